Background: an optimization exercise with open tools, aiming at small area, a short achievable clock period and few clock cycles per item. Do not read the settings as production practice. At most, simulation tests tie the RTL to the original design; equivalence was not proved. The runs stand in the order in which they began. Some may have run side by side, so a run need not build on the results above it, and the first need not be the original design. The series may have gaps, and a smaller design here may also do less where the tests do not look. Function not checked in run 1: the RTL went through the layout flow alone.

### design.v
module zd_digest (
    input  wire        clk,
    input  wire        rst,         
    input  wire        cfg_we,
    input  wire [1:0]  cfg_sel,     
    input  wire [63:0] cfg_data,
    input  wire        in_valid,
    output wire        in_ready,
    input  wire [23:0] in_data,
    input  wire        in_signed,   
    output wire        idle,
    output wire [60:0] acc,
    output wire [63:0] pos
);
    localparam [63:0] GOLD = 64'h9E37_79B9_7F4A_7C15;
    reg [63:0] seed_q;
    reg [63:0] pos_q;
    reg [63:0] z0, z1, z2;
    reg [23:0] x1, x2, x3;
    reg        s1, s2, s3;
    reg        xv1, xv2, xv3;
    reg [60:0] s_q, c_q;
    reg [60:0] acc_q;
    reg        rst_q;
    reg        reinit;
    reg        idle_q;
    wire wr_seed = cfg_we && cfg_sel == 2'd0;
    wire wr_pos  = cfg_we && cfg_sel == 2'd1;
    wire wr_acc  = cfg_we && cfg_sel == 2'd2;
    wire accept  = in_valid && !reinit && !cfg_we;
    wire [63:0] npos    = ~pos_q;
    wire [63:0] z0_init = seed_q + (pos_q << 0) + (pos_q << 2) + (pos_q << 4) + (npos << 10) + (pos_q << 15) + (pos_q << 17) + (pos_q << 19) + (pos_q << 22) + (npos << 24) + (npos << 31) + (pos_q << 33) + (npos << 35) + (npos << 38) + (pos_q << 41) + (npos << 43) + (npos << 47) + (npos << 51) + (pos_q << 54) + (npos << 57) + (pos_q << 61) + (pos_q << 63) + 64'ha0400202004a8015;
    wire [63:0] y0  = z0 ^ (z0 >> 30);
    wire [63:0] ny0 = ~z0 ^ (z0 >> 30);
    wire [63:0] y1  = z1 ^ (z1 >> 27);
    wire [63:0] ny1 = ~z1 ^ (z1 >> 27);
    always @(posedge clk) begin
        if (reinit)
            z0 <= z0_init;
        else if (accept)
            z0 <= z0 + GOLD;
        z1 <= (y0 << 0) + (ny0 << 3) + (ny0 << 6) + (ny0 << 9) + (y0 << 11) + (ny0 << 13) + (y0 << 16) + (y0 << 18) + (ny0 << 21) + (y0 << 24) + (ny0 << 26) + (y0 << 29) + (y0 << 32) + (ny0 << 34) + (ny0 << 36) + (ny0 << 39) + (y0 << 43) + (y0 << 46) + (ny0 << 51) + (ny0 << 53) + (ny0 << 55) + (ny0 << 62) + 64'h40a8009404202248;
        z2 <= (ny1 << 0) + (ny1 << 2) + (ny1 << 4) + (y1 << 9) + (y1 << 12) + (y1 << 16) + (ny1 << 20) + (y1 << 22) + (ny1 << 24) + (y1 << 26) + (y1 << 28) + (ny1 << 32) + (ny1 << 34) + (ny1 << 38) + (y1 << 41) + (y1 << 43) + (y1 << 46) + (y1 << 52) + (ny1 << 54) + (y1 << 56) + (y1 << 58) + (y1 << 60) + (y1 << 63) + 64'h0040004501100015;
    end
    wire [63:0] m    = z2 ^ (z2 >> 31);
    wire [61:0] f    = {1'b0, m[60:0]} + {59'd0, m[63:61]};
    wire [60:0] f2   = f[60:0] + {60'd0, f[61]};
    wire [60:0] coef_d = (f2 == 61'd0 || &f2) ? 61'd1 : f2;
    reg  [60:0] coef;
    always @(posedge clk) coef <= coef_d;
    wire [25:0] xb = {{2{s3 & x3[23]}}, x3};    
    wire [26:0] xe = {xb, 1'b0};
    function [60:0] rotl(input [60:0] v, input integer k);
        rotl = (k == 0) ? v : ((v << k) | (v >> (61 - k)));
    endfunction
    reg [60:0] pp [0:12];
    integer i;
    always @(*) begin
        for (i = 0; i < 13; i = i + 1) begin : booth
            reg b0, b1, b2, one, two;
            b0 = xe[2*i];
            b1 = xe[2*i+1];
            b2 = xe[2*i+2];
            one = xv3 & (b1 ^ b0);
            two = xv3 & ((b2 & ~b1 & ~b0) | (~b2 & b1 & b0));
            pp[i] = (({61{one}} & rotl(coef, 2*i)) | ({61{two}} & rotl(coef, 2*i+1)))
                    ^ {61{b2}};
        end
    end
    function [121:0] csa(input [60:0] a, input [60:0] b, input [60:0] c);
        reg [60:0] sm, cy;
        begin
            sm = a ^ b ^ c;
            cy = (a & b) | (a & c) | (b & c);
            csa = {cy[59:0], cy[60], sm};
        end
    endfunction
    wire [121:0] l1a = csa(s_q,   c_q,   pp[0]);
    wire [121:0] l1b = csa(pp[1], pp[2], pp[3]);
    wire [121:0] l1c = csa(pp[4], pp[5], pp[6]);
    wire [121:0] l1d = csa(pp[7], pp[8], pp[9]);
    wire [121:0] l1e = csa(pp[10], pp[11], pp[12]);
    wire [121:0] l2a = csa(l1a[60:0], l1a[121:61], l1b[60:0]);
    wire [121:0] l2b = csa(l1b[121:61], l1c[60:0], l1c[121:61]);
    wire [121:0] l2c = csa(l1d[60:0], l1d[121:61], l1e[60:0]);
    wire [121:0] l3a = csa(l2a[60:0], l2a[121:61], l2b[60:0]);
    wire [121:0] l3b = csa(l2b[121:61], l2c[60:0], l2c[121:61]);
    wire [121:0] l4a = csa(l3a[60:0], l3a[121:61], l3b[60:0]);
    wire [121:0] l5a = csa(l4a[60:0], l4a[121:61], l3b[121:61]);
    wire [121:0] l6a = csa(l5a[60:0], l5a[121:61], l1e[121:61]);
    wire [61:0] ru  = {1'b0, s_q} + {1'b0, c_q};
    wire [61:0] rt  = {1'b0, s_q} + {1'b0, c_q} + 62'd1;
    wire [60:0] res = rt[61] ? rt[60:0] : ru[60:0];
    always @(posedge clk) begin
        x1 <= in_data;
        s1 <= in_signed;
        x2 <= x1;
        s2 <= s1;
        x3 <= x2;
        s3 <= s2;
        acc_q <= res;
        rst_q <= rst;
        if (rst_q) begin
            seed_q <= 64'd0;
            s_q    <= 61'd0;
            c_q    <= 61'd0;
        end else begin
            if (wr_seed) seed_q <= cfg_data;
            if (wr_acc) begin
                s_q <= cfg_data[60:0];
                c_q <= 61'd0;
            end else begin
                s_q <= l6a[60:0];
                c_q <= l6a[121:61];
            end
        end
        if (rst_q)
            pos_q <= 64'd0;
        else if (wr_pos)
            pos_q <= cfg_data;
        else if (accept)
            pos_q <= pos_q + 64'd1;
        if (rst) begin
            xv1    <= 1'b0;
            xv2    <= 1'b0;
            xv3    <= 1'b0;
            reinit <= 1'b1;
            idle_q <= 1'b0;
        end else begin
            xv1    <= accept;
            xv2    <= xv1;
            xv3    <= xv2;
            reinit <= rst_q || wr_seed || wr_pos;
            idle_q <= !(rst_q || accept || xv1 || xv2 || xv3 || wr_acc);
        end
    end
    assign in_ready = !reinit;
    assign idle     = idle_q;
    assign acc      = acc_q;
    assign pos      = pos_q;
endmodule
### run.sh
#!/bin/bash
# synth_recipe.tcl (not shown) runs the flow's synth.tcl, then flattens the netlist and writes it again
# the make line also repeats each setting of config.mk as NAME=value (left out here)
make -C /OpenROAD-flow-scripts/flow DESIGN_CONFIG=/design/flow/config.mk WORK_HOME=/design/flow/orfs CLKGATE_MAP_FILE= SYNTH_SCRIPT=/design/flow/synth_recipe.tcl finish
### config.mk
export PLATFORM = sky130hd
export DESIGN_NAME = zd_digest
export DESIGN_NICKNAME = zd_digest
export VERILOG_FILES = /design/flow/design.v
export SDC_FILE = /design/flow/constraint.sdc
export NUM_CORES = 4
export LEC_CHECK = 0
export ABC_AREA = 1
export CAP_MARGIN = 20
export CORE_MARGIN = 2
export CORE_UTILIZATION = 60
export PLACE_DENSITY = 0.72
export SLEW_MARGIN = 20
### constraint.sdc
create_clock -name core_clock -period 50.0 [get_ports {clk}]
set_input_delay 10.0000 -clock core_clock [delete_from_list [all_inputs] [get_ports {clk}]]
set_output_delay 10.0000 -clock core_clock [all_outputs]
set_load 0.01 [all_outputs]
==> results of run 1 <==
## flip-flops by register name, indices dropped and copies added, names as in the netlist, 24 cells and up
name and cells:
s_q 61, pos_q 64, acc_q 61, x1 24
coef 61, x3 24, c_q 61, z2 64
seed_q 64, z0 64, z1 64, x2 24
## cells by family after synthesis
kind of cell / Yosys count / share of synthesized area [%]
buffers and inverters: 4067 / 12.0
xor gates and xnor gates: 1328 / 9.01
and+or+nand+nor: 3814 / 12.3
muxes: 1 / 0.00775
DFF: 645 / 10.5
adders and majority gates: 3403 / 47.4
AOI/OAI and AO/OA: 1976 / 8.90
## cell usage after synthesis (all sizes together), types with 7 or more instances
master,count,share of area (%)
nand4,139,0.68
o22ai,738,3.6
clkbuf,484,1.4
dfxtp,581,9.0
xor2,1126,7.6
nand3,372,1.5
o221ai,17,0.12
a211oi,7,0.041
nor4,34,0.17
nor2,1135,3.4
a21o,26,0.15
or2,31,0.15
o21a,29,0.17
o21bai,40,0.24
a21oi,466,1.8
a21boi,14,0.081
nor3,123,0.49
o31ai,10,0.058
a31oi,123,0.60
xnor2,202,1.4
fa,2478,38
inv,3483,10
ha,925,9.0
nand3b,8,0.046
and3,7,0.034
o211ai,20,0.12
edfxtp,64,1.5
buf,32,0.19
nand2,1953,5.7
o21ai,465,1.8
clkinv,68,0.26
## layout by cell type (no fill, tap or decap), drive strengths merged, types with 200 or more instances in the layout
cell           instances
inv                 3489
fa                  2478
nand2               1953
nor2                1135
xor2                1126
ha                   925
o22ai                738
dfxtp                581
a21oi                466
o21ai                465
nand3                372
clkdlybuf4s50        221
xnor2                202
buf                  200
## path summary, 6_finish.rpt
kind / endpoint / slack (ns) / from
setup / recovery: pos[39] / 37.64 / pos_q[39]
hold / removal: x3[0] / 0.31 / x2[0]
setup reg to reg: z1[62] / 41.34 / z0[30]
hold reg to reg: x3[0] / 0.31 / x2[0]
## cell type report
cell class	count	area (µm²)
clock inverter	44	567
clock buffer	106	2290
sequential	645	13600
antenna	18	45.0
timing repair buffer	421	3710
multi-input combinational	10500	100000
tap	2838	3550
fill	18700	76800
inverter	3551	13400
## stage by stage
step | std cells | hold WS, ns
after floorplan | 15200 | 0.310
after detailed placement | 18000 | 0.312
after global routing | 18100 | 0.312
after global placement | 18000 | 0.309
after CTS | 18100 | 0.312
final | 18100 | 0.314
## routing by layer
layer / part of all wire, % / routed length [µm] / vias to the layer above / GRT usage [%]
li1: - / - / 46800 / -
met2: 41 / 210000 / 8113 / 66.6
met5: 0.16 / 798 / - / 2.06
met4: 8.0 / 40800 / 34 / 29.6
met3: 14 / 71100 / 1871 / 16.6
met1: 36 / 185000 / 53700 / 60.5
## worst reg2reg max path: cells and delay by family (launching register included)
| family | cells | cell delay [ns] |
|---|---|---|
| flops | 1 | 0.62 |
| fa+ha+maj | 8 | 3.84 |
| xor+xnor | 1 | 0.14 |
| simple gates | 5 | 0.61 |
| buf+inv | 8 | 1.96 |
| compound gates | 8 | 1.42 |
==> notes.md, run 1 <==
Prior to clock tree synthesis, the placed netlist has a worst setup slack of 37.01 ns. Buffers inserted to repair hold after CTS numbered 0. The tools report the kind of start point of the critical path as a flip-flop. The number of library cell types mapped by synthesis is 65.

Counting flops with an async set or reset pin after synthesis yields a share of 0%. The net count of the finished layout is 18700. Of all nets on the critical path, the largest fanout is 11.

After clock tree synthesis, the setup repair step added 0 buffers. In this run the mean area of a mapped cell was 8.48 µm². After detailed routing, the average wire length per cell comes to 28.0 µm.

The run gives 0 as the number of hold violations in the final report. In this run the tool buffered the top-level ports with 221 buffer cells. The first global-routing pass estimated 741000 µm of wire. The data arrival time of the critical path was 2.36 ns; the die footprint was 219000 µm².

At the end of routability-driven placement, the weighted congestion stood at 1.09. In this run, post-CTS repair resized a total of 0 instances. The path class of the tightest hold or removal check is reg -> reg.

The peak clock frequency supported by timing is 80.9 MHz. The critical path in this run is classified as reg -> out. Setup violations remaining at the end of the flow were counted as 0. The final-layout setup total negative slack is 0 ns, and the number of synthesized register bits is 645.

The flow ran to the end and the layout has no timing, DRC or antenna violations. Across the routed clock network, the largest skew measured is 0.0693 ns. The placed instance area is 135000 µm², and the H-tree depth is 3.

The cell count of the worst reg-to-reg path was 30; the total track usage was 46.8%. Cells fill 64.2% of the core in the end. The time the final worst path needs with I/O delays and setup was 12.36 ns; the total vias in the final route was 111000. Counting every sink on the clock net gives 645.

From bottom edge to top edge, the die measures 468 µm. TritonCTS created 81 clock buffers. The tools report the number of antenna violations at the first check in global routing as 32.

Across the run, the number of max-cap violations was 0. The area of the core was 214000 µm². For the worst setup path, the data required time is 40.00 ns. The share of cells above drive strength 1 came out at 4.19%. The worst pin sits at a relative slew slack of 22.7%. The number of cells traversed by the worst hold path was 0; the count of pins on the block boundary was 222. The run gives 60.3% as the initial core utilization.

In this run the cell area of the synthesized design comes to 129000 µm². Summed over all layers, the global routing overflow is 0. In the finished design, the share of the clock period the worst path needs comes to 24.7%. Gate family responsible for the most delay along the worst path: flip-flops. The clock network latency to the later pin of the worst-skew pair was 0.80 ns; the final instance area was 138000 µm².

Setup repair after global routing left no endpoint under its margin. The clock passes through at most 3 buffers. Counting every instance in the synthesized netlist gives 15200. Of the synthesized area, sequential elements account for 10.5%. Detailed placement ended at an HPWL of 408000 µm.

Once detail routing completed, the nets flagged for antenna violations numbered 0. Slew at the pin closest to its max-slew limit: 1.15 ns. Traced cell by cell, the critical path runs through clkdlybuf4s50_1.

The worst path meets setup with 37.64 ns of slack. The number of nets handed over by synthesis was 18700. The cell sitting at the root of the clock tree is a clkbuf_16. Among all flip-flop cells after synthesis, the most frequent one is dfxtp_1. STA classifies the critical path endpoint as an output port. Measured along the x axis, the die boundary spans 468 µm.

TritonCTS built the clock tree. The tools report the maximum number of pins on one net before global-route repair as 99. The first TritonRoute pass finished after 9 iterations.

On the critical path, the stage with the largest delay is an instance of dfxtp_1. Counting flops with a built-in enable in the synthesized netlist gives 64. The Yosys step of the flow raised 2 warnings. The depth of the critical timing path with buffers and inverters included was 1; the site row count was 170.

The number of buffer and inverter stages on the critical path is 1, and the register clock-pin slew on the reported worst setup and hold paths is 0.06 ns. The area growth from synthesis to layout is 6.55%. The peak per-stage delay on the critical path came out at 0.90 ns. Count of final max-slew check failures: 0. In the routed layout, each cell is associated on average with a via count of 6.09. The first routing iteration left 14800 violations.

The routed design has 508000 µm of wire. The tools report the number of global-route vias before repair as 111000. For this run, design rule violations remaining after detail routing come to 0.
Power of run 1 is not shown: default switching activity piles up to over one toggle a cycle in this logic, so the estimate is an artifact.
==> inputs of run 2 (changes only) <==
--- a/design.v
+++ b/design.v
@@ -24,4 +24,5 @@
     reg        rst_q;
     reg        reinit;
+    reg        ready_q;
     reg        idle_q;
     wire wr_seed = cfg_we && cfg_sel == 2'd0;
@@ -29,17 +30,26 @@
     wire wr_acc  = cfg_we && cfg_sel == 2'd2;
     wire accept  = in_valid && !reinit && !cfg_we;
-    wire [63:0] npos    = ~pos_q;
-    wire [63:0] z0_init = seed_q + (pos_q << 0) + (pos_q << 2) + (pos_q << 4) + (npos << 10) + (pos_q << 15) + (pos_q << 17) + (pos_q << 19) + (pos_q << 22) + (npos << 24) + (npos << 31) + (pos_q << 33) + (npos << 35) + (npos << 38) + (pos_q << 41) + (npos << 43) + (npos << 47) + (npos << 51) + (pos_q << 54) + (npos << 57) + (pos_q << 61) + (pos_q << 63) + 64'ha0400202004a8015;
     wire [63:0] y0  = z0 ^ (z0 >> 30);
     wire [63:0] ny0 = ~z0 ^ (z0 >> 30);
     wire [63:0] y1  = z1 ^ (z1 >> 27);
     wire [63:0] ny1 = ~z1 ^ (z1 >> 27);
+    wire        sel = reinit;
+    wire [63:0] v   = sel ? pos_q : y1;
+    wire [63:0] nv  = sel ? ~pos_q : ny1;
+    wire [63:0] vx  = v ^ {64{sel}};
+    wire [63:0] vxn = ~vx;
+    wire [63:0] v_m  = v & ~{64{sel}};
+    wire [63:0] v_g  = v & {64{sel}};
+    wire [63:0] nv_m = nv & ~{64{sel}};
+    wire [63:0] nv_g = nv & {64{sel}};
+    wire [63:0] seed_g = seed_q & {64{sel}};
+    wire [63:0] prod = (vxn << 0) + (vxn << 2) + (vxn << 4) + (v_m << 9) + (nv_g << 10) + (v_m << 12) + (nv_g << 15) + (vx << 16) + (nv_g << 18) + (vxn << 20) + (v << 22) + (nv << 24) + (v_m << 26) + (v_m << 28) + (v_g << 31) + (vxn << 32) + (v_m << 34) + (nv << 35) + (nv << 38) + (v << 41) + (vx << 43) + (v_m << 46) + (nv_g << 47) + (v_g << 51) + (vx << 52) + (vxn << 54) + (nv_m << 56) + (nv << 57) + (nv_m << 59) + (v << 61) + (v << 63) + seed_g + 64'h0b40004901100015 + ({64{sel}} & 64'h950801b87f400000);
     always @(posedge clk) begin
         if (reinit)
-            z0 <= z0_init;
+            z0 <= prod;
         else if (accept)
             z0 <= z0 + GOLD;
         z1 <= (y0 << 0) + (ny0 << 3) + (ny0 << 6) + (ny0 << 9) + (y0 << 11) + (ny0 << 13) + (y0 << 16) + (y0 << 18) + (ny0 << 21) + (y0 << 24) + (ny0 << 26) + (y0 << 29) + (y0 << 32) + (ny0 << 34) + (ny0 << 36) + (ny0 << 39) + (y0 << 43) + (y0 << 46) + (ny0 << 51) + (ny0 << 53) + (ny0 << 55) + (ny0 << 62) + 64'h40a8009404202248;
-        z2 <= (ny1 << 0) + (ny1 << 2) + (ny1 << 4) + (y1 << 9) + (y1 << 12) + (y1 << 16) + (ny1 << 20) + (y1 << 22) + (ny1 << 24) + (y1 << 26) + (y1 << 28) + (ny1 << 32) + (ny1 << 34) + (ny1 << 38) + (y1 << 41) + (y1 << 43) + (y1 << 46) + (y1 << 52) + (ny1 << 54) + (y1 << 56) + (y1 << 58) + (y1 << 60) + (y1 << 63) + 64'h0040004501100015;
+        z2 <= prod;
     end
     wire [63:0] m    = z2 ^ (z2 >> 31);
@@ -126,4 +136,5 @@
             xv3    <= 1'b0;
             reinit <= 1'b1;
+            ready_q <= 1'b0;
             idle_q <= 1'b0;
         end else begin
@@ -132,8 +143,9 @@
             xv3    <= xv2;
             reinit <= rst_q || wr_seed || wr_pos;
+            ready_q <= !(rst_q || wr_seed || wr_pos);
             idle_q <= !(rst_q || accept || xv1 || xv2 || xv3 || wr_acc);
         end
     end
-    assign in_ready = !reinit;
+    assign in_ready = ready_q;
     assign idle     = idle_q;
     assign acc      = acc_q;
==> flow/run.sh (new file) <==
#!/bin/bash
# The standard layout (standard.sh), except that Yosys's synth runs with
# -noabc: its early "abc -fast" pass re-maps the full-adder trees of the RTL
# before extract_fa looks for them, which leaves many inverters between the
# adder cells. Register names and cell types are the same as the standard
# synthesis; the final ABC mapping is unchanged.
set -euo pipefail
bash standard.sh SYNTH_ARGS=-noabc finish > flow_standard.log 2>&1
==> standard.sh (new file) <==
#!/bin/bash
# synth_recipe.tcl (not shown) runs the flow's synth.tcl, then flattens the netlist and writes it again
# the make line also repeats each setting of config.mk as NAME=value (left out here)
make -C /OpenROAD-flow-scripts/flow DESIGN_CONFIG=/design/flow/config.mk WORK_HOME=/design/flow/orfs CLKGATE_MAP_FILE= SYNTH_SCRIPT=/design/flow/synth_recipe.tcl "${@:-finish}"
--- a/config.mk
+++ b/config.mk
@@ -6,8 +6,8 @@
 export NUM_CORES = 4
 export LEC_CHECK = 0
-export ABC_AREA = 1
+export ABC_AREA = 0
 export CAP_MARGIN = 20
 export CORE_MARGIN = 2
-export CORE_UTILIZATION = 60
-export PLACE_DENSITY = 0.72
+export CORE_UTILIZATION = 55
+export PLACE_DENSITY = 0.68
 export SLEW_MARGIN = 20
removed: run.sh
==> run 2 against run 1 <==
Still clean on timing, DRC and antenna; worst setup slack better by 0.15 ns; design area is 15% lower; utilization is 4.7 points lower; register-to-register slack worse by 2.8 ns; global-route usage is 1.1 points higher; critical path depth stayed put; final cell count is 29% lower; clock skew hardly changed; critical path type unchanged.
==> notes.md, run 2 <==
The flow ran to the end and the layout has no timing, DRC or antenna violations. The aggregate routed wire length was 482000 µm (-5.1%). The tools report the data arrival time of the critical path as 2.20 ns (-0.16 ns). The critical path goes through clkdlybuf4s50_1.

For the number of buffers inserted to repair setup after CTS, the log shows 0 (unchanged). The number of vias per cell after detailed routing works out to 6.89 (+13%). The tools report the number of hold violations in the final report as 0 (unchanged).

The logs give 55.5% (-4.8 points) for the initial core utilization and 2 (unchanged) for the total of warnings raised by yosys. The logs give 115000 µm² (-15%) for the placed instance area and 0 (unchanged) for the total congestion overflow after global routing. The run gives 646 (+0.16%) as the clock sink count. The async set-or-reset flop fraction in the synthesized netlist is 0% (unchanged), and the H-tree depth is 3 (unchanged). On the critical path the largest part of the delay comes from buffers and inverters. The logs give 0 (unchanged) for the post-cts gate resize count and 0 (unchanged) for the final setup violation count.

The cell count of the worst reg-to-reg path is 29 (-3.3%), and the final-layout setup total negative slack is 0 ns (unchanged). The number of optimization iterations in the first detailed-route pass is 9 (unchanged), and the number of synthesized register bits is 646 (+0.16%). For the count of pins on the block boundary, the log shows 222 (unchanged). The run gives 0 (unchanged) as the number of nets with antenna violations after detailed routing. TritonCTS built the clock tree.

The worst setup path is captured at an output port. The kind of critical path is reg -> out. For this design, the slowest cell found on the critical path is clkdlybuf4s50_1. The run gives 0.79 ns (about the same) as the clock network latency to the later pin of the worst-skew pair. The count of maximum capacitance violations came out at 0 (unchanged). The buffer depth of the longest clock path came out at 3 (unchanged). The number of buffer and inverter stages on the critical path was 1 (unchanged).

Leaving out fill and tap cells, the most frequent cells in the layout are fa_1, xnor2_1, ha_1, a22oi_1, nand2_1. The largest driver fanout on the critical path works out to 10 (-1). The number of DRC markers after the initial detailed-route iteration is 12000 (-19%). The run gives 19.7% (-3.0 points) as the relative max-transition margin. The quantity of hold-fixing buffers added after cts was 0 (unchanged); the register clock-pin slew on the reported worst setup and hold paths was 0.07 ns (about the same). The share of cells above drive strength 1 came out at 7.13% (+2.9 points). The area of the core was 198000 µm² (-7.7%); the peak per-stage delay on the critical path was 0.74 ns (-0.16 ns). The synthesized design spends more area on one cell type than any other, namely fa_1.

Number of antenna violations at the first check in global routing: 24 (-25%). The logs give 0.0693 ns (-0.0000190 ns) for the clock skew after layout and 12.4% (+1.9 points) for the share of synthesized area occupied by flip-flops and latches. The net count after synthesis is 13400 (-29%). CTS placed an instance of clkbuf_16 at the clock tree root. The tools report the destination of the worst register-to-register timing path as z0[47]. For the global-route wire length before repair, the log shows 689000 µm (-7.1%). The final worst-path cycle share is 24.4% (-0.30 points), and the number of cells traversed by the worst hold path is 0 (unchanged). The average cell area after synthesis was 10.7 µm² (+26%). The commonest cells after synthesis are fa_1, xnor2_1, ha_1, a22oi_1, clkbuf_1.

The die width came out at 451 µm (-3.7%). After synthesis, the cell types taking the most area are fa_1, dfxtp_1, xnor2_1. The synthesized netlist cell count was 10300 (-32%); the total track usage was 47.9% (+1.1 points). The setup slack of the most critical reg-to-reg path is 38.57 ns (-2.77 ns), and the maximum number of pins on one net before global-route repair is 109 (+10%). The class of the tightest hold or removal check was reg -> reg. Time the final worst path needs with I/O delays and setup: 12.20 ns (-0.152 ns). The site row count came out at 163 (-4.1%).

The tools report the startpoint of the lowest-slack hold path as x2[7]. The HPWL after detailed placement is 382000 µm (-6.2%). The path with the worst hold slack has its endpoint at x3[7].

For the total CTS buffers, the log shows 79 (-2.5%). The die footprint is 203000 µm² (-7.3%), and the share of the synthesized area in the top cell type is 41.9% (+3.5 points). The run gives 70.2% (+3.6 points) as the global routing met2 resource utilization. The number of port buffers is 221 (unchanged). The most used flip-flop cell after synthesis is dfxtp_1. The data required time at the worst endpoint is 40.00 ns (about the same), and the number of global-route vias before repair is 92200 (-17%). The final RePlAce weighted congestion is 1.14 (+3.8%), and the count of final max-slew check failures is 0 (unchanged). For the fraction of met3 tracks used by global routing, the log shows 17.2% (+0.56 points). The total vias in the final route was 88600 (-20%); the slew at the pin closest to its max-slew limit was 1.20 ns (+0.0432 ns). The number of library cell types mapped by synthesis was 104 (+60%).

The launching point of the worst reg2reg path was z1[27]. For the DRC violation count after routing, the log shows 0 (unchanged). The area growth from synthesis to layout is 7.28%. The number of synthesized flops with an enable pin is 64 (unchanged). STA classifies the critical path startpoint as a flip-flop. Most common cell in the synthesized netlist: fa_1. The peak clock frequency supported by timing was 81.9 MHz (+1.2%); the vertical die dimension was 451 µm (-3.7%). For the final instance area, the log shows 118000 µm² (-15%).

Final-stage net count: 13200 (-29%). met2 is the most crowded layer. The library cell used most frequently in the layout, excluding fill and tap cells, is fa_1. The post-synthesis cell area was 110000 µm² (-15%). Setup repair after global routing left no endpoint under its margin. For the met1 demand-to-capacity share in global routing, the log shows 58.2% (-2.3 points).

Final routed wire length divided by cell count: 37.5 µm (+34%).
==> run 2: cell count changes in the layout (fill, tap and decap cells not counted), moves of 150 or more <==
| cell | before | now |
|---|---|---|
| nor2_1 | 1077 | 364 |
| o22ai_1 | 738 | 7 |
| xor2_1 | 1115 | 177 |
| fa_1 | 2478 | 2298 |
| o21ai_0 | 454 | 277 |
| a21o_1 | 26 | 205 |
| nand3_1 | 357 | 136 |
| nand2_1 | 1922 | 588 |
| inv_1 | 3420 | 545 |
| xnor2_1 | 194 | 1029 |
| and2_1 | 4 | 154 |
| a22oi_1 | 2 | 684 |
| ha_1 | 925 | 689 |
==> run 2: stage by stage <==
stage | std cells | hold slack (ns) | setup slack [ns] | util (%)
3_3_place_gp | 12700 | 0.310 | 37.38 | 58.0
4_1_cts | 12800 | 0.323 | 37.78 | 59.4
2_1_floorplan | 10300 | 0.310 | 38.06 | -
3_5_place_dp | 12700 | 0.312 | 37.42 | 58.0
5_1_grt | 12800 | 0.327 | 37.80 | 59.5
6_report | 12900 | 0.316 | 37.80 | 59.5
==> run 2: logic make-up after synthesis <==
logic type               synth area share, %
flip-flops                              12.4
XOR/XNOR                                9.97
AND/OR/NAND/NOR                         9.43
adder cells (fa/ha/maj)                 49.8
buffers and inverters                   4.51
multiplexers                            1.47
AO/OA/AOI/OAI                           12.4
==> run 2: cell type report <==
cell class | instances | area (µm²)
Clock inverter | 52 | 668
Tap cell | 2640 | 3300
Clock buffer | 94 | 2120
Sequential cell | 646 | 13600
Multi-Input combinational cell | 8383 | 91700
Timing Repair Buffer | 478 | 4180
Antenna cell | 14 | 35.0
Inverter | 546 | 2050
Fill cell | 16500 | 80100
==> run 2: layer usage <==
| metal | part of all wire, % | wire length, µm | up-vias |
|---|---|---|---|
| met3 | 13 | 63300 | 1898 |
| met4 | 9.7 | 46500 | 22 |
| li1 | - | - | 34600 |
| met1 | 34 | 166000 | 45100 |
| met5 | 0.030 | 144 | - |
| met2 | 43 | 206000 | 6957 |
==> run 2: worst max path at each step <==
stage	start	endpoint	slack [ns]	cells after the start
3_5_place_dp	cfg_we	pos_q[0]	37.42	8
3_3_place_gp	cfg_we	pos_q[41]	37.38	8
6_report	pos_q[39]	pos[39]	37.80	1
5_1_grt	pos_q[39]	pos[39]	37.80	1
4_1_cts	pos_q[39]	pos[39]	37.78	1
2_1_floorplan	cfg_we	z0[0]	38.06	2
Testbench counts for the RTL of run 2, summed over its fixed seeds: cycles 14,953, items 14,281.
Power of run 2 is left out for the same reason.
==> inputs of run 3 (changes only) <==
==> design.v (replaced) <==
module zd_digest (
    input  wire        clk,
    input  wire        rst,         
    input  wire        cfg_we,
    input  wire [1:0]  cfg_sel,     
    input  wire [63:0] cfg_data,
    input  wire        in_valid,
    output wire        in_ready,
    input  wire [23:0] in_data,
    input  wire        in_signed,   
    output wire        idle,
    output wire [60:0] acc,
    output wire [63:0] pos
);
    localparam [63:0] GOLD = 64'h9E37_79B9_7F4A_7C15;
    reg [63:0] seed_q;
    reg [63:0] pos_q;
    reg [63:0] z0, z1, z2;
    reg [23:0] x1, x2;
    reg        s1, s2;
    reg        xv1, xv2;
    reg [12:0] b_one, b_two, b_neg;    
    reg [60:0] s_q;
    reg        rst_q;
    reg        reinit;
    reg        ready_q;
    reg        idle_q;
    wire wr_seed = cfg_we && cfg_sel == 2'd0;
    wire wr_pos  = cfg_we && cfg_sel == 2'd1;
    wire wr_acc  = cfg_we && cfg_sel == 2'd2;
    wire accept  = in_valid && !reinit && !cfg_we;
    wire [63:0] y0  = z0 ^ (z0 >> 30);
    wire [63:0] ny0 = ~z0 ^ (z0 >> 30);
    wire [63:0] p1  = (y0 << 0) + (ny0 << 3) + (ny0 << 6) + (ny0 << 9) + (y0 << 11) + (ny0 << 13) + (y0 << 16) + (y0 << 18) + (ny0 << 21) + (y0 << 24) + (ny0 << 26) + (y0 << 29) + (y0 << 32) + (ny0 << 34) + (ny0 << 36) + (ny0 << 39) + (y0 << 43) + (y0 << 46) + (ny0 << 51) + (ny0 << 53) + (ny0 << 55) + (ny0 << 62) + 64'h40a8009404202248;
    wire [63:0] y1  = z1;
    wire [63:0] ny1 = ~z1;
    wire        sel = reinit;
    wire [63:0] v   = sel ? pos_q : y1;
    wire [63:0] nv  = sel ? ~pos_q : ny1;
    wire [63:0] vx  = v ^ {64{sel}};
    wire [63:0] vxn = ~vx;
    wire [63:0] v_m  = v & ~{64{sel}};
    wire [63:0] v_g  = v & {64{sel}};
    wire [63:0] nv_m = nv & ~{64{sel}};
    wire [63:0] nv_g = nv & {64{sel}};
    wire [63:0] seed_g = seed_q & {64{sel}};
    wire [63:0] prod = (vxn << 0) + (vxn << 2) + (vxn << 4) + (v_m << 9) + (nv_g << 10) + (v_m << 12) + (nv_g << 15) + (vx << 16) + (nv_g << 18) + (vxn << 20) + (v << 22) + (nv << 24) + (v_m << 26) + (v_m << 28) + (v_g << 31) + (vxn << 32) + (v_m << 34) + (nv << 35) + (nv << 38) + (v << 41) + (vx << 43) + (v_m << 46) + (nv_g << 47) + (v_g << 51) + (vx << 52) + (vxn << 54) + (nv_m << 56) + (nv << 57) + (nv_m << 59) + (v << 61) + (v << 63) + seed_g + 64'h0b40004901100015 + ({64{sel}} & 64'h950801b87f400000);
    always @(posedge clk) begin
        if (reinit)
            z0 <= prod;
        else if (accept)
            z0 <= z0 + GOLD;
        z1 <= p1 ^ (p1 >> 27);
        z2 <= prod;
    end
    wire [63:0] m    = z2 ^ (z2 >> 31);
    wire [61:0] f    = {1'b0, m[60:0]} + {59'd0, m[63:61]};
    wire [60:0] f2   = f[60:0] + {60'd0, f[61]};
    wire [60:0] coef_d = (f2 == 61'd0 || &f2) ? 61'd1 : f2;
    reg  [60:0] coef;
    always @(posedge clk) coef <= coef_d;
    wire [25:0] xb = {{2{s2 & x2[23]}}, x2};    
    wire [26:0] xe = {xb, 1'b0};
    function [60:0] rotl(input [60:0] v, input integer k);
        rotl = (k == 0) ? v : ((v << k) | (v >> (61 - k)));
    endfunction
    integer i;
    always @(posedge clk) begin
        for (i = 0; i < 13; i = i + 1) begin
            b_one[i] <= xv2 & (xe[2*i+1] ^ xe[2*i]);
            b_two[i] <= xv2 & ((xe[2*i+2] & ~xe[2*i+1] & ~xe[2*i]) |
                               (~xe[2*i+2] & xe[2*i+1] & xe[2*i]));
            b_neg[i] <= xe[2*i+2];
        end
    end
    reg [60:0] pp [0:12];
    integer j;
    always @(*) begin
        for (j = 0; j < 13; j = j + 1)
            pp[j] = (({61{b_one[j]}} & rotl(coef, 2*j)) | ({61{b_two[j]}} & rotl(coef, 2*j+1)))
                    ^ {61{b_neg[j]}};
    end
    function [121:0] csa(input [60:0] a, input [60:0] b, input [60:0] c);
        reg [60:0] sm, cy;
        begin
            sm = a ^ b ^ c;
            cy = (a & b) | (a & c) | (b & c);
            csa = {cy[59:0], cy[60], sm};
        end
    endfunction
    wire [121:0] l1a = csa(s_q,   pp[0],  pp[1]);
    wire [121:0] l1b = csa(pp[2], pp[3],  pp[4]);
    wire [121:0] l1c = csa(pp[5], pp[6],  pp[7]);
    wire [121:0] l1d = csa(pp[8], pp[9],  pp[10]);
    wire [121:0] l2a = csa(l1a[60:0], l1a[121:61], l1b[60:0]);
    wire [121:0] l2b = csa(l1b[121:61], l1c[60:0], l1c[121:61]);
    wire [121:0] l2c = csa(l1d[60:0], l1d[121:61], pp[11]);
    wire [121:0] l3a = csa(l2a[60:0], l2a[121:61], l2b[60:0]);
    wire [121:0] l3b = csa(l2b[121:61], l2c[60:0], l2c[121:61]);
    wire [121:0] l4a = csa(l3a[60:0], l3a[121:61], l3b[60:0]);
    wire [121:0] l5a = csa(l4a[60:0], l4a[121:61], l3b[121:61]);
    wire [121:0] l6a = csa(l5a[60:0], l5a[121:61], pp[12]);
    wire [60:0] ma  = l6a[60:0];
    wire [60:0] mb  = l6a[121:61];
    wire [61:0] ru  = {1'b0, ma} + {1'b0, mb};
    wire [61:0] rt  = {1'b0, ma} + {1'b0, mb} + 62'd1;
    wire        two_p    = &ma & &mb;
    wire [60:0] acc_next = two_p ? 61'd0 : rt[61] ? rt[60:0] : ru[60:0];
    always @(posedge clk) begin
        x1 <= in_data;
        s1 <= in_signed;
        x2 <= x1;
        s2 <= s1;
        rst_q <= rst;
        if (rst_q) begin
            seed_q <= 64'd0;
            s_q    <= 61'd0;
        end else begin
            if (wr_seed) seed_q <= cfg_data;
            if (wr_acc)
                s_q <= cfg_data[60:0];
            else
                s_q <= acc_next;
        end
        if (rst_q)
            pos_q <= 64'd0;
        else if (wr_pos)
            pos_q <= cfg_data;
        else if (accept)
            pos_q <= pos_q + 64'd1;
        if (rst) begin
            xv1    <= 1'b0;
            xv2    <= 1'b0;
            reinit <= 1'b1;
            ready_q <= 1'b0;
            idle_q <= 1'b0;
        end else begin
            xv1    <= accept;
            xv2    <= xv1;
            reinit <= rst_q || wr_seed || wr_pos;
            ready_q <= !(rst_q || wr_seed || wr_pos);
            idle_q <= !(rst_q || accept || xv1 || xv2);
        end
    end
    assign in_ready = ready_q;
    assign idle     = idle_q;
    assign acc      = s_q;
    assign pos      = pos_q;
endmodule
==> flow/run.sh (replaced) <==
#!/bin/bash
# The standard layout (standard.sh) with two changes:
#  - Yosys's synth runs with -noabc: its early "abc -fast" pass re-maps the
#    full-adder trees of the RTL before extract_fa looks for them, which
#    leaves many inverters between the adder cells. Register names and cell
#    types are the same as the standard synthesis; the final ABC mapping is
#    unchanged.
#  - the port buffers that global placement inserts are buf_4 cells instead
#    of the weakest buffer.
set -euo pipefail
bash standard.sh SYNTH_ARGS=-noabc \
  'BUFFER_PORTS_ARGS=-buffer_cell sky130_fd_sc_hd__buf_4' finish > flow_standard.log 2>&1
==> run 3 against run 2 <==
First-iteration DRC count up 4.7%; clock skew down 0.0024 ns; sequential share of layout area down 1.3 points.
==> notes.md, run 3 <==
The final routed wire length divided by cell count is 38.2 µm (+1.9%). The worst setup path is of the in -> reg kind. STA classifies the critical path startpoint as an input pin.

The total of warnings raised by yosys is 2 (unchanged), and the number of synthesized register bits is 536 (-17%). The tools report the final instance area as 111000 µm² (-5.3%). Buffer depth of the longest clock path: 3 (unchanged).

The run gives 38.07 ns (+0.272 ns) as the slack of the critical path. The clock sink count is 536 (-17%), and the number of DRC markers after the initial detailed-route iteration is 12600 (+4.7%). The register clock-pin slew on the reported worst setup and hold paths is 0.06 ns (about the same), and the final-stage net count is 12800 (-3.3%). The run gives 472000 µm (-2.1%) as the aggregate routed wire length. The post-cts gate resize count was 0 (unchanged). Time the final worst path needs with I/O delays and setup: 11.93 ns (-0.272 ns). The final-layout setup total negative slack was 0 ns (unchanged); the share of cells above drive strength 1 was 7.93% (+0.81 points). The run gives 0 (unchanged) as the number of hold violations in the final report. The run finished with no timing, DRC or antenna violations.

Setup repair after global routing left no endpoint under its margin. The most common flop cell mapped by yosys is dfxtp_1. The average cell area after synthesis is 10.5 µm² (-1.1%). The tools report the number of nets with antenna violations after detailed routing as 0 (unchanged). The run gives 0.0669 ns (-0.00237 ns) as the clock skew after layout. The die footprint came out at 194000 µm² (-4.6%).

The run gives 105000 µm² (-4.6%) as the post-synthesis cell area. Clock root buffer: clkbuf_16. Count of filler cells inserted in the layout: 15800 (-4.1%).

The number of buffers inserted to repair setup after CTS was 0 (unchanged); the number of cells traversed by the worst hold path was 0 (unchanged). The synthesized netlist cell count is 9929 (-3.6%), and the maximum number of pins on one net before global-route repair is 87 (-20%). The relative max-transition margin came out at 12.4% (-7.3 points). The quantity of hold-fixing buffers added after cts is 0 (unchanged). The tools report the launching point of the worst reg2reg path as reinit.

The area of the core is 190000 µm² (-4.2%), and the placed instance area is 109000 µm² (-5.2%). The peak clock frequency supported by timing is 83.8 MHz (+2.3%), and the vertical die dimension is 440 µm (-2.3%). The run gives 88500 (-4.0%) as the number of global-route vias before repair. The library cells used most frequently in the layout, excluding fill and tap cells, are fa_1, xnor2_1, a22oi_1, ha_1, nand2_1.

Count of maximum capacitance violations: 0 (unchanged). The run gives 0 (unchanged) as the final setup violation count. By area the synthesized netlist is led by fa_1, xnor2_1, dfxtp_1. Counting instances in the post-synthesis netlist gives the leading cell types as fa_1, xnor2_1, a22oi_1, ha_1, clkbuf_1. The run gives 86400 (-2.5%) as the total vias in the final route. Number of optimization iterations in the first detailed-route pass: 11 (+2). The tightest min-delay check is of the reg -> reg type. The net count after synthesis is 13000 (-3.2%). The tools report the initial core utilization as 55.2% (-0.27 points). The worst setup timing slack at the placement stage was 37.43 ns (+0.0157 ns); the tightest hold margin was 0.324 ns (+0.00792 ns). For the setup slack of the most critical reg-to-reg path, the log shows 38.08 ns (-0.49 ns).

The number of vias per cell after detailed routing came out at 7.00 (+1.6%). From synthesis to final layout, the design area changed by 6.54%. Slew at the pin closest to its max-slew limit: 1.30 ns (+0.109 ns).

Die width: 440 µm (-2.3%). The async set-or-reset flop fraction in the synthesized netlist is 0% (unchanged). Leaving out fill and tap cells, the most frequent cell in the layout is fa_1. The tools report the total CTS buffers as 70 (-11%). The number of synthesized flops with an enable pin came out at 64 (unchanged). The startpoint identified for the worst hold timing path is x1[17].

The total congestion overflow after global routing came out at 0 (unchanged). For the count of final max-slew check failures, the log shows 0 (unchanged). The share of the synthesized area in the top cell type came out at 42.8% (+0.87 points). The count of pins on the block boundary was 222 (unchanged). Cell accounting for the most synthesized area: fa_1. Number of antenna violations at the first check in global routing: 31 (+29%). TritonCTS built the clock tree.

The final worst-path cycle share is 23.9% (-0.54 points). The largest driver fanout on the critical path was 23 (+13); the clock network latency to the later pin of the worst-skew pair was 0.78 ns (about the same). The H-tree depth is 3 (unchanged), and the total track usage is 49.2% (+1.3 points). The tools report the global-route wire length before repair as 669000 µm (-2.9%). In this run the critical register-to-register path is captured at z0[58]. The share of synthesized area occupied by flip-flops and latches was 10.9% (-1.5 points).

STA classifies the critical path endpoint as a flip-flop. The number of port buffers was 221 (unchanged). For the HPWL after detailed placement, the log shows 374000 µm (-2.2%). Cell count of the worst reg-to-reg path: 29 (unchanged). The number of library cell types mapped by synthesis was 97 (-6.7%).

The data arrival time of the critical path was 12.51 ns (+10.31 ns). The run gives 0 (unchanged) as the DRC violation count after routing. The run gives 160 (-1.8%) as the site row count. The worst hold path terminates at x2[17].

For the final RePlAce weighted congestion, the log shows 1.12 (-1.8%). The most common cell in the synthesized netlist was fa_1. The tools report the data required time at the worst endpoint as 50.58 ns (+10.58 ns).
## run 3: critical path: stages
cell and delay, ns:
buf_4 0.11, nor2b_1 0.31, nand2_1 0.57, nand2_1 0.70, buf_4 0.36, o21ai_0 0.12, a221oi_1 0.26, nor2_1 0.08
## run 3: per-stage QoR
step,utilization (%),cells
after CTS,58.7,12300
final,58.8,12300
after floorplan,-,9929
after detailed placement,57.4,12200
after global placement,57.4,12200
after global routing,58.8,12300
## run 3: layout make-up
cell class | instances | area [µm²] | area share (%)
Sequential cell | 536 | 11500 | 10.3
Timing Repair Buffer | 453 | 3400 | 3.05
Multi-Input combinational cell | 8151 | 88800 | 79.6
Clock inverter | 42 | 584 | 0.524
Tap cell | 2511 | 3140 | 2.82
Clock buffer | 87 | 1950 | 1.75
Antenna cell | 12 | 30.0 | 0.0269
Inverter | 549 | 2070 | 1.85
## run 3: logic make-up (layout without fill, tap and decap cells)
family          count (synthesis)  count (layout)  share of synthesized area (%)
other cells                     0              12                              0
xor+xnor                     1371            1371                           11.5
fa+ha+maj                    2926            2926                           51.1
buf+inv                      1242            1131                           4.54
compound gates               1860            1860                           12.0
simple gates                 1908            1908                           9.12
mux                            86              86                          0.883
flops                         536             536                           10.9
## run 3: worst max-delay path by stage
stage,end,slack [ns],from,cells past startpoint
floorplan,z0[0],38.06,cfg_we,2
global route,z0[62],37.65,reinit,29
finish,pos_q[40],38.07,cfg_sel[1],8
detailed placement,pos_q[2],37.43,cfg_sel[1],8
CTS,pos[9],38.18,pos_q[9],1
global placement,pos_q[2],37.42,cfg_sel[1],8
## run 3: routing by layer
metal	vias up	share of wire [%]	GRT usage [%]
li1	33300	-	-
met1	43700	34	58.5
met4	32	11	39.1
met3	2223	13	18.3
met2	7157	42	71.6
met5	-	0.057	0.372
Testbench counts for the RTL of run 3, summed over its fixed seeds: cycles 14,857, items 14,281.
Power of run 3 is left out for the same reason.
==> inputs of run 4 (changes only) <==
--- a/design.v
+++ b/design.v
@@ -127,5 +127,5 @@
         else if (wr_pos)
             pos_q <= cfg_data;
-        else if (accept)
+        else if (xv1)
             pos_q <= pos_q + 64'd1;
         if (rst) begin
==> flow/run.sh (replaced) <==
#!/bin/bash
# The standard layout (standard.sh) with these changes:
#  - Yosys's synth runs with -noabc: its early "abc -fast" pass re-maps the
#    full-adder trees of the RTL before extract_fa looks for them, which
#    leaves many inverters between the adder cells. Register names and cell
#    types are the same as the standard synthesis; the final ABC mapping is
#    unchanged.
#  - the port buffers that global placement inserts are buf_4 cells instead
#    of the weakest buffer.
#  - after the placement resize step, the flip-flops that drive outputs are
#    upsized to dfxtp_4 (flow/upsize.tcl).
set -euo pipefail
bash standard.sh SYNTH_ARGS=-noabc \
  'BUFFER_PORTS_ARGS=-buffer_cell sky130_fd_sc_hd__buf_4' \
  "POST_RESIZE_TCL=$PWD/flow/upsize.tcl" \
  "${@:-finish}" > flow_standard.log 2>&1
==> flow/upsize.tcl (new file) <==
# POST_RESIZE hook: the flip-flops that drive output ports (through the port
# buffers, and any buffers repair_design put in front of them) get the
# strongest dfxtp size, as timing repair would give them; detailed placement
# legalizes them next.
proc zd_driver { net } {
  if { $net == "NULL" } { return "NULL" }
  foreach it [$net getITerms] {
    if { [$it isOutputSignal] } { return [$it getInst] }
  }
  return "NULL"
}
proc zd_input_net { inst } {
  foreach it [$inst getITerms] {
    if { [$it isInputSignal] } { return [$it getNet] }
  }
  return "NULL"
}
set n 0
foreach bterm [[ord::get_db_block] getBTerms] {
  if { [$bterm getIoType] != "OUTPUT" } { continue }
  set inst [zd_driver [$bterm getNet]]
  for { set k 0 } { $k < 4 && $inst != "NULL" } { incr k } {
    set m [[$inst getMaster] getName]
    if { [string match "sky130_fd_sc_hd__dfxtp_*" $m] } {
      if { $m != "sky130_fd_sc_hd__dfxtp_4" } {
        replace_cell [$inst getName] sky130_fd_sc_hd__dfxtp_4
        incr n
      }
      break
    }
    if { ![string match "sky130_fd_sc_hd__*buf_*" $m] } { break }
    set inst [zd_driver [zd_input_net $inst]]
  }
}
puts "upsize.tcl: $n output flip-flops upsized to dfxtp_4"
==> run 4 against run 3 <==
Register-to-register slack got worse by 0.08 ns; via count fell by 0.96%; largest cell class unchanged; synthesized cell count fell by 0.83%; die area barely moved; highest routed layer unchanged; global-route usage fell by 0.18 points; hold slack improved by 0.0016 ns; design area rose by 0.41%.
==> notes.md, run 4 <==
The flow ran to the end and the layout has no timing, DRC or antenna violations. The site row count was 160 (unchanged). The critical path capture point type was a flip-flop. The post-cts gate resize count is 0 (unchanged), and the share of synthesized area occupied by flip-flops and latches is 10.9% (about the same). In this run the clock root is driven by a clkbuf_16. The tools report the total CTS buffers as 70 (unchanged).

Sorting the synthesized cells by how often they occur yields fa_1, xnor2_1, a22oi_1, ha_1, clkbuf_1. The run gives 9847 (-0.83%) as the synthesized netlist cell count. The final-layout setup total negative slack was 0 ns (unchanged). Relative to the synthesized area, the layout overhead comes to 7.03%.

The buffer depth of the longest clock path came out at 3 (unchanged). The HPWL after detailed placement is 378000 µm (+1.1%). Number of cells traversed by the worst hold path: 0 (unchanged). The min-delay analysis places its worst path in the category reg -> reg.

The end point of the most critical hold path is x2[17]. The post-synthesis cell area is 105000 µm² (about the same), and the time the final worst path needs with I/O delays and setup is 12.00 ns (+0.0672 ns). The number of buffers inserted to repair setup after CTS came out at 0 (unchanged). The worst setup path is of the reg -> reg kind. The number of library cell types mapped by synthesis came out at 101 (+4.1%).

The slowest stage of the critical path is the nor4b_1 cell. The H-tree depth came out at 3 (unchanged). The worst hold path begins at x1[17]. The total congestion overflow after global routing was 0 (unchanged). The run gives 55.2% (about the same) as the initial core utilization. The net count after synthesis is 12900 (-0.63%), and the vertical die dimension is 440 µm (about the same). The logs give 222 (unchanged) for the count of pins on the block boundary and 11900 (-5.2%) for the number of DRC markers after the initial detailed-route iteration. The tools report the global-route wire length before repair as 665000 µm (-0.51%). The number of synthesized flops with an enable pin was 64 (unchanged). In the synthesized netlist the dominant register cell turns out to be dfxtp_1.

The DRC violation count after routing was 0 (unchanged); the clock sink count was 536 (unchanged). The die width was 440 µm (about the same). Average cell area after synthesis: 10.6 µm² (+0.79%). The run gives 190000 µm² (unchanged) as the area of the core. The clock network latency to the later pin of the worst-skew pair was 0.77 ns (about the same); the count of final max-slew check failures was 0 (unchanged). The die footprint is 194000 µm² (about the same). The run gives 107 (+23%) as the maximum number of pins on one net before global-route repair.

Summed over all instances, the cell type with the most area after synthesis is fa_1. Among all cell types in the netlist, the one instantiated most often is fa_1. The tools report the count of maximum capacitance violations as 0 (unchanged). The peak per-stage delay on the critical path was 1.01 ns (+0.31 ns); the final-stage net count was 12700 (-0.45%). TritonCTS built the clock tree. The number of vias per cell after detailed routing works out to 6.97 (-0.50%).

Sorting the synthesized cells by area gives the leading types as fa_1, xnor2_1, dfxtp_1. The library cell used most frequently in the layout, excluding fill and tap cells, is fa_1. The relative max-transition margin was 16.0% (+3.5 points). The run gives 88700 (+0.24%) as the number of global-route vias before repair.

Final worst-path cycle share: 24.0% (+0.13 points). The top cell types in the final layout, fill and taps aside, are fa_1, xnor2_1, a22oi_1, ha_1, inv_1. The number of antenna violations at the first check in global routing is 25 (-19%).

Setup repair after global routing left no endpoint under its margin. Number of hold violations in the final report: 0 (unchanged). The tools report the final setup violation count as 0 (unchanged). The most frequent cell on the critical path was fa_1.

Final RePlAce weighted congestion: 1.12 (about the same). The number of optimization iterations in the first detailed-route pass came out at 12 (+1). The total track usage came out at 49.0% (-0.18 points). STA classifies the critical path startpoint as a flip-flop. The share of cells above drive strength 1 is 9.53% (+1.6 points), and the number of nets with antenna violations after detailed routing is 0 (unchanged). The quantity of hold-fixing buffers added after cts was 0 (unchanged); the data required time at the worst endpoint was 50.46 ns (-0.12 ns). The cell count of the worst reg-to-reg path is 28 (-3.4%), and the register clock-pin slew on the reported worst setup and hold paths is 0.08 ns (+0.02 ns).

The share of the synthesized area in the top cell type is 42.8% (about the same), and the end-of-flow core utilization is 59.0% (+0.24 points). The data arrival time of the critical path was 12.46 ns (-0.05 ns); the largest driver fanout on the critical path was 32 (+39%). The total vias in the final route was 85600 (-0.96%); the aggregate routed wire length was 470000 µm (-0.40%).

The run gives 38.00 ns (-0.08 ns) as the setup slack of the most critical reg-to-reg path. The slew at the pin closest to its max-slew limit is 1.24 ns (-0.0612 ns), and the async set-or-reset flop fraction in the synthesized netlist is 0% (unchanged). Clock skew after layout: 0.0730 ns (+0.00608 ns). The worst register-to-register path ends at z0[63].

The number of synthesized register bits works out to 536 (unchanged). Peak clock frequency supported by timing: 83.3 MHz (-0.56%). The final routed wire length divided by cell count is 38.2 µm (about the same), and the total of warnings raised by yosys is 2 (unchanged). The launching point of the worst reg2reg path was reinit. Number of port buffers: 221 (unchanged).
==> run 4: cell count changes in the layout (fill, tap and decap cells not counted), sizes merged, moves of 9 or more <==
| cell | previous run | this run |
|---|---|---|
| a211oi | 36 | 88 |
| a21oi | 367 | 302 |
| a22oi | 755 | 746 |
| a32oi | 6 | 15 |
| mux2i | 36 | 49 |
| nand2 | 586 | 545 |
| nand2b | 42 | 28 |
| nand3 | 133 | 166 |
| nor2 | 391 | 417 |
| o21ai | 271 | 189 |
| o311a | 10 | 1 |
| xnor2 | 1181 | 1164 |
| xor2 | 189 | 214 |
==> run 4: layer usage <==
layer	part of all wire, %	GRT usage [%]	routed length [µm]	up-vias
met2	43	72.8	201000	7011
met5	0.061	0.323	285	-
met4	10	38.1	49200	32
li1	-	-	-	33100
met1	34	58.0	159000	43300
met3	13	17.3	60300	2148
==> run 4: worst max-delay path, delay by kind of cell (launching register included) <==
family / cells / cell delay (ns)
mux: 1 / 0.81
compound gates: 7 / 1.98
flops: 1 / 0.58
fa+ha+maj: 10 / 4.65
simple gates: 4 / 1.48
xor+xnor: 1 / 0.15
buf+inv: 5 / 2.04
==> run 4: worst max-delay path by stage <==
stage	startpoint	endpoint	slack (ns)
global placement	cfg_we	s_q[58]	37.98
detailed placement	cfg_we	s_q[58]	38.00
CTS	pos_q[15]	pos[15]	38.41
floorplan	cfg_we	z0[0]	38.05
global route	reinit	z0[63]	37.86
finish	reinit	z0[63]	38.00
==> run 4: area by class of cell <==
type | instances | area, µm²
fillers | 15800 | 77700
well taps | 2511 | 3140
repair buffers | 461 | 3480
clock inverters | 43 | 495
diodes | 12 | 30.0
inverters | 552 | 2080
multi-input cells | 8083 | 88800
clock buffers | 85 | 1920
flip-flops and latches | 536 | 12000
==> run 4: cell families (layout without fill, tap and decap cells) <==
group,Yosys count,after routing,synth area share (%)
compound gates,1749,1749,11.6
xor+xnor,1381,1381,11.6
fa+ha+maj,2926,2926,51.1
buf+inv,1228,1141,4.52
flops,536,536,10.9
mux,103,103,1.07
other cells,0,12,0
simple gates,1924,1924,9.25
==> run 4: through the flow <==
step	hold slack, ns	std cells	instance area (µm²)	setup slack [ns]
final	0.325	12300	112000	38.00
after global routing	0.334	12300	112000	37.86
after CTS	0.327	12300	112000	38.41
after detailed placement	0.312	12100	109000	38.00
after global placement	0.311	12100	109000	37.98
after floorplan	0.310	9847	105000	38.05
Testbench counts for the RTL of run 4, summed over its fixed seeds: cycles 14,857, items 14,281.
Power of run 4 is left out for the same reason.
==> inputs of run 5 (changes only) <==
--- a/design.v
+++ b/design.v
@@ -56,6 +56,7 @@
     wire [63:0] m    = z2 ^ (z2 >> 31);
     wire [61:0] f    = {1'b0, m[60:0]} + {59'd0, m[63:61]};
-    wire [60:0] f2   = f[60:0] + {60'd0, f[61]};
-    wire [60:0] coef_d = (f2 == 61'd0 || &f2) ? 61'd1 : f2;
+    wire [2:0]  fw   = f[2:0] + 3'd1;
+    wire [60:0] coef_d = f[61] ? {58'd0, fw} :
+                         (f[60:0] == 61'd0 || &f[60:0]) ? 61'd1 : f[60:0];
     reg  [60:0] coef;
     always @(posedge clk) coef <= coef_d;
==> flow/upsize.tcl (replaced) <==
# POST_RESIZE hook, for the paths to the output ports:
#  - where repair_design put a buffer between a flip-flop and the port
#    buffer (because the flip-flop also feeds internal logic), the port
#    buffer is fed from the flip-flop directly;
#  - the flip-flops that drive output ports, and those whose output feeds
#    six or more pins, get the strongest dfxtp size, as timing repair would
#    give them.
# Detailed placement legalizes the resized cells next.
proc zd_driver_iterm { net } {
  if { $net == "NULL" } { return "NULL" }
  foreach it [$net getITerms] {
    if { [$it isOutputSignal] } { return $it }
  }
  return "NULL"
}
proc zd_input_iterm { inst } {
  foreach it [$inst getITerms] {
    if { [$it isInputSignal] } { return $it }
  }
  return "NULL"
}
proc zd_is_buf { inst } {
  return [string match "sky130_fd_sc_hd__buf_*" [[$inst getMaster] getName]]
}
proc zd_is_ff { inst } {
  return [string match "sky130_fd_sc_hd__dfxtp_*" [[$inst getMaster] getName]]
}
set nre 0
set nup 0
foreach bterm [[ord::get_db_block] getBTerms] {
  if { [$bterm getIoType] != "OUTPUT" } { continue }
  set d [zd_driver_iterm [$bterm getNet]]
  if { $d == "NULL" } { continue }
  set obuf [$d getInst]
  if { ![zd_is_buf $obuf] } { continue }
  set oin [zd_input_iterm $obuf]
  set d2 [zd_driver_iterm [$oin getNet]]
  if { $d2 == "NULL" } { continue }
  set inst [$d2 getInst]
  if { [zd_is_buf $inst] } {
    set d3 [zd_driver_iterm [[zd_input_iterm $inst] getNet]]
    if { $d3 != "NULL" && [zd_is_ff [$d3 getInst]] } {
      set qnet [$d3 getNet]
      $oin disconnect
      $oin connect $qnet
      incr nre
      set inst [$d3 getInst]
    }
  }
  if { [zd_is_ff $inst] && [[$inst getMaster] getName] != "sky130_fd_sc_hd__dfxtp_4" } {
    replace_cell [$inst getName] sky130_fd_sc_hd__dfxtp_4
    incr nup
  }
}
puts "upsize.tcl: $nre port buffers fed from their flip-flop directly, $nup output flip-flops upsized to dfxtp_4"

set nfo 0
foreach inst [[ord::get_db_block] getInsts] {
  set m [[$inst getMaster] getName]
  if { $m != "sky130_fd_sc_hd__dfxtp_1" && $m != "sky130_fd_sc_hd__dfxtp_2" } { continue }
  foreach it [$inst getITerms] {
    if { ![$it isOutputSignal] } { continue }
    set net [$it getNet]
    if { $net == "NULL" } { continue }
    set sinks [expr { [llength [$net getITerms]] - 1 + [llength [$net getBTerms]] }]
    if { $sinks >= 6 } {
      replace_cell [$inst getName] sky130_fd_sc_hd__dfxtp_4
      incr nfo
    }
  }
}
puts "upsize.tcl: $nfo flip-flops with six or more loads upsized to dfxtp_4"
--- a/config.mk
+++ b/config.mk
@@ -9,5 +9,5 @@
 export CAP_MARGIN = 20
 export CORE_MARGIN = 2
-export CORE_UTILIZATION = 55
-export PLACE_DENSITY = 0.68
-export SLEW_MARGIN = 20
+export CORE_UTILIZATION = 60
+export PLACE_DENSITY = 0.72
+export SLEW_MARGIN = 55
==> run 5 against run 4 <==
Global-route usage is 6.5 points higher; first-iteration DRC count up 26%; critical path depth decreased by 20; synthesized cell count down 1.9%; synthesized area is 1.5% lower; utilization is 6.1 points higher; register-to-register slack better by 0.56 ns; via count rose by 1.9%; final cell count is 3.7% lower; critical path type is now in -> reg.
==> notes.md, run 5 <==
The run finished with no timing, DRC or antenna violations. The logs give 12100 µm² (+0.97%) for the register area and 367000 µm (-3.0%) for the HPWL after detailed placement. The average cell area after synthesis was 10.7 µm² (+0.46%); the share of synthesized area occupied by flip-flops and latches was 11.0% (+0.16 points). The peak clock frequency supported by timing was 85.5 MHz (+2.6%). The critical path ends at s_q[59]. The tools report the count of final max-slew check failures as 0 (unchanged). The commonest non-fill, non-tap cell in the layout was fa_1. Async set-or-reset flop fraction in the synthesized netlist: 0% (unchanged).

The worst register-to-register path ends at s_q[30]. The count of maximum capacitance violations was 0 (unchanged); the count of filler cells inserted in the layout was 13000 (-18%). The worst setup path is captured at a flip-flop. The post-synthesis simple-gate area fraction is 8.45% (-0.81 points). The fraction of synthesized cell area in xor and xnor cells works out to 11.4% (-0.26 points).

Aggregate routed wire length: 480000 µm (+2.3%). The final instance area was 111000 µm² (-0.46%); the end-of-flow core utilization was 65.1% (+6.1 points). The post-synthesis cell area was 103000 µm² (-1.5%); the number of placed cells counting well taps was 11700 (-3.9%). The worst setup path startpoint was cfg_sel[0]. Number of antenna violations at the first check in global routing: 41 (+64%). The final RePlAce weighted congestion came out at 1.12 (+0.71%). The share of the synthesized area in the top cell type was 43.5% (+0.63 points). The total track usage was 55.6% (+6.5 points). Time the final worst path needs with I/O delays and setup: 11.69 ns (-0.309 ns). The number of library cell types mapped by synthesis is 94 (-6.9%), and the number of nets with antenna violations after detailed routing is 0 (unchanged). The number of vias per cell after detailed routing was 7.37 (+5.8%). The largest driver fanout on the critical path is 54 (+69%), and the site row count is 152 (-5.0%). The combinational family with the most area after synthesis is adder cells.

The register clock-pin slew on the reported worst setup and hold paths is 0.06 ns (-0.02 ns). The run gives 87200 (+1.9%) as the total vias in the final route. The clock skew after layout was 0.0699 ns (-0.00312 ns); the final setup violation count was 0 (unchanged). The final-layout setup total negative slack is 0 ns (unchanged). The cell accounting for the most synthesized area was fa_1.

In the layout the commonest cells are fa_1, xnor2_1, a22oi_1, ha_1, nand2_1. Launching point of the worst reg2reg path: b_two[2]. The final worst-path cycle share came out at 23.4% (-0.62 points). The global-route wire length before repair is 674000 µm (+1.3%), and the vertical die dimension is 418 µm (-4.9%).

Quantity of hold-fixing buffers added after cts: 0 (unchanged). TritonCTS built the clock tree. The tools report the synthesized netlist cell count as 9659 (-1.9%). Number of buffers inserted to repair setup after CTS: 0 (unchanged). fa_1 is the most common cell in the netlist. Setup repair after global routing left no endpoint under its margin. For the count of placed standard cells in the final layout, fillers left out, the log shows 11800 (-3.7%).

For the net count after synthesis, the log shows 12700 (-1.5%). The number of port buffers works out to 221 (unchanged). The clock network latency to the later pin of the worst-skew pair was 0.75 ns (-0.02 ns); the synthesized-area fraction occupied by adder cells was 51.8% (+0.75 points). Relative to the synthesized area, the layout overhead comes to 8.11%. The DRC violation count after routing is 0 (unchanged). The run gives 38.56 ns (+0.56 ns) as the setup slack of the most critical reg-to-reg path. The number of synthesized register bits was 536 (unchanged).

The number of optimization iterations in the first detailed-route pass was 17 (+5). The logs give 109000 µm² (-0.75%) for the placed instance area and 15000 (+26%) for the number of DRC markers after the initial detailed-route iteration. The most used flip-flop cell after synthesis is dfxtp_1. The min-delay analysis places its worst path in the category reg -> reg. The commonest cells after synthesis are fa_1, xnor2_1, a22oi_1, ha_1, clkbuf_1.

The tools report the final-stage net count as 12500 (-1.6%). The combined area of the multi-input logic cells was 88200 µm² (-0.64%); the number of synthesized flops with an enable pin was 64 (unchanged). The die footprint was 175000 µm² (-9.6%); the number of hold violations in the final report was 0 (unchanged).

The clock sink count came out at 536 (unchanged). Yosys attributes the largest share of cell area to fa_1, xnor2_1, dfxtp_1. The cell count of the worst reg-to-reg path came out at 24 (-14%).

The die width was 418 µm (-4.9%). The logs give 101 (-5.6%) for the maximum number of pins on one net before global-route repair and 3 (unchanged) for the buffer depth of the longest clock path. The share of cells above drive strength 1 was 11.5% (+1.9 points). For the total congestion overflow after global routing, the log shows 0 (unchanged). STA classifies the critical path startpoint as an input pin. The critical path in this run is classified as in -> reg. The count of pins on the block boundary was 222 (unchanged); the data required time at the worst endpoint was 50.60 ns (+0.14 ns).

The tools report the total CTS buffers as 66 (-5.7%). The tools report the area of the core as 171000 µm² (-9.7%). Final routed wire length divided by cell count: 40.6 µm (+6.2%). The root buffer cell chosen for the clock tree is clkbuf_16. The tools report the H-tree depth as 3 (unchanged). The logs give 89100 (+0.38%) for the number of global-route vias before repair and 0 (unchanged) for the post-cts gate resize count.

The total of warnings raised by yosys came out at 2 (unchanged). Slew at the pin closest to its max-slew limit: 0.815 ns (-0.427 ns). The data arrival time of the critical path is 12.29 ns (-0.17 ns), and the portion of netlist area occupied by mux cells is 1.32% (+0.25 points). The initial core utilization is 60.2% (+5.0 points), and the post-synthesis compound-gate area fraction is 11.5% (-0.090 points). The run gives 45.6% (+30 points) as the relative max-transition margin.
## run 5: changes by cell type in the layout (fill, tap and decap cells not counted), sizes merged, moves of 16 or more
cell | before | now
nor3 | 143 | 108
a31oi | 47 | 31
and3 | 73 | 52
mux2 | 54 | 71
xor2 | 214 | 181
nor4 | 87 | 55
or4 | 33 | 15
diode | 12 | 35
## run 5: layer usage
| metal | global-route usage (%) | vias up | wire (µm) |
|---|---|---|---|
| met5 | 6.92 | - | 1430 |
| met4 | 52.3 | 52 | 61700 |
| met3 | 24.7 | 3128 | 71900 |
| met2 | 79.3 | 8634 | 200000 |
| met1 | 61.0 | 43100 | 145000 |
| li1 | - | 32300 | - |
## run 5: layout make-up
class / instances / area share, %
Antenna cell: 35 / 0.0786
Clock buffer: 86 / 1.65
Clock inverter: 36 / 0.400
Inverter: 549 / 1.86
Multi-Input combinational cell: 7899 / 79.2
Sequential cell: 536 / 10.8
Tap cell: 2233 / 2.51
Timing Repair Buffer: 453 / 3.46
## run 5: cells by family (layout without fill, tap and decap cells)
group,count (synthesis),count (layout)
AO/OA/AOI/OAI,1719,1719
flip-flops,536,536
other,0,35
adder cells (fa/ha/maj),2926,2926
buffers and inverters,1224,1124
XOR/XNOR,1334,1334
AND/OR/NAND/NOR,1793,1793
multiplexers,127,127
## run 5: critical path, cell delays in order
cell and delay [ns]:
buf_4 0.14, nand3b_1 0.34, o21a_1 0.24, nand2b_2 0.33, buf_4 0.56, nor2_1 0.10, and3_1 0.20, or3_1 0.34
## run 5: through the flow
step	setup WS (ns)	hold WS, ns
after floorplan	38.05	0.310
after global placement	37.68	0.310
after detailed placement	37.66	0.312
after CTS	38.42	0.321
after global routing	38.19	0.320
final	38.31	0.319
## run 5: worst min-delay path by stage
stage	start	endpoint	slack (ns)	cells past startpoint
floorplan	s1	s2	0.31	0
global placement	x1[19]	x2[19]	0.31	0
detailed placement	x1[9]	x2[9]	0.31	0
CTS	x1[5]	x2[5]	0.32	0
global route	x1[5]	x2[5]	0.32	0
finish	x1[5]	x2[5]	0.32	0
Testbench counts for the RTL of run 5, summed over its fixed seeds: cycles 14,857, items 14,281.
Power of run 5 is left out for the same reason.
==> inputs of run 6 (changes only) <==
--- a/config.mk
+++ b/config.mk
@@ -9,5 +9,5 @@
 export CAP_MARGIN = 20
 export CORE_MARGIN = 2
-export CORE_UTILIZATION = 60
-export PLACE_DENSITY = 0.72
+export CORE_UTILIZATION = 55
+export PLACE_DENSITY = 0.68
 export SLEW_MARGIN = 55
==> run 6 against run 5 <==
Still clean on timing, DRC and antenna; design area increased by 0.12%; hold slack better by 0.0037 ns; clock skew is 0.021 ns lower; flip-flop and latch count is the same; clock-buffer cell count is 7 lower; utilization fell by 5.1 points; critical path type unchanged; highest routed layer unchanged.
==> notes.md, run 6 <==
The flow ran to the end and the layout has no timing, DRC or antenna violations. The share of the synthesized area in the top cell type works out to 43.5% (unchanged). The async set-or-reset flop fraction in the synthesized netlist is 0% (unchanged). The count of pins on the block boundary was 222 (unchanged). The most common flop cell mapped by yosys is dfxtp_1. The cell sitting at the root of the clock tree is a clkbuf_16.

The number of vias per cell after detailed routing works out to 6.93 (-6.0%). The count of placed standard cells in the final layout, fillers left out is 12100 (+2.1%), and the share of cells above drive strength 1 is 11.4% (-0.099 points). For the site row count, the log shows 158 (+3.9%). The worst setup path is captured at a flip-flop.

STA classifies the critical path startpoint as an input pin. The total CTS buffers came out at 61 (-7.6%). Number of antenna violations at the first check in global routing: 42 (+2.4%). Leaving out fill and tap cells, the most frequent cells in the layout are fa_1, xnor2_1, a22oi_1, ha_1, nand2_1. The global-route wire length before repair came out at 662000 µm (-1.9%). The logs give 0.322 ns (+0.00367 ns) for the tightest hold margin and 0 (unchanged) for the count of final max-slew check failures. The final-stage net count is 12500 (+0.12%), and the placed instance area is 109000 µm² (+0.43%). The run gives 112000 µm² (+0.12%) as the final instance area. Leaving out fill and tap cells, the most frequent cell in the layout is fa_1. Setup repair after global routing left no endpoint under its margin. The logs give 15400 (+19%) for the count of filler cells inserted in the layout and 19 (+2) for the number of optimization iterations in the first detailed-route pass.

Number of placed cells counting well taps: 11900 (+2.3%). The worst hold path belongs to the class reg -> reg. For the share of synthesized area occupied by flip-flops and latches, the log shows 11.0% (unchanged). The DRC violation count after routing came out at 0 (unchanged). The vertical die dimension came out at 437 µm (+4.4%). Buffer depth of the longest clock path: 3 (unchanged).

The number of library cell types mapped by synthesis came out at 94 (unchanged). The kind of critical path was in -> reg. The run gives 0 (unchanged) as the final setup violation count. The area of the core was 186000 µm² (+8.6%). The number of global-route vias before repair was 86600 (-2.7%); the maximum number of pins on one net before global-route repair was 107 (+5.9%).

The number of synthesized flops with an enable pin came out at 64 (unchanged). Final-layout setup total negative slack: 0 ns (unchanged). Sorting the synthesized cells by area gives the leading types as fa_1, xnor2_1, dfxtp_1. The H-tree depth came out at 2 (-1). The register clock-pin slew on the reported worst setup and hold paths came out at 0.06 ns (about the same). The count of maximum capacitance violations is 0 (unchanged). The peak clock frequency supported by timing came out at 85.9 MHz (+0.40%). The quantity of hold-fixing buffers added after cts is 0 (unchanged), and the register area is 12100 µm² (-0.10%). The post-cts gate resize count is 0 (unchanged), and the number of port buffers is 221 (unchanged). The initial core utilization is 55.4% (-4.8 points). The synthesis-to-layout area growth is 8.24%. The tools report the HPWL after detailed placement as 370000 µm (+0.95%). The time the final worst path needs with I/O delays and setup was 11.64 ns (-0.0464 ns); the data required time at the worst endpoint was 50.61 ns (about the same).

The number of DRC markers after the initial detailed-route iteration was 12300 (-18%); the number of nets with antenna violations after detailed routing was 0 (unchanged). The data arrival time of the critical path was 12.25 ns (-0.04 ns). The largest driver fanout on the critical path was 41 (-24%); the final routed wire length divided by cell count was 38.7 µm (-4.8%). Ranked by instance count, the synthesized netlist is headed by fa_1, xnor2_1, a22oi_1, ha_1, clkbuf_1. For the net count after synthesis, the log shows 12700 (unchanged). The final worst-path cycle share is 23.3% (-0.093 points). The final RePlAce weighted congestion was 1.11 (-1.6%).

The run gives 0.0492 ns (-0.0207 ns) as the clock skew after layout. The total congestion overflow after global routing is 0 (unchanged). The total of warnings raised by yosys was 2 (unchanged). The average cell area after synthesis is 10.7 µm² (unchanged), and the total vias in the final route is 83700 (-4.0%).

The most common cell in the synthesized netlist is fa_1. The die footprint was 191000 µm² (+9.0%). Post-synthesis cell area: 103000 µm² (unchanged).

The cell accounting for the most synthesized area is fa_1. The tools report the aggregate routed wire length as 467000 µm (-2.8%). The clock network latency to the later pin of the worst-skew pair came out at 0.74 ns (about the same).

The run gives 536 (unchanged) as the clock sink count. The number of buffers inserted to repair setup after CTS came out at 0 (unchanged). The die width works out to 437 µm (+4.4%). The number of synthesized register bits is 536 (unchanged). For the relative max-transition margin, the log shows 51.4% (+5.8 points). The number of hold violations in the final report is 0 (unchanged).

TritonCTS built the clock tree. The combined area of the multi-input logic cells was 88100 µm² (-0.16%); the total track usage was 49.4% (-6.2 points). The slew at the pin closest to its max-slew limit came out at 0.724 ns (-0.0909 ns). Synthesized netlist cell count: 9659 (unchanged).
-- run 6: cell count changes in the layout (fill, tap and decap cells not counted), moves of 6 or more --
| cell | change |
|---|---|
| clkinv_1 | +7 |
| diode_2 | -11 |
| xnor2_1 | +9 |
| buf_8 | +6 |
| buf_4 | +19 |
| fa_2 | -8 |
| o21ai_0 | -6 |
| fa_1 | +8 |
| clkbuf_8 | -7 |
-- run 6: cell type report --
| cell class | count | area share, % |
|---|---|---|
| Inverter | 549 | 1.85 |
| Tap cell | 2480 | 2.78 |
| Multi-Input combinational cell | 7899 | 79.0 |
| Timing Repair Buffer | 473 | 3.59 |
| Sequential cell | 536 | 10.8 |
| Clock buffer | 79 | 1.56 |
| Antenna cell | 24 | 0.0538 |
| Clock inverter | 36 | 0.367 |
-- run 6: kinds of logic after synthesis --
logic type               count (synthesis)  synth area share [%]
flip-flops                             536                  11.0
AND/OR/NAND/NOR                       1793                  8.45
XOR/XNOR                              1334                  11.4
multiplexers                           127                  1.32
adder cells (fa/ha/maj)               2926                  51.8
AO/OA/AOI/OAI                         1719                  11.5
buffers and inverters                 1224                  4.50
-- run 6: path summary, 6_finish.rpt --
path         startpoint  endpoint  slack [ns]  cells past startpoint
max          cfg_sel[0]   s_q[59]       38.36                      8
min               x1[7]     x2[7]        0.32                      0
max reg2reg      reinit    z0[60]       38.76                     30
min reg2reg       x1[7]     x2[7]        0.32                      0
-- run 6: critical path, cell delays in order --
cell      delay, ns
buf_4          0.14
nand3b_1       0.38
o21a_1         0.27
nand2b_4       0.34
buf_4          0.49
nor2_1         0.09
and3_1         0.19
or3_1          0.33
-- run 6: through the flow --
stage	worst slack [ns]	util (%)
6_report	38.36	60.0
4_1_cts	38.46	59.8
3_5_place_dp	37.70	58.7
2_1_floorplan	38.05	-
3_3_place_gp	37.47	57.7
5_1_grt	38.31	60.0
-- run 6: per-layer routing --
layer  global-route usage, %  vias to the layer above  wire length, µm
li1                        -                    32300                -
met1                    57.6                    42400           154000
met2                    73.2                     6824           201000
met3                    15.0                     2157            55100
met4                    44.6                       14            56600
met5                   0.680                        -              216
Power of run 6 is left out for the same reason.

[afterwards: timing with drivers on the ports]
The results above use ideal ports. As a check the final layouts listed here were re-extracted and re-timed, cells and wires unchanged.
Step 1, drivers: a clkbuf_16 drives clk and a buf_2 each remaining input, both assumed.
Step 2 times the ports against the registers' clock, not the clock port: input delays grow and output delays shrink by t, the midpoint of the rising clock arrivals with the driver on.
Slacks: ideal ports / drivers / drivers and shift; pairs: ideal ports / drivers.
run	t (ns)	setup WS [ns]	worst setup path after step 2	pins driven straight from the clock port
run 1	0.861	37.643 / 37.540 / 36.857	input to register	1
run 2	0.861	37.795 / 37.693 / 37.278	input to register	1
run 3	0.857	38.067 / 38.023 / 37.293	input to register	1
run 4	0.822	38.000 / 38.000 / 37.941	input to register	1
run 5	0.808	38.309 / 38.296 / 37.569	input to register	1
run 6	0.810	38.355 / 38.387 / 37.599	input to register	1
After both steps every run listed still meets setup and hold. The setup slack of run 1, which loses most, moves by -0.103 ns with the drivers and by -0.786 ns with both steps.
